This design comes from an exercise in tuning for small area, a short achievable clock period and few clock cycles per item on the open sky130 flow, not from production work.
Where RTL was checked, it was by simulation tests only, not by an equivalence proof against the original.
Order is by start time. A run may have started before the one above it ended, and the first run may already hold edits.
Some runs may be left out. An edit can pass the tests and still lose a function that they never use.
The RTL of runs 3 and 4 was laid out without a check of its function.
Power is estimated from default activity; no workload was simulated.

## design/flow/config.mk

```make
export PLATFORM = sky130hd
export DESIGN_NAME = sha256_stream
export DESIGN_NICKNAME = sha256_stream
export VERILOG_FILES = /design/flow/design.v
export SDC_FILE = /design/flow/constraint.sdc
export NUM_CORES = 4
export LEC_CHECK = 0
export CAP_MARGIN = 20
export CORE_MARGIN = 2
export CORE_UTILIZATION = 40
export SLEW_MARGIN = 20
```

## design/flow/constraint.sdc

```tcl
create_clock -name core_clock -period 10.0 [get_ports {clk}]
set_input_delay 2.0000 -clock core_clock [delete_from_list [all_inputs] [get_ports {clk}]]
set_output_delay 2.0000 -clock core_clock [all_outputs]
set_load 0.01 [all_outputs]
```

## design/flow/design.v

```verilog
module sha256_stream (
    input  wire         clk,
    input  wire         rst,           
    input  wire         in_valid,
    output wire         in_ready,
    input  wire [63:0]  in_data,
    input  wire         in_last,
    input  wire [3:0]   in_nbytes,     
    output wire         out_valid,
    input  wire         out_ready,
    output wire [255:0] out_digest
);
    localparam [2:0] S_LOAD  = 3'd0;   
    localparam [2:0] S_PAD   = 3'd1;   
    localparam [2:0] S_ROUND = 3'd2;   
    localparam [2:0] S_ADD   = 3'd3;   
    localparam [2:0] S_DONE  = 3'd4;   
    reg [2:0]  state;
    reg        msg_open;     
    reg        ended;        
    reg        marker;       
    reg        len_done;     
    reg [2:0]  beat;         
    reg [5:0]  t;            
    reg [60:0] nbytes;       
    reg [31:0] w [0:15];     
    reg [31:0] h [0:7];      
    reg [31:0] a, b, c, d, e, f, g, hh;
    integer i;
    wire [5:0]  k_idx = t;
    reg  [31:0] k_t;
    always @(*) begin
        case (k_idx)
            6'd0:  k_t = 32'h428a2f98; 6'd1:  k_t = 32'h71374491;
            6'd2:  k_t = 32'hb5c0fbcf; 6'd3:  k_t = 32'he9b5dba5;
            6'd4:  k_t = 32'h3956c25b; 6'd5:  k_t = 32'h59f111f1;
            6'd6:  k_t = 32'h923f82a4; 6'd7:  k_t = 32'hab1c5ed5;
            6'd8:  k_t = 32'hd807aa98; 6'd9:  k_t = 32'h12835b01;
            6'd10: k_t = 32'h243185be; 6'd11: k_t = 32'h550c7dc3;
            6'd12: k_t = 32'h72be5d74; 6'd13: k_t = 32'h80deb1fe;
            6'd14: k_t = 32'h9bdc06a7; 6'd15: k_t = 32'hc19bf174;
            6'd16: k_t = 32'he49b69c1; 6'd17: k_t = 32'hefbe4786;
            6'd18: k_t = 32'h0fc19dc6; 6'd19: k_t = 32'h240ca1cc;
            6'd20: k_t = 32'h2de92c6f; 6'd21: k_t = 32'h4a7484aa;
            6'd22: k_t = 32'h5cb0a9dc; 6'd23: k_t = 32'h76f988da;
            6'd24: k_t = 32'h983e5152; 6'd25: k_t = 32'ha831c66d;
            6'd26: k_t = 32'hb00327c8; 6'd27: k_t = 32'hbf597fc7;
            6'd28: k_t = 32'hc6e00bf3; 6'd29: k_t = 32'hd5a79147;
            6'd30: k_t = 32'h06ca6351; 6'd31: k_t = 32'h14292967;
            6'd32: k_t = 32'h27b70a85; 6'd33: k_t = 32'h2e1b2138;
            6'd34: k_t = 32'h4d2c6dfc; 6'd35: k_t = 32'h53380d13;
            6'd36: k_t = 32'h650a7354; 6'd37: k_t = 32'h766a0abb;
            6'd38: k_t = 32'h81c2c92e; 6'd39: k_t = 32'h92722c85;
            6'd40: k_t = 32'ha2bfe8a1; 6'd41: k_t = 32'ha81a664b;
            6'd42: k_t = 32'hc24b8b70; 6'd43: k_t = 32'hc76c51a3;
            6'd44: k_t = 32'hd192e819; 6'd45: k_t = 32'hd6990624;
            6'd46: k_t = 32'hf40e3585; 6'd47: k_t = 32'h106aa070;
            6'd48: k_t = 32'h19a4c116; 6'd49: k_t = 32'h1e376c08;
            6'd50: k_t = 32'h2748774c; 6'd51: k_t = 32'h34b0bcb5;
            6'd52: k_t = 32'h391c0cb3; 6'd53: k_t = 32'h4ed8aa4a;
            6'd54: k_t = 32'h5b9cca4f; 6'd55: k_t = 32'h682e6ff3;
            6'd56: k_t = 32'h748f82ee; 6'd57: k_t = 32'h78a5636f;
            6'd58: k_t = 32'h84c87814; 6'd59: k_t = 32'h8cc70208;
            6'd60: k_t = 32'h90befffa; 6'd61: k_t = 32'ha4506ceb;
            6'd62: k_t = 32'hbef9a3f7; default: k_t = 32'hc67178f2;
        endcase
    end
    localparam [255:0] IV = {32'h6a09e667, 32'hbb67ae85, 32'h3c6ef372, 32'ha54ff53a,
                             32'h510e527f, 32'h9b05688c, 32'h1f83d9ab, 32'h5be0cd19};
    wire [31:0] s1  = {e[5:0], e[31:6]} ^ {e[10:0], e[31:11]} ^ {e[24:0], e[31:25]};
    wire [31:0] ch  = (e & f) ^ (~e & g);
    wire [31:0] s0  = {a[1:0], a[31:2]} ^ {a[12:0], a[31:13]} ^ {a[21:0], a[31:22]};
    wire [31:0] maj = (a & b) ^ (a & c) ^ (b & c);
    wire [31:0] t1  = hh + s1 + ch + k_t + w[0];
    wire [31:0] t2  = s0 + maj;
    wire [31:0] ss0 = {w[1][6:0], w[1][31:7]} ^ {w[1][17:0], w[1][31:18]} ^ (w[1] >> 3);
    wire [31:0] ss1 = {w[14][16:0], w[14][31:17]} ^ {w[14][18:0], w[14][31:19]} ^ (w[14] >> 10);
    wire [31:0] w_new = ss1 + w[9] + ss0 + w[0];
    reg [63:0] last_beat;
    always @(*) begin
        for (i = 0; i < 8; i = i + 1) begin
            if (i < in_nbytes)
                last_beat[8*i +: 8] = in_data[8*i +: 8];
            else if (i == in_nbytes)
                last_beat[8*i +: 8] = 8'h80;
            else
                last_beat[8*i +: 8] = 8'h00;
        end
    end
    wire [63:0] bitlen = {nbytes, 3'b000};
    wire [63:0] pad_beat =
        (marker && beat == 3'd7) ? {bitlen[7:0], bitlen[15:8], bitlen[23:16], bitlen[31:24],
                                    bitlen[39:32], bitlen[47:40], bitlen[55:48], bitlen[63:56]} :
        marker ? 64'd0 : 64'h80;
    wire        load_beat = (state == S_LOAD) && in_valid;
    wire        pad_step  = (state == S_PAD);
    wire [63:0] beat_in   = pad_step ? pad_beat :
                            in_last  ? last_beat : in_data;
    assign in_ready   = (state == S_LOAD);
    assign out_valid  = (state == S_DONE);
    genvar gj;
    generate
        for (gj = 0; gj < 8; gj = gj + 1) begin : g_out
            assign out_digest[32*gj +: 32] = {h[gj][7:0], h[gj][15:8], h[gj][23:16], h[gj][31:24]};
        end
    endgenerate
    always @(posedge clk) begin
        if (rst) begin
            state    <= S_LOAD;
            msg_open <= 1'b0;
            ended    <= 1'b0;
            marker   <= 1'b0;
            len_done <= 1'b0;
            beat     <= 3'd0;
        end else begin
            case (state)
                S_LOAD, S_PAD: begin
                    if (load_beat || pad_step) begin
                        for (i = 0; i < 14; i = i + 1)
                            w[i] <= w[i + 2];
                        w[14] <= {beat_in[7:0],   beat_in[15:8],  beat_in[23:16], beat_in[31:24]};
                        w[15] <= {beat_in[39:32], beat_in[47:40], beat_in[55:48], beat_in[63:56]};
                        beat  <= beat + 3'd1;
                        if (load_beat) begin
                            if (!msg_open) begin
                                for (i = 0; i < 8; i = i + 1)
                                    h[i] <= IV[255 - 32*i -: 32];
                                msg_open <= 1'b1;
                                nbytes   <= in_last ? {57'd0, in_nbytes} : 61'd8;
                            end else begin
                                nbytes <= nbytes + (in_last ? {57'd0, in_nbytes} : 61'd8);
                            end
                            if (in_last) begin
                                ended  <= 1'b1;
                                marker <= (in_nbytes != 4'd8);
                            end
                        end else begin
                            marker   <= 1'b1;
                            len_done <= marker && (beat == 3'd7);
                        end
                        if (beat == 3'd7) begin
                            state <= S_ROUND;
                            a <= h[0]; b <= h[1]; c <= h[2]; d <= h[3];
                            e <= h[4]; f <= h[5]; g <= h[6]; hh <= h[7];
                        end
                        else if (load_beat && in_last)
                            state <= S_PAD;
                    end
                    t <= 6'd0;
                end
                S_ROUND: begin
                    hh <= g;
                    g  <= f;
                    f  <= e;
                    e  <= d + t1;
                    d  <= c;
                    c  <= b;
                    b  <= a;
                    a  <= t1 + t2;
                    for (i = 0; i < 15; i = i + 1)
                        w[i] <= w[i + 1];
                    w[15] <= w_new;
                    t <= t + 6'd1;
                    if (t == 6'd63)
                        state <= S_ADD;
                end
                S_ADD: begin
                    h[0] <= h[0] + a; h[1] <= h[1] + b; h[2] <= h[2] + c; h[3] <= h[3] + d;
                    h[4] <= h[4] + e; h[5] <= h[5] + f; h[6] <= h[6] + g; h[7] <= h[7] + hh;
                    if (len_done)
                        state <= S_DONE;
                    else if (ended)
                        state <= S_PAD;
                    else
                        state <= S_LOAD;
                end
                S_DONE: begin
                    if (out_ready) begin
                        state    <= S_LOAD;
                        msg_open <= 1'b0;
                        ended    <= 1'b0;
                        marker   <= 1'b0;
                        len_done <= 1'b0;
                    end
                end
                default: state <= S_LOAD;
            endcase
        end
    end
endmodule
```

## design/flow/run.sh

```bash
#!/bin/bash
# synth_recipe.tcl (not shown) runs the flow's synth.tcl, then flattens the netlist and writes it again
# the make line also repeats each setting of config.mk as NAME=value (left out here)
make -C /OpenROAD-flow-scripts/flow DESIGN_CONFIG=/design/flow/config.mk WORK_HOME=/design/flow/orfs CLKGATE_MAP_FILE= SYNTH_SCRIPT=/design/flow/synth_recipe.tcl finish
```

==> results of run 1 <==
[worst max path at each step]
stage / start / endpoint / slack (ns) / depth (start not counted)
6_report: e[26] / a[30] / 1.19 / 31
5_1_grt: e[26] / a[30] / 0.79 / 31
4_1_cts: e[26] / a[30] / 1.21 / 31
3_5_place_dp: e[26] / a[30] / 1.27 / 31
3_3_place_gp: e[26] / a[30] / 1.31 / 31
2_1_floorplan: rst / a[0] / -7.19 / 4
[sequential cells by signal, indices dropped and copies added (netlist names), 6 cells and up]
name and count:
h 256, f 32, c 32, k_t 32
t 6, w 512, e 32, g 32
d 32, b 32, a 32, nbytes 61
hh 32
[metrics by stage]
stage | util, % | instance area, um2
after floorplan | - | 74700
after global placement | 43.3 | 80200
after detailed placement | 43.3 | 80200
after CTS | 45.7 | 84700
after global routing | 45.7 | 84700
final | 45.7 | 84700
[area by class of cell]
| cell class | instances | area (um2) | area share (%) |
|---|---|---|---|
| tap | 2480 | 3100 | 3.66 |
| timing repair buffer | 382 | 3780 | 4.47 |
| multi-input combinational | 6050 | 38300 | 45.2 |
| clock buffer | 175 | 3650 | 4.32 |
| clock inverter | 76 | 805 | 0.950 |
| sequential | 1133 | 33600 | 39.7 |
| antenna | 4 | 10.0 | 0.0118 |
| inverter | 391 | 1470 | 1.73 |
[power groups by stage]
stage          clock (mW)  combinational (mW)  sequential [mW]
2_1_floorplan           0                3.41             5.61
3_3_place_gp            0                4.92             5.63
3_5_place_dp            0                4.91             5.63
4_1_cts              5.10                4.95             5.54
5_1_grt              5.27                5.49             5.55
6_report             5.02                5.03             5.54
[routing by layer]
layer / share of wire, % / GRT usage (%) / vias up
met2: 46 / 42.9 / 2369
met5: 0.011 / 0 / -
met3: 6.9 / 3.42 / 387
met4: 3.6 / 9.26 / 4
li1: - / - / 27800
met1: 44 / 38.2 / 29000
[logic make-up after synthesis]
kind of cell,Yosys count,synth area share (%)
AO/OA/AOI/OAI,1456,12.6
XOR/XNOR,583,6.88
adder cells (fa/ha/maj),614,12.2
buffers and inverters,777,3.92
flip-flops,1133,45.0
multiplexers,45,0.655
AND/OR/NAND/NOR,3352,18.7
[critical path: cells and delay by family, from the launching register on]
kind            cells  cell delay, ns
compound gates     15            3.44
buf+inv             2            0.13
xor+xnor            4            1.17
flops               1            0.54
simple gates        3            0.34
fa+ha+maj           7            2.91
[layout by cell type, fill, tap and decap left out, types with 32 or more instances in the layout]
cell type                         instances
sky130_fd_sc_hd__a211oi_1                50
sky130_fd_sc_hd__a21o_1                 182
sky130_fd_sc_hd__a21oi_1                374
sky130_fd_sc_hd__a221oi_1                67
sky130_fd_sc_hd__a31oi_1                 48
sky130_fd_sc_hd__and2_1                  75
sky130_fd_sc_hd__and3_1                  47
sky130_fd_sc_hd__buf_4                   45
sky130_fd_sc_hd__clkbuf_1                33
sky130_fd_sc_hd__clkbuf_16              140
sky130_fd_sc_hd__clkdlybuf4s50_1        330
sky130_fd_sc_hd__dfxtp_1                 41
sky130_fd_sc_hd__edfxtp_1              1091
sky130_fd_sc_hd__fa_1                   196
sky130_fd_sc_hd__ha_1                   395
sky130_fd_sc_hd__inv_1                  389
sky130_fd_sc_hd__nand2_1               2340
sky130_fd_sc_hd__nand2b_1                67
sky130_fd_sc_hd__nand3_1                100
sky130_fd_sc_hd__nand4_1                 32
sky130_fd_sc_hd__nor2_1                 394
sky130_fd_sc_hd__nor2b_1                 57
sky130_fd_sc_hd__nor3_1                 122
sky130_fd_sc_hd__o211ai_1                48
sky130_fd_sc_hd__o21a_1                  61
sky130_fd_sc_hd__o21ai_0                335
sky130_fd_sc_hd__o21bai_1                40
sky130_fd_sc_hd__or3_1                   34
sky130_fd_sc_hd__xnor2_1                411
sky130_fd_sc_hd__xor2_1                 170
==> results.ini, run 1 <==
[timing]
clock.fmax_mhz = 114
tightest_slew_ns = 1.24
rsz0062_at_grt = false
timing.max_slew.rel_slack_pct = 16.4
setup_total_negative_slack_ns = 0
finalCritPeriodShare_pct = 88.1
final_max_slew_viol_count = 0
final-hold-violation-count = 0
hold_slack_ns = 0.515
finalClockSkew_ns = 0.0399
setup_viol_count_final = 0
setup_slack_ns = 1.19
post-route-min-period_ns = 8.81

[synth]
yosys.area.top_type = sky130_fd_sc_hd__edfxtp_1
netlist_top_cells_area = sky130_fd_sc_hd__edfxtp_1 (44%), sky130_fd_sc_hd__nand2_1 (12%), sky130_fd_sc_hd__ha_1 (6.6%)
ys_top_cells_by_count = sky130_fd_sc_hd__nand2_1 (2341), sky130_fd_sc_hd__edfxtp_1 (1091), sky130_fd_sc_hd__xnor2_1 (411), sky130_fd_sc_hd__ha_1 (395), sky130_fd_sc_hd__nor2_1 (395)
primary_ff_master_synth = sky130_fd_sc_hd__edfxtp_1
postSynthCellCount = 7960
synth_enable_flop_cells = 1091
proportion_of_netlist_area_held_by_the_largest_area_contributor_pct = 43.9
synthMostInstantiatedCell = sky130_fd_sc_hd__nand2_1
seq_area_frac_synth_pct = 45.0
mappedNetlistNets = 8624
yosys_register_bits = 1133
number_of_different_library_cells_in_the_post_synthesis_netlist = 90
synthArstFlopShare_pct = 0
synth.avg_cell_area_um2 = 9.38
mappedNetlistArea_um2 = 74700
yosysWarningCount = 3

[final_layout]
post_route_cells_drive_above_1_share_pct = 3.90
fin_cells = 10700
final.fill_count = 18000
design.final.nets = 8759
syn_to_final_growth_pct = 13.4

[hold_path]
min_path_cells = 2
hold_path_startpoint = beat[2]
min_path_type = flop to flop
hold_path_end = beat[2]

[outcome]
run_status = complete, no violations

[floorplanning]
core_area_um2 = 185000
core.rowCount = 158
effective_utilization_at_floorplan_pct = 40.3
ios = 331
die_footprint_um2 = 190000
die_height_um = 436
die_extent_in_x_um = 436

[placement]
worst_setup_timing_slack_at_the_placement_stage_ns = 1.27
dp.final_hpwl_um = 199000
io_buffer_count = 330
dp_cells = 10400
finalWeightedCongestion = 0.968

[clock_network]
htree_num_levels = 4
clock_latency_ns = 0.80
cts-buffers-inserted = 137
cts_tree = built
cts_setup_buffers = 0
cts.repair.resized = 0
cts.path.max_buffers = 3
holdBufCountCts = 0
clkTransAtPathRegs_ns = 0.06
clk_root_buffer_cell = sky130_fd_sc_hd__clkbuf_16
clock_sinks = 1133

[drt]
route.antenna.remaining_nets = 0
post_drt_wl_per_cell_um = 24.7
routed_wl_um = 264000
drc_violation_count_after_routing = 0
vias = 59600
avgViaCountPerCell = 5.58
detail_route.first_pass.iterations = 7
drt-initial-drc-count = 7710

[worst_setup_path]
crit_path_max_fanout = 6
timing.critical_path.to_type = flop
required_ns = 10.52
worstSetupStartpointType = flop
regToRegEndpoint = a[30]
worst-endpoint-arrival_ns = 9.32
timing.critical_path.slowest_stage_cell = sky130_fd_sc_hd__a2111oi_0
critical-path-max-stage-delay_ns = 0.60
regToRegSetupSlack_ns = 1.19
critical_path.reg2reg.startpoint = e[26]
critical_path.most_common_cell = sky130_fd_sc_hd__fa_1
critical_path_class = flop to flop
worst-r2r-cell-count = 31

[global_routing]
antenna_violations_before_repair = 5
grt_pass1_vias = 55800
grt.total_usage_pct = 27.1
largest_net_degree_at_the_start_of_global_routing = 213
grt.overflow.total = 0
grt_pass1_wl_um = 383000

[power_and_ir_drop]
total_leakage_power_nw = 33.7
power_frac_seq_pct = 35.5
power.density_nw_per_um2 = 184
pwr-share-comb_pct = 32.3
total_power_mw = 15.6
net-switching-power_mw = 5.46
max-vdd-ir-drop_uv = 157
switching_share_pct = 35.1
clock_power_share_pct = 32.2
power_report.internal_total_mw = 10.1

[run]
timing.max_cap.violations = 0

Testbench counts, summed over its fixed seeds: cycles 166,413, bytes 137,133.
==> run 2, diff against run 1 <==
==> design/flow/design.v (replaced) <==
module sha256_stream (
    input  wire         clk,
    input  wire         rst,           
    input  wire         in_valid,
    output wire         in_ready,
    input  wire [63:0]  in_data,
    input  wire         in_last,
    input  wire [3:0]   in_nbytes,     
    output wire         out_valid,
    input  wire         out_ready,
    output wire [255:0] out_digest
);
    integer i;
    reg [31:0] w [0:15];               
    reg [31:0] a, b, c, d, e, f, g, hk;
    reg [31:0] h [0:7];                
    reg [3:0]  q;                      
    reg        running;                
    reg [5:0]  t;                      
    reg        upd_pending;            
    reg        umode;                  
    reg        blk_first, blk_last;    
    reg [3:0]  m;                      
    reg        pend_first, pend_last;  
    reg        ended;                  
    reg        marker;                 
    reg        fresh;                  
    reg [60:0] nbytes;                 
    reg        ov;                     
    reg [31:0] kn;
    always @(*) begin
        case (t)
            6'd63: kn = 32'h428a2f98; 6'd0:  kn = 32'h71374491;
            6'd1:  kn = 32'hb5c0fbcf; 6'd2:  kn = 32'he9b5dba5;
            6'd3:  kn = 32'h3956c25b; 6'd4:  kn = 32'h59f111f1;
            6'd5:  kn = 32'h923f82a4; 6'd6:  kn = 32'hab1c5ed5;
            6'd7:  kn = 32'hd807aa98; 6'd8:  kn = 32'h12835b01;
            6'd9:  kn = 32'h243185be; 6'd10: kn = 32'h550c7dc3;
            6'd11: kn = 32'h72be5d74; 6'd12: kn = 32'h80deb1fe;
            6'd13: kn = 32'h9bdc06a7; 6'd14: kn = 32'hc19bf174;
            6'd15: kn = 32'he49b69c1; 6'd16: kn = 32'hefbe4786;
            6'd17: kn = 32'h0fc19dc6; 6'd18: kn = 32'h240ca1cc;
            6'd19: kn = 32'h2de92c6f; 6'd20: kn = 32'h4a7484aa;
            6'd21: kn = 32'h5cb0a9dc; 6'd22: kn = 32'h76f988da;
            6'd23: kn = 32'h983e5152; 6'd24: kn = 32'ha831c66d;
            6'd25: kn = 32'hb00327c8; 6'd26: kn = 32'hbf597fc7;
            6'd27: kn = 32'hc6e00bf3; 6'd28: kn = 32'hd5a79147;
            6'd29: kn = 32'h06ca6351; 6'd30: kn = 32'h14292967;
            6'd31: kn = 32'h27b70a85; 6'd32: kn = 32'h2e1b2138;
            6'd33: kn = 32'h4d2c6dfc; 6'd34: kn = 32'h53380d13;
            6'd35: kn = 32'h650a7354; 6'd36: kn = 32'h766a0abb;
            6'd37: kn = 32'h81c2c92e; 6'd38: kn = 32'h92722c85;
            6'd39: kn = 32'ha2bfe8a1; 6'd40: kn = 32'ha81a664b;
            6'd41: kn = 32'hc24b8b70; 6'd42: kn = 32'hc76c51a3;
            6'd43: kn = 32'hd192e819; 6'd44: kn = 32'hd6990624;
            6'd45: kn = 32'hf40e3585; 6'd46: kn = 32'h106aa070;
            6'd47: kn = 32'h19a4c116; 6'd48: kn = 32'h1e376c08;
            6'd49: kn = 32'h2748774c; 6'd50: kn = 32'h34b0bcb5;
            6'd51: kn = 32'h391c0cb3; 6'd52: kn = 32'h4ed8aa4a;
            6'd53: kn = 32'h5b9cca4f; 6'd54: kn = 32'h682e6ff3;
            6'd55: kn = 32'h748f82ee; 6'd56: kn = 32'h78a5636f;
            6'd57: kn = 32'h84c87814; 6'd58: kn = 32'h8cc70208;
            6'd59: kn = 32'h90befffa; 6'd60: kn = 32'ha4506ceb;
            6'd61: kn = 32'hbef9a3f7; default: kn = 32'hc67178f2;
        endcase
    end
    wire [1:0] k = q[1:0];
    reg [31:0] iva, ive;
    always @(*) begin
        case (k)
            2'd0:    begin iva = 32'ha54ff53a; ive = 32'h5be0cd19; end
            2'd1:    begin iva = 32'h3c6ef372; ive = 32'h1f83d9ab; end
            2'd2:    begin iva = 32'hbb67ae85; ive = 32'h9b05688c; end
            default: begin iva = 32'h6a09e667; ive = 32'h510e527f; end
        endcase
    end
    wire [31:0] s1  = {e[5:0], e[31:6]} ^ {e[10:0], e[31:11]} ^ {e[24:0], e[31:25]};
    wire [31:0] ch  = (e & f) ^ (~e & g);
    wire [31:0] s0  = {a[1:0], a[31:2]} ^ {a[12:0], a[31:13]} ^ {a[21:0], a[31:22]};
    wire [31:0] maj = (a & b) | (c & (a | b));
    wire [31:0] t1  = hk + s1 + ch;
    wire [31:0] a_rnd = t1 + s0 + maj;
    wire [31:0] e_rnd = d + t1;
    wire [31:0] ss0 = {w[1][6:0], w[1][31:7]} ^ {w[1][17:0], w[1][31:18]} ^ (w[1] >> 3);
    wire [31:0] ss1 = {w[14][16:0], w[14][31:17]} ^ {w[14][18:0], w[14][31:19]} ^ (w[14] >> 10);
    wire [31:0] w_new = ss1 + w[9] + ss0 + w[0];
    wire win0    = (k == 2'd0);
    wire upd_now = win0 ? (upd_pending && !ov && !running) : umode;
    wire ldiv    = pend_first && (upd_now || !upd_pending);
    wire start   = (q == 4'd15) && !running && (m == 4'd8) && (upd_now || !upd_pending);
    wire kw_en   = (running && t != 6'd63) || start;
    wire [31:0] hop_a = upd_now ? (blk_first ? iva : h[3]) : 32'd0;
    wire [31:0] hop_e = upd_now ? (blk_first ? ive : h[7]) : 32'd0;
    wire [31:0] sum_a = hop_a + d;
    wire [31:0] sum_e = hop_e + hk;
    reg [63:0] last_beat;
    always @(*) begin
        for (i = 0; i < 8; i = i + 1) begin
            if (i < in_nbytes)
                last_beat[8*i +: 8] = in_data[8*i +: 8];
            else if (i == in_nbytes)
                last_beat[8*i +: 8] = 8'h80;
            else
                last_beat[8*i +: 8] = 8'h00;
        end
    end
    wire [63:0] data_beat = in_last ? last_beat : in_data;
    wire [63:0] bitlen  = {nbytes, 3'b000};
    wire        len_beat = marker && (m == 4'd7);
    wire [31:0] pad_lo = len_beat ? bitlen[63:32] : marker ? 32'd0 : 32'h80000000;
    wire [31:0] pad_hi = len_beat ? bitlen[31:0]  : 32'd0;
    wire [31:0] dat_lo = {data_beat[7:0],   data_beat[15:8],  data_beat[23:16], data_beat[31:24]};
    wire [31:0] dat_hi = {data_beat[39:32], data_beat[47:40], data_beat[55:48], data_beat[63:56]};
    wire slot_ok = (q == {m[2:0], 1'b0}) && !m[3] && (!running || t >= 6'd48);
    assign in_ready = slot_ok && !ended;
    wire take  = in_ready && in_valid;
    wire wr    = take || (slot_ok && ended);
    wire [31:0] beat_lo = ended ? pad_lo : dat_lo;
    wire [31:0] beat_hi = ended ? pad_hi : dat_hi;
    wire freeze = (q == 4'd0) && !running && !upd_pending && (m == 4'd0) && pend_first && !wr;
    assign out_valid = ov;
    genvar gj;
    generate
        for (gj = 0; gj < 8; gj = gj + 1) begin : g_out
            assign out_digest[32*gj +: 32] = {h[gj][7:0], h[gj][15:8], h[gj][23:16], h[gj][31:24]};
        end
    endgenerate
    always @(posedge clk) begin
        for (i = 1; i < 15; i = i + 1)
            w[i] <= w[i + 1];
        w[0]  <= wr ? beat_hi : w[1];
        w[15] <= wr ? beat_lo : (running && t < 6'd48) ? w_new : w[0];
        a  <= running ? a_rnd : (ldiv ? iva : sum_a);
        b  <= a;
        c  <= b;
        d  <= c;
        e  <= running ? e_rnd : (ldiv ? ive : sum_e);
        f  <= e;
        g  <= f;
        hk <= g + (kw_en ? kn : 32'd0) + (kw_en ? w[1] : 32'd0);
        if (upd_now && !running) begin
            h[0] <= sum_a; h[1] <= h[0]; h[2] <= h[1]; h[3] <= h[2];
            h[4] <= sum_e; h[5] <= h[4]; h[6] <= h[5]; h[7] <= h[6];
        end
        if (take)
            nbytes <= (fresh ? 61'd0 : nbytes) + (in_last ? {57'd0, in_nbytes} : 61'd8);
    end
    always @(posedge clk) begin
        if (rst) begin
            q           <= 4'd0;
            running     <= 1'b0;
            t           <= 6'd63;
            upd_pending <= 1'b0;
            umode       <= 1'b0;
            m           <= 4'd0;
            pend_first  <= 1'b1;
            pend_last   <= 1'b0;
            ended       <= 1'b0;
            marker      <= 1'b0;
            fresh       <= 1'b1;
            ov          <= 1'b0;
        end else begin
            umode <= upd_now;
            if (start)
                q <= 4'd12;
            else if (!freeze)
                q <= q + 4'd1;
            if (running) begin
                if (t != 6'd63)
                    t <= t + 6'd1;
                else begin
                    running     <= 1'b0;
                    upd_pending <= 1'b1;
                end
            end else if (start) begin
                running <= 1'b1;
                t       <= 6'd0;
            end
            if (upd_now && !running && k == 2'd3) begin
                upd_pending <= 1'b0;
                if (blk_last)
                    ov <= 1'b1;
            end else if (ov && out_ready) begin
                ov <= 1'b0;
            end
            if (wr) begin
                m <= m + 4'd1;
                if (take) begin
                    fresh <= 1'b0;
                    if (in_last) begin
                        ended  <= 1'b1;
                        marker <= (in_nbytes != 4'd8);
                    end
                end else if (len_beat) begin
                    pend_last <= 1'b1;
                    ended     <= 1'b0;
                    marker    <= 1'b0;
                    fresh     <= 1'b1;
                end else begin
                    marker <= 1'b1;
                end
            end
            if (start) begin
                blk_first  <= pend_first;
                blk_last   <= pend_last;
                pend_first <= pend_last;
                pend_last  <= 1'b0;
                m          <= 4'd0;
            end
        end
    end
endmodule
==> results.ini, run 2 <==
[outcome]
run_status = complete, no violations

[final_layout]
design.final.nets = 5529
layout.cell_area.non_filler_um2 = 61200
max_flop_register = w
syn_to_final_growth_pct = 17.8
layout_commonest_cell = sky130_fd_sc_hd__dfxtp_1
post_route_cells_drive_above_1_share_pct = 6.00
mostFrequentLayoutCells = sky130_fd_sc_hd__dfxtp_1 (821), sky130_fd_sc_hd__a21oi_1 (359), sky130_fd_sc_hd__xnor2_1 (353)
largest_reg_flops = 512
biggestRegsByFlops = w: 512 flops, h: 256 flops, nbytes: 61 flops

[synth]
yosys.area.top_type = sky130_fd_sc_hd__dfxtp_1
synthMostInstantiatedCell = sky130_fd_sc_hd__dfxtp_1
synthArstFlopShare_pct = 0
number_of_different_library_cells_in_the_post_synthesis_netlist = 101
postSynthCellCount = 4745
proportion_of_netlist_area_held_by_the_largest_area_contributor_pct = 31.7
seq_area_frac_synth_pct = 50.2
mappedNetlistArea_um2 = 51900
netlist_top_cells_area = sky130_fd_sc_hd__dfxtp_1 (32%), sky130_fd_sc_hd__edfxtp_1 (18%), sky130_fd_sc_hd__fa_1 (6.2%)
ys_top_cells_by_count = sky130_fd_sc_hd__dfxtp_1 (823), sky130_fd_sc_hd__a21oi_1 (360), sky130_fd_sc_hd__xnor2_1 (353), sky130_fd_sc_hd__nor2_1 (324), sky130_fd_sc_hd__edfxtp_1 (319)
synth_enable_flop_cells = 319
mappedNetlistNets = 5226
yosysWarningCount = 3
synth.avg_cell_area_um2 = 10.9
primary_ff_master_synth = sky130_fd_sc_hd__dfxtp_1
yosys_register_bits = 1142

[timing]
rsz0062_at_grt = false
setup_viol_count_final = 0
clock.fmax_mhz = 138
final-hold-violation-count = 0
final_max_slew_viol_count = 0
finalCritPeriodShare_pct = 72.7
timing.max_slew.rel_slack_pct = 29.5
setup_slack_ns = 2.73
finalClockSkew_ns = 0.0717
setup_total_negative_slack_ns = 0
tightest_slew_ns = 1.06
post-route-min-period_ns = 7.27

[clock_network]
htree_num_levels = 3
cts_setup_buffers = 0
cts.path.max_buffers = 3
cts_tree = built
cts.repair.resized = 0
clock_sinks = 1142
clkTransAtPathRegs_ns = 0.06
clock_latency_ns = 0.78
holdBufCountCts = 0
clk_root_buffer_cell = sky130_fd_sc_hd__clkbuf_16
cts-buffers-inserted = 118

[worst_setup_path]
worstSetupStartpointType = flop
critical_path_buf_inv_count = 2
critical_path_class = flop to flop
critPathTopFamily = compound AO/OA/AOI/OAI gates
timing.critical_path.to_type = flop
required_ns = 10.59
timing.critical_path.slowest_stage_cell = sky130_fd_sc_hd__a211oi_1
worst-endpoint-arrival_ns = 7.86
crit_path_max_fanout = 6
critical_path.most_common_cell = sky130_fd_sc_hd__a21oi_1
critical-path-max-stage-delay_ns = 0.58

[floorplanning]
ios = 331
effective_utilization_at_floorplan_pct = 40.2
core.rowCount = 132
die_extent_in_x_um = 364
die_footprint_um2 = 133000
core_area_um2 = 129000
die_height_um = 364

[drt]
post_drt_wl_per_cell_um = 23.9
vias = 37700
wl_met1_um = 73400
wl_met3_um = 11900
route.antenna.remaining_nets = 0
routed_wl_um = 165000
top_signal_layer_used = met5
drc_violation_count_after_routing = 0
met2RoutedLength_um = 73200
detail_route.first_pass.iterations = 5
avgViaCountPerCell = 5.47
drt-initial-drc-count = 3594

[placement]
place_area_um2 = 57000
dp.final_hpwl_um = 126000
finalWeightedCongestion = 0.942
io_buffer_count = 330
worst_setup_timing_slack_at_the_placement_stage_ns = 2.94

[global_routing]
grt.overflow.total = 0
grt_pass1_vias = 36200
largest_net_degree_at_the_start_of_global_routing = 168
antenna_violations_before_repair = 13
grt_pass1_wl_um = 240000
grt.total_usage_pct = 24.5

[hold_path]
min_path_type = flop to flop

[run]
timing.max_cap.violations = 0

-- run 2: cell count changes after synthesis, moves of 38 or more --
cell,before,now
sky130_fd_sc_hd__dfxtp_1,42,823
sky130_fd_sc_hd__a21o_1,182,144
sky130_fd_sc_hd__nand2_1,2341,223
sky130_fd_sc_hd__clkbuf_1,360,140
sky130_fd_sc_hd__inv_1,389,191
sky130_fd_sc_hd__o21ai_0,335,207
sky130_fd_sc_hd__nor2_1,395,324
sky130_fd_sc_hd__ha_1,395,246
sky130_fd_sc_hd__xnor2_1,411,353
sky130_fd_sc_hd__nor3_1,124,72
sky130_fd_sc_hd__edfxtp_1,1091,319
-- run 2: per-stage QoR --
| stage | hold slack [ns] | std cells | utilization, % |
|---|---|---|---|
| 3_5_place_dp | 0.312 | 6669 | 44.1 |
| 5_1_grt | 0.323 | 6890 | 47.4 |
| 2_1_floorplan | 0.310 | 4745 | - |
| 6_report | 0.295 | 6892 | 47.4 |
| 3_3_place_gp | 0.310 | 6669 | 44.1 |
| 4_1_cts | 0.301 | 6889 | 47.4 |
-- run 2: final timing paths --
path	startpoint	to	slack (ns)	cells after the start
worst max-delay path	e[12]	a[30]	2.73	27
worst min-delay path	w[2][30]	w[1][30]	0.29	0
worst max register to register	e[12]	a[30]	2.73	27
worst min register to register	w[2][30]	w[1][30]	0.29	0
-- run 2: kinds of logic (layout without fill, tap and decap cells) --
logic type               after synthesis  after routing  share of synthesized area (%)
XOR/XNOR                             506            506                           8.56
multiplexers                          41             41                          0.819
buffers and inverters                385            788                           2.96
flip-flops                          1142           1142                           50.2
adder cells (fa/ha/maj)              431            431                           12.6
AO/OA/AOI/OAI                       1182           1182                           14.9
other                                  0              2                              0
AND/OR/NAND/NOR                     1058           1058                           10.0
-- run 2: layout make-up --
cell class	count	area, um2
Clock buffer	149	3220
Sequential cell	1142	26100
Tap cell	1742	2180
Antenna cell	2	5.00
Fill cell	11900	68000
Clock inverter	71	950
Timing Repair Buffer	373	3640
Inverter	195	732
Multi-Input combinational cell	3218	24400
-- run 2: layer usage --
metal | global-route usage [%] | vias up
met3 | 3.64 | 299
met1 | 34.3 | 18400
li1 | - | 17400
met5 | 0 | -
met2 | 38.0 | 1525
met4 | 9.71 | 6
-- run 2: worst register-to-register path, cell delays in order, from the launching register on --
cell and delay, ns:
sky130_fd_sc_hd__dfxtp_1 0.46, sky130_fd_sc_hd__xor2_1 0.25, sky130_fd_sc_hd__xnor2_1 0.16, sky130_fd_sc_hd__fa_1 0.51, sky130_fd_sc_hd__inv_1 0.04, sky130_fd_sc_hd__ha_1 0.21
sky130_fd_sc_hd__fa_1 0.48, sky130_fd_sc_hd__a211oi_1 0.25, sky130_fd_sc_hd__nor2_1 0.10, sky130_fd_sc_hd__o31ai_1 0.46, sky130_fd_sc_hd__or2b_1 0.28, sky130_fd_sc_hd__a21oi_1 0.22
sky130_fd_sc_hd__o21bai_1 0.09, sky130_fd_sc_hd__a21oi_1 0.17, sky130_fd_sc_hd__xnor2_1 0.21, sky130_fd_sc_hd__fa_1 0.48, sky130_fd_sc_hd__ha_1 0.39, sky130_fd_sc_hd__and3_1 0.24
sky130_fd_sc_hd__a221o_1 0.32, sky130_fd_sc_hd__a21oi_1 0.17, sky130_fd_sc_hd__o31ai_1 0.11, sky130_fd_sc_hd__buf_4 0.17, sky130_fd_sc_hd__a21o_1 0.18, sky130_fd_sc_hd__a211oi_1 0.58
sky130_fd_sc_hd__o31ai_1 0.12, sky130_fd_sc_hd__a21oi_1 0.19, sky130_fd_sc_hd__xor2_1 0.16, sky130_fd_sc_hd__o21ai_0 0.08
Testbench counts for the RTL of run 2, summed over its fixed seeds: cycles 154,972, bytes 137,133.
Power of run 2 is left out: the tool's default activity adds up to more than one toggle a clock period on the data nets, which glitch-free logic cannot reach.
==> run 3, diff against run 2 <==
--- a/design/flow/design.v
+++ b/design/flow/design.v
@@ -80,8 +80,23 @@
     wire [31:0] maj = (a & b) | (c & (a | b));
-    wire [31:0] t1  = hk + s1 + ch;
-    wire [31:0] a_rnd = t1 + s0 + maj;
-    wire [31:0] e_rnd = d + t1;
+    wire [31:0] x1 = hk ^ s1 ^ ch;
+    wire [31:0] c1 = (hk & s1) | (ch & (hk | s1));
+    wire [31:0] y1 = {c1[30:0], 1'b0};
+    wire [31:0] x2 = x1 ^ y1 ^ d;
+    wire [31:0] c2 = (x1 & y1) | (d & (x1 | y1));
+    wire [31:0] e_rnd = x2 + {c2[30:0], 1'b0};
+    wire [31:0] x3 = x1 ^ y1 ^ s0;
+    wire [31:0] c3 = (x1 & y1) | (s0 & (x1 | y1));
+    wire [31:0] y3 = {c3[30:0], 1'b0};
+    wire [31:0] x4 = x3 ^ y3 ^ maj;
+    wire [31:0] c4 = (x3 & y3) | (maj & (x3 | y3));
+    wire [31:0] a_rnd = x4 + {c4[30:0], 1'b0};
     wire [31:0] ss0 = {w[1][6:0], w[1][31:7]} ^ {w[1][17:0], w[1][31:18]} ^ (w[1] >> 3);
     wire [31:0] ss1 = {w[14][16:0], w[14][31:17]} ^ {w[14][18:0], w[14][31:19]} ^ (w[14] >> 10);
-    wire [31:0] w_new = ss1 + w[9] + ss0 + w[0];
+    wire [31:0] wx1 = ss1 ^ w[9] ^ ss0;
+    wire [31:0] wc1 = (ss1 & w[9]) | (ss0 & (ss1 | w[9]));
+    wire [31:0] wy1 = {wc1[30:0], 1'b0};
+    wire [31:0] wx2 = wx1 ^ wy1 ^ w[0];
+    wire [31:0] wc2 = (wx1 & wy1) | (w[0] & (wx1 | wy1));
+    wire [31:0] w_new;
+    sha256_stream_bk #(.W(32), .LG(5)) u_add_w (.x(wx2), .y({wc2[30:0], 1'b0}), .s(w_new));
     wire win0    = (k == 2'd0);
@@ -91,6 +106,12 @@
     wire kw_en   = (running && t != 6'd63) || start;
+    wire [31:0] kk = kw_en ? kn : 32'd0;
+    wire [31:0] ww = kw_en ? w[1] : 32'd0;
+    wire [31:0] hx = g ^ kk ^ ww;
+    wire [31:0] hc = (g & kk) | (ww & (g | kk));
     wire [31:0] hop_a = upd_now ? (blk_first ? iva : h[3]) : 32'd0;
     wire [31:0] hop_e = upd_now ? (blk_first ? ive : h[7]) : 32'd0;
-    wire [31:0] sum_a = hop_a + d;
-    wire [31:0] sum_e = hop_e + hk;
+    wire [31:0] sum_a, sum_e, hk_sum;
+    sha256_stream_bk #(.W(32), .LG(5)) u_add_sa (.x(hop_a), .y(d), .s(sum_a));
+    sha256_stream_bk #(.W(32), .LG(5)) u_add_se (.x(hop_e), .y(hk), .s(sum_e));
+    sha256_stream_bk #(.W(32), .LG(5)) u_add_hk (.x(hx), .y({hc[30:0], 1'b0}), .s(hk_sum));
     reg [63:0] last_beat;
@@ -120,2 +141,8 @@
     wire freeze = (q == 4'd0) && !running && !upd_pending && (m == 4'd0) && pend_first && !wr;
+    wire [60:0] nb_cur = fresh ? 61'd0 : nbytes;
+    wire [3:0]  nb_inc = !take ? 4'd0 : in_last ? in_nbytes : 4'd8;
+    wire [3:0]  nb_lo  = {1'b0, nb_cur[2:0]} + nb_inc;
+    wire [63:0] nb_hi;
+    sha256_stream_bk #(.W(64), .LG(6)) u_add_nb (.x({6'd0, nb_cur[60:3]}), .y({63'd0, nb_lo[3]}), .s(nb_hi));
+    wire [60:0] nb_next = {nb_hi[57:0], nb_lo[2:0]};
     assign out_valid = ov;
@@ -139,3 +166,3 @@
         g  <= f;
-        hk <= g + (kw_en ? kn : 32'd0) + (kw_en ? w[1] : 32'd0);
+        hk <= hk_sum;
         if (upd_now && !running) begin
@@ -144,4 +171,3 @@
         end
-        if (take)
-            nbytes <= (fresh ? 61'd0 : nbytes) + (in_last ? {57'd0, in_nbytes} : 61'd8);
+        nbytes <= nb_next[60:0];
     end
@@ -212 +238,36 @@
 endmodule
+module sha256_stream_bk #(parameter W = 32, parameter LG = 5) (
+    input  wire [W-1:0] x,
+    input  wire [W-1:0] y,
+    output wire [W-1:0] s
+);
+    localparam NL = 2 * LG - 1;
+    function [W-1:0] opmask;
+        input integer l;
+        integer i, sp;
+        begin
+            sp = (l < LG) ? (1 << l) : (1 << (NL - 1 - l));
+            for (i = 0; i < W; i = i + 1)
+                opmask[i] = (l < LG) ? (((i + 1) % (2 * sp)) == 0)
+                                     : ((((i + 1) % (2 * sp)) == sp) && i >= 2 * sp);
+        end
+    endfunction
+    genvar l;
+    generate
+        for (l = 0; l < NL; l = l + 1) begin : lvl
+            localparam integer SP = (l < LG) ? (1 << l) : (1 << (NL - 1 - l));
+            localparam [W-1:0] M = opmask(l);
+            wire [W-1:0] gi, pi_, go, po;
+            if (l == 0) begin : first
+                assign gi  = x & y;
+                assign pi_ = x ^ y;
+            end else begin : next
+                assign gi  = lvl[l-1].go;
+                assign pi_ = lvl[l-1].po;
+            end
+            assign go = gi | (M & pi_ & (gi << SP));
+            assign po = pi_ & (~M | (pi_ << SP));
+        end
+    endgenerate
+    assign s = (x ^ y) ^ {lvl[NL-1].go[W-2:0], 1'b0};
+endmodule
--- a/design/flow/config.mk
+++ b/design/flow/config.mk
@@ -10,2 +10,3 @@
 export CORE_UTILIZATION = 40
+export SETUP_SLACK_MARGIN = 5
 export SLEW_MARGIN = 20
==> results.ini, run 3 <==
[final_layout]
layout_commonest_cell = sky130_fd_sc_hd__dfxtp_1
mostFrequentLayoutCells = sky130_fd_sc_hd__dfxtp_1 (824), sky130_fd_sc_hd__clkdlybuf4s50_1 (325), sky130_fd_sc_hd__inv_1 (322)
biggestRegsByFlops = w: 512 flops, h: 256 flops, nbytes: 61 flops
max_flop_register = w
fin_cells = 6589
syn_to_final_growth_pct = 23.7
design.final.nets = 5431
largest_reg_flops = 512
regArea_um2 = 25600
layout.cell_area.non_filler_um2 = 62200
final.fill_count = 11200
multi_input_comb_area_um2 = 24400
post_route_cells_drive_above_1_share_pct = 13.4

[worst_setup_path]
timing.critical_path.to_type = flop
crit_path_max_fanout = 6
worst-endpoint-arrival_ns = 6.07
critical_path_class = flop to flop
required_ns = 10.68
worstSetupStartpointType = flop

[synth]
synthArstFlopShare_pct = 0
postSynthCellCount = 4396
synthMostInstantiatedCell = sky130_fd_sc_hd__dfxtp_1
yosys.area.top_type = sky130_fd_sc_hd__dfxtp_1
ys_top_cells_by_count = sky130_fd_sc_hd__dfxtp_1 (884), sky130_fd_sc_hd__inv_1 (328), sky130_fd_sc_hd__nor2_1 (279), sky130_fd_sc_hd__fa_1 (278), sky130_fd_sc_hd__xnor2_1 (277)
mappedNetlistArea_um2 = 50300
seq_area_frac_synth_pct = 50.6
number_of_different_library_cells_in_the_post_synthesis_netlist = 80
mappedNetlistNets = 4992
primary_ff_master_synth = sky130_fd_sc_hd__dfxtp_1
synth.avg_cell_area_um2 = 11.4
yosys_register_bits = 1142
yosysWarningCount = 3
netlist_top_cells_area = sky130_fd_sc_hd__dfxtp_1 (35%), sky130_fd_sc_hd__edfxtp_1 (15%), sky130_fd_sc_hd__fa_1 (11%)
proportion_of_netlist_area_held_by_the_largest_area_contributor_pct = 35.2
synth_enable_flop_cells = 258

[placement]
dp.final_hpwl_um = 120000
io_buffer_count = 330
finalWeightedCongestion = 0.959
dp_cells = 6252
place_area_um2 = 55500

[drt]
drt-initial-drc-count = 3042
drc_violation_count_after_routing = 0
route.antenna.remaining_nets = 0
detail_route.first_pass.iterations = 5
post_drt_wl_per_cell_um = 24.6
vias = 34900
avgViaCountPerCell = 5.29
routed_wl_um = 162000

[global_routing]
largest_net_degree_at_the_start_of_global_routing = 86
grt.total_usage_pct = 24.9
antenna_violations_before_repair = 6
grt_pass1_vias = 34700
grt.overflow.total = 0
grt_pass1_wl_um = 234000

[outcome]
run_status = complete, no violations

[timing]
tightest_slew_ns = 1.08
post-route-min-period_ns = 5.39
final_max_slew_viol_count = 0
finalClockSkew_ns = 0.0571
final-hold-violation-count = 0
clock.fmax_mhz = 185
setup_total_negative_slack_ns = 0
rsz0062_at_grt = true
timing.max_slew.rel_slack_pct = 28.0
setup_viol_count_final = 0
finalCritPeriodShare_pct = 53.9

[clock_network]
clkTransAtPathRegs_ns = 0.07
clk_root_buffer_cell = sky130_fd_sc_hd__clkbuf_16
htree_num_levels = 3
clock_sinks = 1142
holdBufCountCts = 0
cts_tree = built
clock_latency_ns = 0.77
cts.path.max_buffers = 3
cts-buffers-inserted = 117

[floorplanning]
core_area_um2 = 125000
core.rowCount = 130
die_extent_in_x_um = 359
effective_utilization_at_floorplan_pct = 40.1
die_height_um = 359
die_footprint_um2 = 129000
ios = 331

[hold_path]
min_path_type = flop to flop

[run]
timing.max_cap.violations = 0

run 3: cell types whose count changed after synthesis, moves of 54 or more:
cell                       change
sky130_fd_sc_hd__a21oi_1      -91
sky130_fd_sc_hd__o21ai_0      -54
sky130_fd_sc_hd__edfxtp_1     -61
sky130_fd_sc_hd__dfxtp_1      +61
sky130_fd_sc_hd__nor2b_1      +61
sky130_fd_sc_hd__fa_1        +116
sky130_fd_sc_hd__and2_1       -57
sky130_fd_sc_hd__inv_1       +137
sky130_fd_sc_hd__xnor2_1      -76
run 3: cell families after synthesis:
family,after synthesis,share of synthesized area [%]
and+or+nand+nor,900,8.93
AOI/OAI and AO/OA,879,11.3
DFF,1142,50.6
xor gates and xnor gates,404,7.04
adders and majority gates,540,17.5
muxes,44,0.908
buffers and inverters,487,3.68
run 3: area by class of cell:
| cell class | count | share of cell area, % |
|---|---|---|
| Antenna cell | 1 | 0.00403 |
| Clock buffer | 163 | 5.32 |
| Clock inverter | 59 | 1.29 |
| Inverter | 329 | 2.00 |
| Multi-Input combinational cell | 2767 | 39.3 |
| Sequential cell | 1142 | 41.1 |
| Tap cell | 1650 | 3.32 |
| Timing Repair Buffer | 478 | 7.62 |
run 3: per-layer routing:
metal | wire, um | GRT usage, % | part of all wire, %
met1 | 66700 | 31.8 | 41
met2 | 77600 | 41.6 | 48
met3 | 8970 | 3.66 | 5.5
met4 | 8850 | 11.7 | 5.5
met5 | 13 | 0 | 0.0080
run 3: critical path: stages, from the launching register on:
cell                        delay [ns]
sky130_fd_sc_hd__dfxtp_4          0.39
sky130_fd_sc_hd__inv_4            0.05
sky130_fd_sc_hd__ha_4             0.17
sky130_fd_sc_hd__nor3b_4          0.15
sky130_fd_sc_hd__o311a_4          0.34
sky130_fd_sc_hd__nor2_4           0.19
sky130_fd_sc_hd__buf_12           0.16
sky130_fd_sc_hd__buf_4            0.12
sky130_fd_sc_hd__nor2b_4          0.05
sky130_fd_sc_hd__fa_1             0.58
sky130_fd_sc_hd__ha_4             0.25
sky130_fd_sc_hd__a2111oi_4        0.30
sky130_fd_sc_hd__nor2_1           0.10
sky130_fd_sc_hd__a221oi_2         0.25
sky130_fd_sc_hd__buf_4            0.18
sky130_fd_sc_hd__a21oi_4          0.06
sky130_fd_sc_hd__a31o_4           0.25
sky130_fd_sc_hd__a211o_1          0.27
sky130_fd_sc_hd__a41o_1           0.24
sky130_fd_sc_hd__o41a_1           0.39
sky130_fd_sc_hd__fa_2             0.34
sky130_fd_sc_hd__xor2_1           0.18
sky130_fd_sc_hd__xnor2_1          0.17
sky130_fd_sc_hd__xnor2_1          0.13
run 3: final timing paths:
path | startpoint | end | slack, ns | cells past startpoint
setup / recovery | q[1] | hk[31] | 4.61 | 23
hold / removal | w[6][1] | w[5][1] | 0.30 | 0
setup reg to reg | q[1] | hk[31] | 4.61 | 23
hold reg to reg | w[6][1] | w[5][1] | 0.30 | 0
run 3: timing repair:
action | CTS | global route
setup endpoints to repair | 159 | 65
resized for setup | 227 | 160
endpoints found under the hold margin | 0 | 0
setup buffers | 66 | 41
gates cloned | 6 | 1
pin swaps | 82 | 96
run 3: through the flow:
stage	hold slack, ns	setup slack [ns]	utilization (%)
after floorplan	0.310	4.43	-
after detailed placement	0.312	3.33	44.3
after global routing	0.319	4.42	49.6
after global placement	0.310	3.47	44.3
final	0.296	4.61	49.6
after CTS	0.302	4.58	48.8
Power of run 3 is left out for the same reason.
==> run 4, diff against run 3 <==
--- a/design/flow/config.mk
+++ b/design/flow/config.mk
@@ -10,3 +10,2 @@
 export CORE_UTILIZATION = 40
-export SETUP_SLACK_MARGIN = 5
 export SLEW_MARGIN = 20
==> results.ini, run 4 <==
[outcome]
run_status = complete, no violations

[worst_setup_path]
critical_path_class = flop to flop
required_ns = 10.67
critical_path.most_common_cell = sky130_fd_sc_hd__ha_1
critical_path_buf_inv_count = 1
timing.critical_path.to_type = flop
regToRegEndpoint = nbytes[60]
worst-r2r-cell-count = 25
timing.critical_path.slowest_stage_cell = sky130_fd_sc_hd__nand4_1
worstSetupStartpointType = flop
critPathTopFamily = simple AND/OR/NAND/NOR gates
crit_path_max_fanout = 56
regToRegSetupSlack_ns = 3.25
critical_path.reg2reg.startpoint = t[4]
critical-path-max-stage-delay_ns = 0.69
worst-endpoint-arrival_ns = 7.42

[drt]
drt-initial-drc-count = 2918
route.antenna.remaining_nets = 0
avgViaCountPerCell = 5.25
post_drt_wl_per_cell_um = 24.2
detail_route.first_pass.iterations = 5
vias = 34100
drc_violation_count_after_routing = 0
routed_wl_um = 157000

[clock_network]
clk_root_buffer_cell = sky130_fd_sc_hd__clkbuf_16
cts.repair.resized = 0
cts.path.max_buffers = 3
cts_tree = built
htree_num_levels = 3
cts_setup_buffers = 0
cts-buffers-inserted = 118
clock_sinks = 1142
holdBufCountCts = 0
clock_latency_ns = 0.77
clkTransAtPathRegs_ns = 0.06

[final_layout]
syn_to_final_growth_pct = 18.5
biggestRegsByFlops = w: 512 flops, h: 256 flops, nbytes: 61 flops
final.fill_count = 11500
max_flop_register = w
post_route_cells_drive_above_1_share_pct = 6.21
layout_commonest_cell = sky130_fd_sc_hd__dfxtp_1
mostFrequentLayoutCells = sky130_fd_sc_hd__dfxtp_1 (882), sky130_fd_sc_hd__clkdlybuf4s50_1 (330), sky130_fd_sc_hd__inv_1 (326)
design.final.nets = 5323
largest_reg_flops = 512

[synth]
primary_ff_master_synth = sky130_fd_sc_hd__dfxtp_1
ys_top_cells_by_count = sky130_fd_sc_hd__dfxtp_1 (884), sky130_fd_sc_hd__inv_1 (328), sky130_fd_sc_hd__nor2_1 (279), sky130_fd_sc_hd__fa_1 (278), sky130_fd_sc_hd__xnor2_1 (277)
mappedNetlistArea_um2 = 50300
synthArstFlopShare_pct = 0
yosysWarningCount = 3
synth_enable_flop_cells = 258
synth.avg_cell_area_um2 = 11.4
proportion_of_netlist_area_held_by_the_largest_area_contributor_pct = 35.2
mappedNetlistNets = 4992
number_of_different_library_cells_in_the_post_synthesis_netlist = 80
netlist_top_cells_area = sky130_fd_sc_hd__dfxtp_1 (35%), sky130_fd_sc_hd__edfxtp_1 (15%), sky130_fd_sc_hd__fa_1 (11%)
postSynthCellCount = 4396
yosys_register_bits = 1142
yosys.area.top_type = sky130_fd_sc_hd__dfxtp_1
synthMostInstantiatedCell = sky130_fd_sc_hd__dfxtp_1
seq_area_frac_synth_pct = 50.6

[timing]
post-route-min-period_ns = 6.75
tightest_slew_ns = 1.08
finalCritPeriodShare_pct = 67.5
setup_viol_count_final = 0
final_max_slew_viol_count = 0
finalClockSkew_ns = 0.0657
setup_total_negative_slack_ns = 0
timing.max_slew.rel_slack_pct = 28.2
clock.fmax_mhz = 148
rsz0062_at_grt = false
final-hold-violation-count = 0

[global_routing]
grt.total_usage_pct = 24.2
grt_pass1_vias = 34100
antenna_violations_before_repair = 7
grt.overflow.total = 0
grt_pass1_wl_um = 227000
largest_net_degree_at_the_start_of_global_routing = 159

[floorplanning]
die_extent_in_x_um = 359
die_footprint_um2 = 129000
die_height_um = 359
core.rowCount = 130
core_area_um2 = 125000
effective_utilization_at_floorplan_pct = 40.1
ios = 331

[placement]
dp.final_hpwl_um = 121000
finalWeightedCongestion = 0.943
io_buffer_count = 330

[run]
timing.max_cap.violations = 0

[hold_path]
min_path_type = flop to flop
min_path_cells = 0
hold_path_startpoint = w[5][6]
hold_path_end = w[4][6]

[run 4: cell counts after synthesis]
No cell type changed its count.
[run 4: routing by layer]
layer  global-route usage, %  up-vias  wire [um]
li1                        -    15700          -
met1                    31.2    16800      66200
met2                    40.2     1246      74000
met3                    3.23      309       8610
met4                    11.7        4       7800
met5                       0        -         27
[run 4: cell families after synthesis]
family | count (synthesis) | synth area share (%)
multiplexers | 44 | 0.908
XOR/XNOR | 404 | 7.04
AND/OR/NAND/NOR | 900 | 8.93
adder cells (fa/ha/maj) | 540 | 17.5
buffers and inverters | 487 | 3.68
AO/OA/AOI/OAI | 879 | 11.3
flip-flops | 1142 | 50.6
[run 4: area by class of cell]
class | count | area, um2 | area share, %
Clock buffer | 155 | 3300 | 5.55
Tap cell | 1650 | 2060 | 3.46
Timing Repair Buffer | 369 | 3610 | 6.06
Multi-Input combinational cell | 2767 | 23000 | 38.7
Antenna cell | 2 | 5.00 | 0.00840
Clock inverter | 69 | 872 | 1.46
Inverter | 329 | 1230 | 2.07
Sequential cell | 1142 | 25400 | 42.7
[run 4: stage by stage]
stage          hold slack [ns]  worst slack (ns)  utilization, %  instance area (um2)  instances
6_report                 0.281              3.25            47.6                59600       6483
4_1_cts                  0.288              3.25            47.6                59600       6481
3_3_place_gp             0.310              2.82            44.2                55400       6257
5_1_grt                  0.305              2.74            47.6                59600       6481
3_5_place_dp             0.312              2.76            44.2                55400       6257
2_1_floorplan            0.310              1.24               -                50300       4396
[run 4: worst max-delay path by stage]
stage                            end      from  slack (ns)  cells past startpoint
final                     nbytes[60]      t[4]        3.25                     25
after global routing          hk[31]      q[1]        2.74                     21
after CTS                     hk[31]      q[0]        3.25                     21
after detailed placement  nbytes[60]  in_valid        2.76                     21
after global placement    nbytes[60]  in_valid        2.82                     21
after floorplan                   ov      q[0]        1.24                      8
Power of run 4 is left out for the same reason.
==> run 5, diff against run 4 <==
--- a/design/flow/design.v
+++ b/design/flow/design.v
@@ -14,4 +14,4 @@
     reg [31:0] w [0:15];               
-    reg [31:0] a, b, c, d, e, f, g, hk;
-    reg [31:0] h [0:7];                
+    reg [31:0] a, b, c, d, e, f, g, hh, hk;
+    reg [31:0] hv [0:7];               
     reg [3:0]  q;                      
@@ -20,3 +20,2 @@
     reg        upd_pending;            
-    reg        umode;                  
     reg        blk_first, blk_last;    
@@ -27,4 +26,12 @@
     reg        fresh;                  
-    reg [60:0] nbytes;                 
     reg        ov;                     
+    reg        upd;                    
+    reg        ldiv;                   
+    reg        start;                  
+    reg        hsel_h, hsel_iv;        
+    reg        sched;                  
+    reg        slot_ok;                
+    reg [60:0] nbytes;
+    reg [3:0]  inc_r;
+    reg        first_r;
     reg [31:0] kn;
@@ -80,38 +87,33 @@
     wire [31:0] maj = (a & b) | (c & (a | b));
-    wire [31:0] x1 = hk ^ s1 ^ ch;
-    wire [31:0] c1 = (hk & s1) | (ch & (hk | s1));
-    wire [31:0] y1 = {c1[30:0], 1'b0};
-    wire [31:0] x2 = x1 ^ y1 ^ d;
-    wire [31:0] c2 = (x1 & y1) | (d & (x1 | y1));
-    wire [31:0] e_rnd = x2 + {c2[30:0], 1'b0};
-    wire [31:0] x3 = x1 ^ y1 ^ s0;
-    wire [31:0] c3 = (x1 & y1) | (s0 & (x1 | y1));
-    wire [31:0] y3 = {c3[30:0], 1'b0};
-    wire [31:0] x4 = x3 ^ y3 ^ maj;
-    wire [31:0] c4 = (x3 & y3) | (maj & (x3 | y3));
-    wire [31:0] a_rnd = x4 + {c4[30:0], 1'b0};
+    wire [31:0] xe1 = hk ^ ch ^ d;
+    wire [31:0] ce1 = (hk & ch) | (d & (hk | ch));
+    wire [31:0] ye1 = {ce1[30:0], 1'b0};
+    wire [31:0] xe2 = xe1 ^ ye1 ^ s1;
+    wire [31:0] ce2 = (xe1 & ye1) | (s1 & (xe1 | ye1));
+    wire [31:0] e_rnd = xe2 + {ce2[30:0], 1'b0};
+    wire [31:0] xa1 = hk ^ ch ^ maj;
+    wire [31:0] ca1 = (hk & ch) | (maj & (hk | ch));
+    wire [31:0] ya1 = {ca1[30:0], 1'b0};
+    wire [31:0] xa2 = xa1 ^ ya1 ^ s0;
+    wire [31:0] ca2 = (xa1 & ya1) | (s0 & (xa1 | ya1));
+    wire [31:0] ya2 = {ca2[30:0], 1'b0};
+    wire [31:0] xa3 = xa2 ^ ya2 ^ s1;
+    wire [31:0] ca3 = (xa2 & ya2) | (s1 & (xa2 | ya2));
+    wire [31:0] a_rnd = xa3 + {ca3[30:0], 1'b0};
     wire [31:0] ss0 = {w[1][6:0], w[1][31:7]} ^ {w[1][17:0], w[1][31:18]} ^ (w[1] >> 3);
     wire [31:0] ss1 = {w[14][16:0], w[14][31:17]} ^ {w[14][18:0], w[14][31:19]} ^ (w[14] >> 10);
-    wire [31:0] wx1 = ss1 ^ w[9] ^ ss0;
-    wire [31:0] wc1 = (ss1 & w[9]) | (ss0 & (ss1 | w[9]));
+    wire [31:0] wx1 = w[9] ^ w[0] ^ ss0;
+    wire [31:0] wc1 = (w[9] & w[0]) | (ss0 & (w[9] | w[0]));
     wire [31:0] wy1 = {wc1[30:0], 1'b0};
-    wire [31:0] wx2 = wx1 ^ wy1 ^ w[0];
-    wire [31:0] wc2 = (wx1 & wy1) | (w[0] & (wx1 | wy1));
-    wire [31:0] w_new;
-    sha256_stream_bk #(.W(32), .LG(5)) u_add_w (.x(wx2), .y({wc2[30:0], 1'b0}), .s(w_new));
-    wire win0    = (k == 2'd0);
-    wire upd_now = win0 ? (upd_pending && !ov && !running) : umode;
-    wire ldiv    = pend_first && (upd_now || !upd_pending);
-    wire start   = (q == 4'd15) && !running && (m == 4'd8) && (upd_now || !upd_pending);
-    wire kw_en   = (running && t != 6'd63) || start;
-    wire [31:0] kk = kw_en ? kn : 32'd0;
-    wire [31:0] ww = kw_en ? w[1] : 32'd0;
-    wire [31:0] hx = g ^ kk ^ ww;
-    wire [31:0] hc = (g & kk) | (ww & (g | kk));
-    wire [31:0] hop_a = upd_now ? (blk_first ? iva : h[3]) : 32'd0;
-    wire [31:0] hop_e = upd_now ? (blk_first ? ive : h[7]) : 32'd0;
-    wire [31:0] sum_a, sum_e, hk_sum;
-    sha256_stream_bk #(.W(32), .LG(5)) u_add_sa (.x(hop_a), .y(d), .s(sum_a));
-    sha256_stream_bk #(.W(32), .LG(5)) u_add_se (.x(hop_e), .y(hk), .s(sum_e));
-    sha256_stream_bk #(.W(32), .LG(5)) u_add_hk (.x(hx), .y({hc[30:0], 1'b0}), .s(hk_sum));
+    wire [31:0] wx2 = wx1 ^ wy1 ^ ss1;
+    wire [31:0] wc2 = (wx1 & wy1) | (ss1 & (wx1 | wy1));
+    wire [31:0] w_new = wx2 + {wc2[30:0], 1'b0};
+    wire [31:0] hx = g ^ kn ^ w[1];
+    wire [31:0] hc = (g & kn) | (w[1] & (g | kn));
+    wire [31:0] hk_new = hx + {hc[30:0], 1'b0};
+    wire [31:0] hop_a = (hsel_h ? hv[3] : 32'd0) | (hsel_iv ? iva : 32'd0);
+    wire [31:0] hop_e = (hsel_h ? hv[7] : 32'd0) | (hsel_iv ? ive : 32'd0);
+    wire [31:0] sum_a, sum_e;
+    sha256_stream_bk #(.W(32), .LG(5)) u_add_sa (.x(hop_a), .y(d),  .s(sum_a));
+    sha256_stream_bk #(.W(32), .LG(5)) u_add_se (.x(hop_e), .y(hh), .s(sum_e));
     reg [63:0] last_beat;
@@ -134,15 +136,11 @@
     wire [31:0] dat_hi = {data_beat[39:32], data_beat[47:40], data_beat[55:48], data_beat[63:56]};
-    wire slot_ok = (q == {m[2:0], 1'b0}) && !m[3] && (!running || t >= 6'd48);
     assign in_ready = slot_ok && !ended;
     wire take  = in_ready && in_valid;
-    wire wr    = take || (slot_ok && ended);
+    wire wr    = slot_ok && (ended || in_valid);
     wire [31:0] beat_lo = ended ? pad_lo : dat_lo;
     wire [31:0] beat_hi = ended ? pad_hi : dat_hi;
-    wire freeze = (q == 4'd0) && !running && !upd_pending && (m == 4'd0) && pend_first && !wr;
-    wire [60:0] nb_cur = fresh ? 61'd0 : nbytes;
-    wire [3:0]  nb_inc = !take ? 4'd0 : in_last ? in_nbytes : 4'd8;
-    wire [3:0]  nb_lo  = {1'b0, nb_cur[2:0]} + nb_inc;
+    wire [60:0] nb_cur = first_r ? 61'd0 : nbytes;
+    wire [3:0]  nb_lo  = {1'b0, nb_cur[2:0]} + inc_r;
     wire [63:0] nb_hi;
     sha256_stream_bk #(.W(64), .LG(6)) u_add_nb (.x({6'd0, nb_cur[60:3]}), .y({63'd0, nb_lo[3]}), .s(nb_hi));
-    wire [60:0] nb_next = {nb_hi[57:0], nb_lo[2:0]};
     assign out_valid = ov;
@@ -151,3 +149,3 @@
         for (gj = 0; gj < 8; gj = gj + 1) begin : g_out
-            assign out_digest[32*gj +: 32] = {h[gj][7:0], h[gj][15:8], h[gj][23:16], h[gj][31:24]};
+            assign out_digest[32*gj +: 32] = {hv[gj][7:0], hv[gj][15:8], hv[gj][23:16], hv[gj][31:24]};
         end
@@ -158,4 +156,4 @@
         w[0]  <= wr ? beat_hi : w[1];
-        w[15] <= wr ? beat_lo : (running && t < 6'd48) ? w_new : w[0];
-        a  <= running ? a_rnd : (ldiv ? iva : sum_a);
+        w[15] <= wr ? beat_lo : sched ? w_new : w[0];
+        a  <= running ? a_rnd : ldiv ? iva : sum_a;
         b  <= a;
@@ -163,75 +161,94 @@
         d  <= c;
-        e  <= running ? e_rnd : (ldiv ? ive : sum_e);
+        e  <= running ? e_rnd : ldiv ? ive : sum_e;
         f  <= e;
         g  <= f;
-        hk <= hk_sum;
-        if (upd_now && !running) begin
-            h[0] <= sum_a; h[1] <= h[0]; h[2] <= h[1]; h[3] <= h[2];
-            h[4] <= sum_e; h[5] <= h[4]; h[6] <= h[5]; h[7] <= h[6];
-        end
-        nbytes <= nb_next[60:0];
+        hh <= g;
+        hk <= hk_new;
+        if (upd) begin
+            hv[0] <= sum_a; hv[1] <= hv[0]; hv[2] <= hv[1]; hv[3] <= hv[2];
+            hv[4] <= sum_e; hv[5] <= hv[4]; hv[6] <= hv[5]; hv[7] <= hv[6];
+        end
+        inc_r   <= !take ? 4'd0 : in_last ? in_nbytes : 4'd8;
+        first_r <= take && fresh;
+        nbytes  <= {nb_hi[57:0], nb_lo[2:0]};
+    end
+    reg [3:0] q_n, m_n;
+    reg [5:0] t_n;
+    reg       running_n, upd_pending_n, blk_first_n, blk_last_n;
+    reg       pend_first_n, pend_last_n, ended_n, marker_n, fresh_n, ov_n;
+    reg       upd_n, ldiv_n, start_n, sched_n, slot_ok_n;
+    always @(*) begin
+        q_n = q; m_n = m; t_n = t;
+        running_n = running; upd_pending_n = upd_pending;
+        blk_first_n = blk_first; blk_last_n = blk_last;
+        pend_first_n = pend_first; pend_last_n = pend_last;
+        ended_n = ended; marker_n = marker; fresh_n = fresh; ov_n = ov;
+        if (start)
+            q_n = 4'd12;
+        else if (!((q == 4'd0) && !running && !upd_pending && (m == 4'd0) && pend_first && !wr))
+            q_n = q + 4'd1;
+        if (running) begin
+            if (t != 6'd63)
+                t_n = t + 6'd1;
+            else begin
+                running_n     = 1'b0;
+                upd_pending_n = 1'b1;
+            end
+        end else if (start) begin
+            running_n = 1'b1;
+            t_n       = 6'd0;
+        end
+        if (upd && k == 2'd3) begin
+            upd_pending_n = 1'b0;
+            if (blk_last)
+                ov_n = 1'b1;
+        end else if (ov && out_ready) begin
+            ov_n = 1'b0;
+        end
+        if (wr) begin
+            m_n = m + 4'd1;
+            if (!ended) begin
+                fresh_n = 1'b0;
+                if (in_last) begin
+                    ended_n  = 1'b1;
+                    marker_n = (in_nbytes != 4'd8);
+                end
+            end else if (len_beat) begin
+                pend_last_n = 1'b1;
+                ended_n     = 1'b0;
+                marker_n    = 1'b0;
+                fresh_n     = 1'b1;
+            end else begin
+                marker_n = 1'b1;
+            end
+        end
+        if (start) begin
+            blk_first_n  = pend_first;
+            blk_last_n   = pend_last;
+            pend_first_n = pend_last;
+            pend_last_n  = 1'b0;
+            m_n          = 4'd0;
+        end
+        if (rst) begin
+            q_n = 4'd0; m_n = 4'd0; t_n = 6'd63;
+            running_n = 1'b0; upd_pending_n = 1'b0;
+            pend_first_n = 1'b1; pend_last_n = 1'b0;
+            ended_n = 1'b0; marker_n = 1'b0; fresh_n = 1'b1; ov_n = 1'b0;
+        end
+        upd_n     = (q_n[1:0] == 2'd0) ? (upd_pending_n && !ov_n && !running_n) : upd;
+        ldiv_n    = pend_first_n && (upd_n || !upd_pending_n);
+        start_n   = (q_n == 4'd15) && !running_n && (m_n == 4'd8) && (upd_n || !upd_pending_n);
+        sched_n   = running_n && (t_n < 6'd48);
+        slot_ok_n = (q_n == {m_n[2:0], 1'b0}) && !m_n[3] && (!running_n || t_n >= 6'd48);
     end
     always @(posedge clk) begin
-        if (rst) begin
-            q           <= 4'd0;
-            running     <= 1'b0;
-            t           <= 6'd63;
-            upd_pending <= 1'b0;
-            umode       <= 1'b0;
-            m           <= 4'd0;
-            pend_first  <= 1'b1;
-            pend_last   <= 1'b0;
-            ended       <= 1'b0;
-            marker      <= 1'b0;
-            fresh       <= 1'b1;
-            ov          <= 1'b0;
-        end else begin
-            umode <= upd_now;
-            if (start)
-                q <= 4'd12;
-            else if (!freeze)
-                q <= q + 4'd1;
-            if (running) begin
-                if (t != 6'd63)
-                    t <= t + 6'd1;
-                else begin
-                    running     <= 1'b0;
-                    upd_pending <= 1'b1;
-                end
-            end else if (start) begin
-                running <= 1'b1;
-                t       <= 6'd0;
-            end
-            if (upd_now && !running && k == 2'd3) begin
-                upd_pending <= 1'b0;
-                if (blk_last)
-                    ov <= 1'b1;
-            end else if (ov && out_ready) begin
-                ov <= 1'b0;
-            end
-            if (wr) begin
-                m <= m + 4'd1;
-                if (take) begin
-                    fresh <= 1'b0;
-                    if (in_last) begin
-                        ended  <= 1'b1;
-                        marker <= (in_nbytes != 4'd8);
-                    end
-                end else if (len_beat) begin
-                    pend_last <= 1'b1;
-                    ended     <= 1'b0;
-                    marker    <= 1'b0;
-                    fresh     <= 1'b1;
-                end else begin
-                    marker <= 1'b1;
-                end
-            end
-            if (start) begin
-                blk_first  <= pend_first;
-                blk_last   <= pend_last;
-                pend_first <= pend_last;
-                pend_last  <= 1'b0;
-                m          <= 4'd0;
-            end
-        end
+        q <= q_n; m <= m_n; t <= t_n;
+        running <= running_n; upd_pending <= upd_pending_n;
+        blk_first <= blk_first_n; blk_last <= blk_last_n;
+        pend_first <= pend_first_n; pend_last <= pend_last_n;
+        ended <= ended_n; marker <= marker_n; fresh <= fresh_n; ov <= ov_n;
+        upd <= upd_n; ldiv <= ldiv_n; start <= start_n;
+        hsel_h  <= upd_n && !blk_first_n;
+        hsel_iv <= upd_n && blk_first_n;
+        sched <= sched_n; slot_ok <= slot_ok_n;
     end
--- a/design/flow/config.mk
+++ b/design/flow/config.mk
@@ -10,2 +10,3 @@
 export CORE_UTILIZATION = 40
+export SETUP_SLACK_MARGIN = 5
 export SLEW_MARGIN = 20
==> results.ini, run 5 <==
[hold_path]
hold_path_startpoint = w[4][14]
min_path_type = flop to flop

[floorplanning]
die_footprint_um2 = 133000
die_extent_in_x_um = 365
effective_utilization_at_floorplan_pct = 40.3
core_area_um2 = 129000
ios = 331
die_height_um = 365
core.rowCount = 132

[placement]
dp.final_hpwl_um = 132000
io_buffer_count = 330
finalWeightedCongestion = 0.979

[clock_network]
clk_root_buffer_cell = sky130_fd_sc_hd__clkbuf_16
cts.path.max_buffers = 3
clkTransAtPathRegs_ns = 0.06
holdBufCountCts = 0
clock_latency_ns = 0.80
cts_tree = built
clock_sinks = 1185
htree_num_levels = 4
cts-buffers-inserted = 132

[global_routing]
grt.total_usage_pct = 25.2
grt_pass1_wl_um = 242000
grt_pass1_vias = 35700
largest_net_degree_at_the_start_of_global_routing = 75
antenna_violations_before_repair = 2
grt.overflow.total = 0

[synth]
netlist_top_cells_area = sky130_fd_sc_hd__dfxtp_1 (36%), sky130_fd_sc_hd__edfxtp_1 (15%), sky130_fd_sc_hd__fa_1 (11%)
yosysWarningCount = 3
number_of_different_library_cells_in_the_post_synthesis_netlist = 87
mappedNetlistArea_um2 = 52100
mappedNetlistNets = 5277
seq_area_frac_synth_pct = 50.4
synth_compound_gate_area_share_pct = 11.9
muxShareOfSynthArea_pct = 1.13
synthMostInstantiatedCell = sky130_fd_sc_hd__dfxtp_1
synth_enable_flop_cells = 257
proportion_of_netlist_area_held_by_the_largest_area_contributor_pct = 35.6
synth_comb_area_leader = adder cells
synthAdderAreaFrac_pct = 16.7
primary_ff_master_synth = sky130_fd_sc_hd__dfxtp_1
parity_gate_share_of_the_synthesized_area_counting_xor_and_xnor_cells_pct = 7.09
synth-simple-area-share_pct = 7.95
yosys.area.top_type = sky130_fd_sc_hd__dfxtp_1
synth.avg_cell_area_um2 = 11.1
ys_top_cells_by_count = sky130_fd_sc_hd__dfxtp_1 (928), sky130_fd_sc_hd__inv_1 (505), sky130_fd_sc_hd__nand2_1 (309), sky130_fd_sc_hd__xnor2_1 (289), sky130_fd_sc_hd__fa_1 (281)
synthArstFlopShare_pct = 0
postSynthCellCount = 4678
yosys_register_bits = 1185

[timing]
tightest_slew_ns = 1.08
timing.max_slew.rel_slack_pct = 27.7
final_max_slew_viol_count = 0
finalClockSkew_ns = 0.0572
setup_total_negative_slack_ns = 0
final-hold-violation-count = 0
hold_slack_ns = 0.298
rsz0062_at_grt = true
setup_viol_count_final = 0
clock.fmax_mhz = 203
finalCritPeriodShare_pct = 49.2
post-route-min-period_ns = 4.92

[worst_setup_path]
crit_path_from = q[1]
worstSetupStartpointType = flop
required_ns = 10.66
critical_path_class = flop to flop
crit_path_max_fanout = 5
timing.critical_path.to_type = flop
critical_path.reg2reg.startpoint = q[1]
worst-endpoint-arrival_ns = 5.58

[drt]
post_drt_wl_per_cell_um = 24.5
drt-initial-drc-count = 3465
avgViaCountPerCell = 5.28
drc_violation_count_after_routing = 0
route.antenna.remaining_nets = 0
routed_wl_um = 169000
vias = 36300
detail_route.first_pass.iterations = 8

[final_layout]
mostFrequentLayoutCells = sky130_fd_sc_hd__dfxtp_1 (894), sky130_fd_sc_hd__inv_1 (504), sky130_fd_sc_hd__clkdlybuf4s50_1 (329)
antenna_cells = 0
final.fill_count = 11800
post_route_cells_drive_above_1_share_pct = 6.85
design.final.nets = 5616
biggestRegsByFlops = w: 512 flops, hv: 256 flops, nbytes: 61 flops
largest_reg_flops = 512
final_util_pct = 48.2
layout_commonest_cell = sky130_fd_sc_hd__dfxtp_1
max_flop_register = w
syn_to_final_growth_pct = 19.6

[outcome]
run_status = complete, no violations

[run]
timing.max_cap.violations = 0

-- run 5: cell types whose count changed in the layout (fill, tap and decap cells not counted), sizes merged, moves of 44 or more --
cell	before	now
inv	335	519
nand2	190	309
nor2	279	181
o21ai	154	247
a221oi	64	11
dfxtp	884	928
-- run 5: layer usage --
layer	routed length, um	track usage, %	vias up
met2	77200	40.4	1509
li1	-	-	16600
met1	72300	33.6	17900
met4	7460	11.0	0
met5	0	0	-
met3	11600	4.16	318
-- run 5: path summary, 6_finish.rpt --
path         slack [ns]  cells after the start        to
min reg2reg        0.30                      0  w[3][14]
min                0.30                      0  w[3][14]
max reg2reg        5.08                     17     e[31]
max                5.08                     17     e[31]
-- run 5: what timing repair did --
item | in CTS | in global routing
resized for setup | 45 | 49
cloned | 0 | 0
setup endpoints to repair | 103 | 38
pin swaps | 2 | 6
setup buffers | 2 | 1
endpoints found under the hold margin | 0 | 0
-- run 5: stage by stage --
stage / std cells / worst slack, ns / instance area (um2)
after CTS: 6868 / 4.86 / 62200
final: 6869 / 5.08 / 62400
after detailed placement: 6622 / 3.46 / 57300
after global placement: 6622 / 3.55 / 57300
after floorplan: 4678 / 5.44 / 52100
after global routing: 6869 / 4.91 / 62400
-- run 5: cells by family (layout without fill, tap and decap cells) --
group                      count (synthesis)  in the layout
muxes                                     57             57
xor gates and xnor gates                 422            422
and+or+nand+nor                          856            856
buffers and inverters                    670           1119
adders and majority gates                528            528
AOI/OAI and AO/OA                        960            960
DFF                                     1185           1185
-- run 5: layout make-up --
cell class	instances	area (um2)	share of cell area (%)
clock buffer	183	3750	6.02
clock inverter	61	971	1.56
inverter	512	1920	3.08
multi-input combinational	2823	23600	37.9
sequential	1185	26400	42.2
tap	1742	2180	3.49
timing repair buffer	363	3580	5.74
-- run 5: critical path, cell delays in order, from the launching register on --
cell and delay (ns):
sky130_fd_sc_hd__dfxtp_1 0.56, sky130_fd_sc_hd__inv_1 0.24, sky130_fd_sc_hd__ha_2 0.56, sky130_fd_sc_hd__nor2_1 0.17, sky130_fd_sc_hd__a21o_1 0.27, sky130_fd_sc_hd__ha_1 0.30
sky130_fd_sc_hd__a21boi_1 0.15, sky130_fd_sc_hd__o21ai_1 0.13, sky130_fd_sc_hd__a2111oi_4 0.45, sky130_fd_sc_hd__o21ai_4 0.16, sky130_fd_sc_hd__a2111oi_4 0.38, sky130_fd_sc_hd__o221ai_2 0.19
sky130_fd_sc_hd__o21a_1 0.23, sky130_fd_sc_hd__fa_1 0.40, sky130_fd_sc_hd__xnor2_1 0.20, sky130_fd_sc_hd__xnor2_1 0.12, sky130_fd_sc_hd__a21boi_0 0.20, sky130_fd_sc_hd__mux2i_1 0.09
Testbench counts for the RTL of run 5, summed over its fixed seeds: cycles 154,972, bytes 137,133.
Power of run 5 is left out for the same reason.
==> run 6, diff against run 5 <==
--- a/design/flow/config.mk
+++ b/design/flow/config.mk
@@ -9,3 +9,4 @@
 export CORE_MARGIN = 2
-export CORE_UTILIZATION = 40
+export CORE_UTILIZATION = 60
+export CTS_BUF_LIST = sky130_fd_sc_hd__clkbuf_4 sky130_fd_sc_hd__clkbuf_8
 export SETUP_SLACK_MARGIN = 5
==> results.ini, run 6 <==
[outcome]
run_status = complete, no violations

[final_layout]
design.final.nets = 5673
biggestRegsByFlops = w: 512 flops, hv: 256 flops, nbytes: 61 flops
syn_to_final_growth_pct = 17.0
largest_reg_flops = 512
mostFrequentLayoutCells = sky130_fd_sc_hd__dfxtp_1 (900), sky130_fd_sc_hd__inv_1 (504), sky130_fd_sc_hd__clkdlybuf4s50_1 (330)
final.fill_count = 6365
max_flop_register = w
regArea_um2 = 26300
post_route_cells_drive_above_1_share_pct = 8.59
layout_commonest_cell = sky130_fd_sc_hd__dfxtp_1
multi_input_comb_area_um2 = 23600

[synth]
mappedNetlistNets = 5277
ys_top_cells_by_count = sky130_fd_sc_hd__dfxtp_1 (928), sky130_fd_sc_hd__inv_1 (505), sky130_fd_sc_hd__nand2_1 (309), sky130_fd_sc_hd__xnor2_1 (289), sky130_fd_sc_hd__fa_1 (281)
mappedNetlistArea_um2 = 52100
number_of_different_library_cells_in_the_post_synthesis_netlist = 87
netlist_top_cells_area = sky130_fd_sc_hd__dfxtp_1 (36%), sky130_fd_sc_hd__edfxtp_1 (15%), sky130_fd_sc_hd__fa_1 (11%)
yosysWarningCount = 3
yosys_register_bits = 1185
postSynthCellCount = 4678
synthMostInstantiatedCell = sky130_fd_sc_hd__dfxtp_1
synth_enable_flop_cells = 257
primary_ff_master_synth = sky130_fd_sc_hd__dfxtp_1
synthArstFlopShare_pct = 0
proportion_of_netlist_area_held_by_the_largest_area_contributor_pct = 35.6
yosys.area.top_type = sky130_fd_sc_hd__dfxtp_1
synth.avg_cell_area_um2 = 11.1
seq_area_frac_synth_pct = 50.4

[floorplanning]
core_area_um2 = 86500
core.rowCount = 108
ios = 331
die_extent_in_x_um = 299
die_footprint_um2 = 89300
effective_utilization_at_floorplan_pct = 60.3
die_height_um = 299

[timing]
hold_slack_ns = 0.294
setup_viol_count_final = 0
finalCritPeriodShare_pct = 49.3
final-hold-violation-count = 0
finalClockSkew_ns = 0.0494
clock.fmax_mhz = 203
rsz0062_at_grt = true
tightest_slew_ns = 1.08
setup_slack_ns = 5.07
timing.max_slew.rel_slack_pct = 28.3
post-route-min-period_ns = 4.93
setup_total_negative_slack_ns = 0
final_max_slew_viol_count = 0

[worst_setup_path]
worstSetupStartpointType = flop
timing.critical_path.to_type = flop
worst-r2r-cell-count = 17
worst-endpoint-arrival_ns = 5.67
regToRegSetupSlack_ns = 5.07
critical_path.reg2reg.startpoint = g[16]
critical_path_class = flop to flop
regToRegEndpoint = a[28]
crit_path_max_fanout = 7
required_ns = 10.75

[global_routing]
antenna_violations_before_repair = 7
grt_pass1_wl_um = 237000
largest_net_degree_at_the_start_of_global_routing = 182
grt.overflow.total = 0
grt_pass1_vias = 36700
grt.total_usage_pct = 36.5

[drt]
drt-initial-drc-count = 3520
drc_violation_count_after_routing = 0
post_drt_wl_per_cell_um = 25.6
routed_wl_um = 164000
vias = 37200
detail_route.first_pass.iterations = 9
route.antenna.remaining_nets = 0
avgViaCountPerCell = 5.84

[clock_network]
clock_sinks = 1185
clkTransAtPathRegs_ns = 0.06
cts-buffers-inserted = 186
clock_latency_ns = 0.91
clk_root_buffer_cell = sky130_fd_sc_hd__clkbuf_8
htree_num_levels = 4
holdBufCountCts = 0
cts_tree = built
cts.path.max_buffers = 3

[hold_path]
hold_path_startpoint = w[3][5]
min_path_cells = 0
hold_path_end = w[2][5]
min_path_type = flop to flop

[placement]
worst_setup_timing_slack_at_the_placement_stage_ns = 4.10
io_buffer_count = 330
dp.final_hpwl_um = 127000
finalWeightedCongestion = 1.02

[run]
timing.max_cap.violations = 0

==> run 6: how the worst max path moves through the flow <==
| stage | startpoint | to | slack [ns] |
|---|---|---|---|
| 2_1_floorplan | hsel_h | e[31] | 5.44 |
| 3_3_place_gp | rst | kn[13] | 4.12 |
| 3_5_place_dp | rst | kn[13] | 4.10 |
| 4_1_cts | q[0] | e[31] | 4.94 |
| 5_1_grt | q[0] | e[31] | 4.88 |
| 6_report | g[16] | a[28] | 5.07 |
==> run 6: critical path, stage by stage (launching register included) <==
cell	delay [ns]
sky130_fd_sc_hd__dfxtp_1	0.50
sky130_fd_sc_hd__mux2i_1	0.23
sky130_fd_sc_hd__fa_1	0.52
sky130_fd_sc_hd__inv_1	0.05
sky130_fd_sc_hd__fa_1	0.49
sky130_fd_sc_hd__inv_1	0.06
sky130_fd_sc_hd__fa_1	0.50
sky130_fd_sc_hd__inv_1	0.06
sky130_fd_sc_hd__ha_1	0.39
sky130_fd_sc_hd__and3_1	0.23
sky130_fd_sc_hd__nand2_1	0.07
sky130_fd_sc_hd__a211oi_1	0.21
sky130_fd_sc_hd__o31a_1	0.34
sky130_fd_sc_hd__nand2_1	0.10
sky130_fd_sc_hd__a311o_1	0.38
sky130_fd_sc_hd__o311ai_1	0.39
sky130_fd_sc_hd__xnor2_1	0.19
sky130_fd_sc_hd__o21ai_1	0.07
==> run 6: cells by family after synthesis <==
logic type | synth area share, %
compound gates | 11.9
xor+xnor | 7.09
flops | 50.4
mux | 1.13
buf+inv | 4.83
simple gates | 7.95
fa+ha+maj | 16.7
==> run 6: layer usage <==
layer	share of wire [%]	wire [um]	track usage [%]	up-vias
met5	0.0067	11	0	-
met1	37	61200	44.8	18000
met2	46	75100	58.5	1983
li1	-	-	-	16700
met4	7.7	12700	24.4	2
met3	8.9	14600	7.71	520
==> run 6: cell type report <==
cell class / instances / area share, %
diodes: 6 / 0.0246
clock buffers: 277 / 5.75
clock inverters: 55 / 1.05
inverters: 512 / 3.16
multi-input cells: 2823 / 38.6
flip-flops and latches: 1185 / 43.1
well taps: 1155 / 2.37
repair buffers: 366 / 5.89
==> run 6: per-stage QoR <==
step           util, %  area, um2  std cells
6_report          70.6      61000       6379
5_1_grt           70.6      61000       6377
4_1_cts           70.4      60800       6372
3_5_place_dp      65.5      56600       6040
3_3_place_gp      65.5      56600       6040
2_1_floorplan        -      52100       4678
==> run 6: what timing repair did <==
item                                    CTS  global route
resized for setup                        19            44
gates cloned                              0             0
pin swaps                                 0             2
endpoints found under the setup margin   20            43
setup buffers                             0             1
Power of run 6 is left out for the same reason.
==> run 7, diff against run 6 <==
==> design/flow/flow/run.sh (new file) <==
#!/bin/bash
# The standard layout (standard.sh, unchanged synthesis), with two make
# variables set: timing repair aims at a setup slack of 6 ns, and the port
# buffers use the smallest buffer cell. Its output goes to flow_make.log.
set -o pipefail
bash standard.sh SETUP_SLACK_MARGIN=6 "BUFFER_PORTS_ARGS=-buffer_cell sky130_fd_sc_hd__buf_1" finish > flow_make.log 2>&1
status=$?
tail -n 40 flow_make.log
exit $status
==> design/flow/standard.sh (new file) <==
#!/bin/bash
# synth_recipe.tcl (not shown) runs the flow's synth.tcl, then flattens the netlist and writes it again
# the make line also repeats each setting of config.mk as NAME=value (left out here)
make -C /OpenROAD-flow-scripts/flow DESIGN_CONFIG=/design/flow/config.mk WORK_HOME=/design/flow/orfs CLKGATE_MAP_FILE= SYNTH_SCRIPT=/design/flow/synth_recipe.tcl "${@:-finish}"
removed: design/flow/run.sh
==> results.ini, run 7 <==
[outcome]
run_status = complete, no violations

[hold_path]
hold_path_startpoint = w[3][31]
min_path_cells = 0
min_path_type = flop to flop
hold_path_end = w[2][31]

[worst_setup_path]
worst-endpoint-arrival_ns = 5.21
worstSetupStartpointType = flop
critical-path-max-stage-delay_ns = 0.53
regToRegEndpoint = a[26]
crit_path_max_fanout = 3
required_ns = 10.71
regToRegSetupSlack_ns = 5.50
timing.critical_path.slowest_stage_cell = sky130_fd_sc_hd__fa_1
critical_path_class = flop to flop
worst-r2r-cell-count = 18
critical_path_buf_inv_count = 4
critPathTopFamily = adder cells
critical_path.reg2reg.startpoint = e[11]
path_cells = mux2i_4 > fa_1 > inv_1 > fa_1 > inv_2 > fa_1 > inv_2 > ha_4 > a21o_1 > a21o_1 > a21o_1 > o31a_1 > buf_4 > a21boi_4 > o2111ai_4 > a31oi_1 > xor2_1 > o22ai_1
timing.critical_path.to_type = flop

[floorplanning]
effective_utilization_at_floorplan_pct = 60.3
die_extent_in_x_um = 299
die_footprint_um2 = 89300
core_area_um2 = 86500
die_height_um = 299
core.rowCount = 108
ios = 331

[timing]
setup_slack_ns = 5.50
setup_viol_count_final = 0
finalClockSkew_ns = 0.0452
final_max_slew_viol_count = 0
timing.max_slew.rel_slack_pct = 18.3
tightest_slew_ns = 1.23
final-hold-violation-count = 0
finalCritPeriodShare_pct = 45.0
post-route-min-period_ns = 4.50
setup_total_negative_slack_ns = 0
clock.fmax_mhz = 222
rsz0062_at_grt = true

[synth]
seq_area_frac_synth_pct = 50.4
muxShareOfSynthArea_pct = 1.13
number_of_different_library_cells_in_the_post_synthesis_netlist = 87
ys_top_cells_by_count = sky130_fd_sc_hd__dfxtp_1 (928), sky130_fd_sc_hd__inv_1 (505), sky130_fd_sc_hd__nand2_1 (309), sky130_fd_sc_hd__xnor2_1 (289), sky130_fd_sc_hd__fa_1 (281)
proportion_of_netlist_area_held_by_the_largest_area_contributor_pct = 35.6
synthArstFlopShare_pct = 0
synthAdderAreaFrac_pct = 16.7
mappedNetlistArea_um2 = 52100
mappedNetlistNets = 5277
yosysWarningCount = 3
parity_gate_share_of_the_synthesized_area_counting_xor_and_xnor_cells_pct = 7.09
primary_ff_master_synth = sky130_fd_sc_hd__dfxtp_1
yosys.area.top_type = sky130_fd_sc_hd__dfxtp_1
postSynthCellCount = 4678
synth-simple-area-share_pct = 7.95
synth.avg_cell_area_um2 = 11.1
yosys_register_bits = 1185
synth_compound_gate_area_share_pct = 11.9
synthMostInstantiatedCell = sky130_fd_sc_hd__dfxtp_1
synth_enable_flop_cells = 257
synth_comb_area_leader = adder cells
netlist_top_cells_area = sky130_fd_sc_hd__dfxtp_1 (36%), sky130_fd_sc_hd__edfxtp_1 (15%), sky130_fd_sc_hd__fa_1 (11%)

[final_layout]
multi_input_comb_area_um2 = 25900
design.final.nets = 5852
regArea_um2 = 26600
post_route_cells_drive_above_1_share_pct = 19.3
layout_commonest_cell = sky130_fd_sc_hd__dfxtp_1
max_flop_register = w
mostFrequentLayoutCells = sky130_fd_sc_hd__dfxtp_1 (815), sky130_fd_sc_hd__inv_1 (474), sky130_fd_sc_hd__buf_1 (329)
fin_cells = 6562
syn_to_final_growth_pct = 21.2
final.fill_count = 6007
largest_reg_flops = 512
biggestRegsByFlops = w: 512 flops, hv: 256 flops, nbytes: 61 flops

[drt]
routed_wl_um = 174000
vias = 38500
drt-initial-drc-count = 3945
detail_route.first_pass.iterations = 6
avgViaCountPerCell = 5.86
post_drt_wl_per_cell_um = 26.5
drc_violation_count_after_routing = 0
route.antenna.remaining_nets = 0

[global_routing]
grt_pass1_vias = 37300
grt.overflow.total = 0
largest_net_degree_at_the_start_of_global_routing = 184
antenna_violations_before_repair = 9
grt_pass1_wl_um = 245000
grt.total_usage_pct = 38.1

[clock_network]
cts.path.max_buffers = 3
cts-buffers-inserted = 184
clk_root_buffer_cell = sky130_fd_sc_hd__clkbuf_8
htree_num_levels = 4
cts_tree = built
clock_sinks = 1185
clkTransAtPathRegs_ns = 0.08
clock_latency_ns = 0.88

[placement]
dp.final_hpwl_um = 127000
dp_cells = 6034
finalWeightedCongestion = 1.04
worst_setup_timing_slack_at_the_placement_stage_ns = 3.93
io_buffer_count = 330

[run]
timing.max_cap.violations = 0

-- run 7: worst max-delay path by stage --
stage	from	to	slack (ns)	depth (start not counted)
4_1_cts	w[1][19]	w[15][29]	5.56	17
6_report	e[11]	a[26]	5.50	18
3_5_place_dp	hsel_iv	a[31]	3.93	19
3_3_place_gp	hsel_iv	a[31]	4.04	19
5_1_grt	q[1]	e[31]	5.37	21
2_1_floorplan	e[1]	a[19]	5.89	18
-- run 7: worst register-to-register path, cell delays in order (launching register included) --
cell and delay, ns:
sky130_fd_sc_hd__dfxtp_4 0.36, sky130_fd_sc_hd__mux2i_4 0.20, sky130_fd_sc_hd__fa_1 0.49, sky130_fd_sc_hd__inv_1 0.05
sky130_fd_sc_hd__fa_1 0.49, sky130_fd_sc_hd__inv_2 0.05, sky130_fd_sc_hd__fa_1 0.53, sky130_fd_sc_hd__inv_2 0.06
sky130_fd_sc_hd__ha_4 0.24, sky130_fd_sc_hd__a21o_1 0.19, sky130_fd_sc_hd__a21o_1 0.19, sky130_fd_sc_hd__a21o_1 0.18
sky130_fd_sc_hd__o31a_1 0.32, sky130_fd_sc_hd__buf_4 0.17, sky130_fd_sc_hd__a21boi_4 0.21, sky130_fd_sc_hd__o2111ai_4 0.15
sky130_fd_sc_hd__a31oi_1 0.20, sky130_fd_sc_hd__xor2_1 0.17, sky130_fd_sc_hd__o22ai_1 0.09
-- run 7: what timing repair did --
item,in CTS,in global routing
setup endpoints to repair,187,125
hold buffers,0,0
resized for setup,435,282
gates cloned,2,2
pin swaps,137,140
setup buffers,114,69
endpoints found under the hold margin,0,0
-- run 7: cell families (layout without fill, tap and decap cells) --
kind of cell,Yosys count,in the layout
compound gates,960,960
simple gates,856,856
flops,1185,1185
other cells,0,7
xor+xnor,422,422
fa+ha+maj,528,528
mux,57,57
buf+inv,670,1392
-- run 7: cell type report --
| type | count | area share (%) |
|---|---|---|
| inverters | 512 | 3.07 |
| clock buffers | 270 | 5.41 |
| multi-input cells | 2823 | 41.0 |
| repair buffers | 547 | 5.14 |
| well taps | 1155 | 2.29 |
| flip-flops and latches | 1185 | 42.1 |
| clock inverters | 63 | 0.976 |
| diodes | 7 | 0.0277 |
-- run 7: metal layers --
metal	wire length (um)	global-route usage, %	up-vias
met1	61500	43.9	18500
met2	81000	61.7	2189
met5	45	0	-
li1	-	-	17100
met3	14700	8.03	650
met4	16800	30.8	6
-- run 7: through the flow --
| stage | area, um2 | utilization, % | hold slack, ns |
|---|---|---|---|
| floorplan | 52500 | - | 0.310 |
| global placement | 54800 | 63.3 | 0.310 |
| detailed placement | 54800 | 63.3 | 0.312 |
| CTS | 61400 | 71.0 | 0.304 |
| global route | 63200 | 73.1 | 0.315 |
| finish | 63200 | 73.1 | 0.308 |
Power of run 7 is left out for the same reason.
==> run 8, diff against run 7 <==
==> design/flow/flow/run.sh (replaced) <==
#!/bin/bash
# The standard layout (standard.sh, unchanged synthesis), with two make
# variables set: timing repair aims at a setup slack of 5.5 ns, and the port
# buffers use the smallest buffer cell. Its output goes to flow_make.log.
set -o pipefail
bash standard.sh SETUP_SLACK_MARGIN=5.5 "BUFFER_PORTS_ARGS=-buffer_cell sky130_fd_sc_hd__buf_1" finish > flow_make.log 2>&1
status=$?
tail -n 40 flow_make.log
exit $status
--- a/design/flow/config.mk
+++ b/design/flow/config.mk
@@ -10,3 +10,5 @@
 export CORE_UTILIZATION = 60
-export CTS_BUF_LIST = sky130_fd_sc_hd__clkbuf_4 sky130_fd_sc_hd__clkbuf_8
+export CTS_BUF_LIST = sky130_fd_sc_hd__clkbuf_8
+export CTS_CLUSTER_DIAMETER = 60
+export CTS_CLUSTER_SIZE = 16
 export SETUP_SLACK_MARGIN = 5
==> results.ini, run 8 <==
[timing]
finalCritPeriodShare_pct = 45.4
finalClockSkew_ns = 0.0693
post-route-min-period_ns = 4.54
setup_total_negative_slack_ns = 0
setup_slack_ns = 5.46
clock.fmax_mhz = 220
final_max_slew_viol_count = 0
timing.max_slew.rel_slack_pct = 26.3
tightest_slew_ns = 1.11
setup_viol_count_final = 0
rsz0062_at_grt = true
final-hold-violation-count = 0

[placement]
finalWeightedCongestion = 1.04
dp_cells = 6044
dp.final_hpwl_um = 126000
worst_setup_timing_slack_at_the_placement_stage_ns = 4.54
io_buffer_count = 330

[floorplanning]
die_height_um = 299
die_extent_in_x_um = 299
ios = 331
die_footprint_um2 = 89300
effective_utilization_at_floorplan_pct = 60.3
core.rowCount = 108
core_area_um2 = 86500

[synth]
synthMostInstantiatedCell = sky130_fd_sc_hd__dfxtp_1
postSynthCellCount = 4678
yosys_register_bits = 1185
yosys.area.top_type = sky130_fd_sc_hd__dfxtp_1
primary_ff_master_synth = sky130_fd_sc_hd__dfxtp_1
synthArstFlopShare_pct = 0
proportion_of_netlist_area_held_by_the_largest_area_contributor_pct = 35.6
yosysWarningCount = 3
netlist_top_cells_area = sky130_fd_sc_hd__dfxtp_1 (36%), sky130_fd_sc_hd__edfxtp_1 (15%), sky130_fd_sc_hd__fa_1 (11%)
synth_enable_flop_cells = 257
ys_top_cells_by_count = sky130_fd_sc_hd__dfxtp_1 (928), sky130_fd_sc_hd__inv_1 (505), sky130_fd_sc_hd__nand2_1 (309), sky130_fd_sc_hd__xnor2_1 (289), sky130_fd_sc_hd__fa_1 (281)
mappedNetlistNets = 5277
synth.avg_cell_area_um2 = 11.1
mappedNetlistArea_um2 = 52100
seq_area_frac_synth_pct = 50.4
number_of_different_library_cells_in_the_post_synthesis_netlist = 87

[worst_setup_path]
path_cells = mux2i_4 > fa_1 > inv_2 > fa_1 > inv_2 > fa_1 > inv_2 > ha_4 > a21o_1 > a21o_1 > a21o_1 > a311o_1 > o21ai_4 > a31oi_4 > buf_6 > a21oi_4 > nand4_1 > o211a_1
required_ns = 10.69
timing.critical_path.to_type = flop
crit_path_max_fanout = 4
critical-path-max-stage-delay_ns = 0.51
critical_path_class = flop to flop
timing.critical_path.slowest_stage_cell = sky130_fd_sc_hd__fa_1
worst-endpoint-arrival_ns = 5.22
worstSetupStartpointType = flop

[final_layout]
fin_cells = 6286
regArea_um2 = 26500
post_route_cells_drive_above_1_share_pct = 10.0
mostFrequentLayoutCells = sky130_fd_sc_hd__dfxtp_1 (842), sky130_fd_sc_hd__inv_1 (508), sky130_fd_sc_hd__buf_1 (330)
syn_to_final_growth_pct = 11.9
final.fill_count = 6794
design.final.nets = 5659
multi_input_comb_area_um2 = 24300
layout_commonest_cell = sky130_fd_sc_hd__dfxtp_1
max_flop_register = w
largest_reg_flops = 512
biggestRegsByFlops = w: 512 flops, hv: 256 flops, nbytes: 61 flops

[clock_network]
clock_sinks = 1185
cts_tree = built
cts-buffers-inserted = 99
holdBufCountCts = 0
htree_num_levels = 3
clk_root_buffer_cell = sky130_fd_sc_hd__clkbuf_8
clkTransAtPathRegs_ns = 0.10
cts.path.max_buffers = 3
clock_latency_ns = 0.85

[drt]
route.antenna.remaining_nets = 0
post_drt_wl_per_cell_um = 25.7
drt-initial-drc-count = 3544
detail_route.first_pass.iterations = 6
vias = 36800
drc_violation_count_after_routing = 0
avgViaCountPerCell = 5.85
routed_wl_um = 162000

[global_routing]
largest_net_degree_at_the_start_of_global_routing = 181
grt.overflow.total = 0
grt_pass1_vias = 35500
grt.total_usage_pct = 35.8
grt_pass1_wl_um = 233000
antenna_violations_before_repair = 3

[outcome]
run_status = complete, no violations

[hold_path]
min_path_type = flop to flop

[run]
timing.max_cap.violations = 0

run 8: kinds of logic after synthesis:
family / after synthesis / synth area share, %
adders and majority gates: 528 / 16.7
muxes: 57 / 1.13
DFF: 1185 / 50.4
xor gates and xnor gates: 422 / 7.09
buffers and inverters: 670 / 4.83
AOI/OAI and AO/OA: 960 / 11.9
and+or+nand+nor: 856 / 7.95
run 8: critical path, delay by kind of cell (launching register included):
family                     cells  cell delay [ns]
AOI/OAI and AO/OA              8             1.65
adders and majority gates      4             1.73
buffers and inverters          4             0.32
DFF                            1             0.47
muxes                          1             0.11
and+or+nand+nor                1             0.10
run 8: worst paths after layout:
| check | start | slack (ns) | cells past startpoint | endpoint |
|---|---|---|---|---|
| max | g[14] | 5.46 | 18 | a[31] |
| min | w[6][6] | 0.32 | 0 | w[5][6] |
| max reg2reg | g[14] | 5.46 | 18 | a[31] |
| min reg2reg | w[6][6] | 0.32 | 0 | w[5][6] |
run 8: final cells by class:
type                    count  share of cell area, %
flip-flops and latches   1185                   45.4
inverters                 512                   3.31
diodes                     11                 0.0472
clock inverters            60                   1.08
clock buffers             101                   2.38
multi-input cells        2823                   41.7
repair buffers            439                   3.63
well taps                1155                   2.48
run 8: routing by layer:
layer	track usage, %	part of all wire [%]	vias up
met4	23.4	7.9	0
met1	44.2	38	17800
met3	5.59	7.7	479
met2	58.6	46	1849
met5	0	0	-
li1	-	-	16600
run 8: through the flow:
step | utilization [%] | cell area, um2 | hold WS [ns]
final | 67.5 | 58300 | 0.319
after global routing | 67.5 | 58300 | 0.326
after CTS | 66.3 | 57300 | 0.314
after detailed placement | 63.1 | 54600 | 0.312
after global placement | 63.1 | 54600 | 0.309
after floorplan | - | 52200 | 0.310
run 8: timing repair:
action | CTS | global route
setup endpoints to repair | 75 | 75
pin swaps | 25 | 75
setup buffers | 26 | 44
resized for setup | 158 | 173
Power of run 8 is left out for the same reason.
==> run 9, diff against run 8 <==
--- a/design/flow/config.mk
+++ b/design/flow/config.mk
@@ -10,5 +10,5 @@
 export CORE_UTILIZATION = 60
-export CTS_BUF_LIST = sky130_fd_sc_hd__clkbuf_8
-export CTS_CLUSTER_DIAMETER = 60
-export CTS_CLUSTER_SIZE = 16
+export CTS_BUF_LIST = sky130_fd_sc_hd__clkbuf_16
+export CTS_CLUSTER_DIAMETER = 100
+export CTS_CLUSTER_SIZE = 24
 export SETUP_SLACK_MARGIN = 5
==> results.ini, run 9 <==
[clock_network]
cts.path.max_buffers = 3
clk_root_buffer_cell = sky130_fd_sc_hd__clkbuf_16
holdBufCountCts = 0
cts-buffers-inserted = 57
cts_tree = built
clkTransAtPathRegs_ns = 0.10
htree_num_levels = 2
clock_sinks = 1185
clock_latency_ns = 0.69

[worst_setup_path]
worstSetupStartpointType = flop
timing.critical_path.to_type = flop
critical-path-max-stage-delay_ns = 0.49
critical_path.reg2reg.startpoint = g[14]
timing.critical_path.slowest_stage_cell = sky130_fd_sc_hd__fa_1
required_ns = 10.55
critical_path_class = flop to flop
crit_path_max_fanout = 4
critPathTopFamily = compound AO/OA/AOI/OAI gates
regToRegEndpoint = a[29]
regToRegSetupSlack_ns = 5.47
worst-endpoint-arrival_ns = 5.08
worst-r2r-cell-count = 17
critical_path_buf_inv_count = 3
path_cells = mux2i_4 > fa_1 > inv_1 > fa_1 > inv_2 > fa_1 > inv_1 > ha_4 > a21o_1 > a21o_1 > a21o_1 > a311o_1 > o21ai_4 > a31oi_4 > a211oi_2 > xor2_1 > a21oi_1

[hold_path]
hold_path_startpoint = w[2][28]
min_path_cells = 0
hold_path_end = w[1][28]
min_path_type = flop to flop

[drt]
post_drt_wl_per_cell_um = 25.9
route.antenna.remaining_nets = 0
met2RoutedLength_um = 75100
vias = 36500
drc_violation_count_after_routing = 0
wl_met3_um = 12300
top_signal_layer_used = met5
routed_wl_um = 161000
detail_route.first_pass.iterations = 9
wl_met1_um = 61000
drt-initial-drc-count = 3365
avgViaCountPerCell = 5.88

[floorplanning]
core.rowCount = 108
die_extent_in_x_um = 299
ios = 331
effective_utilization_at_floorplan_pct = 60.3
die_footprint_um2 = 89300
core_area_um2 = 86500
die_height_um = 299

[global_routing]
grt_pass1_vias = 35100
largest_net_degree_at_the_start_of_global_routing = 181
grt.total_usage_pct = 35.5
grt.overflow.total = 0
grt_pass1_wl_um = 231000
antenna_violations_before_repair = 5

[timing]
post-route-min-period_ns = 4.53
finalClockSkew_ns = 0.0270
tightest_slew_ns = 1.09
finalCritPeriodShare_pct = 45.3
setup_total_negative_slack_ns = 0
final_max_slew_viol_count = 0
final-hold-violation-count = 0
clock.fmax_mhz = 221
hold_slack_ns = 0.309
rsz0062_at_grt = true
timing.max_slew.rel_slack_pct = 27.0
setup_viol_count_final = 0

[synth]
seq_area_frac_synth_pct = 50.4
synth.avg_cell_area_um2 = 11.1
synth_enable_flop_cells = 257
yosys_register_bits = 1185
yosys.area.top_type = sky130_fd_sc_hd__dfxtp_1
proportion_of_netlist_area_held_by_the_largest_area_contributor_pct = 35.6
mappedNetlistNets = 5277
mappedNetlistArea_um2 = 52100
netlist_top_cells_area = sky130_fd_sc_hd__dfxtp_1 (36%), sky130_fd_sc_hd__edfxtp_1 (15%), sky130_fd_sc_hd__fa_1 (11%)
synthArstFlopShare_pct = 0
primary_ff_master_synth = sky130_fd_sc_hd__dfxtp_1
yosysWarningCount = 3
synthMostInstantiatedCell = sky130_fd_sc_hd__dfxtp_1
ys_top_cells_by_count = sky130_fd_sc_hd__dfxtp_1 (928), sky130_fd_sc_hd__inv_1 (505), sky130_fd_sc_hd__nand2_1 (309), sky130_fd_sc_hd__xnor2_1 (289), sky130_fd_sc_hd__fa_1 (281)
postSynthCellCount = 4678
number_of_different_library_cells_in_the_post_synthesis_netlist = 87

[final_layout]
largest_reg_flops = 512
post_route_cells_drive_above_1_share_pct = 9.03
syn_to_final_growth_pct = 11.3
fin_cells = 6208
design.final.nets = 5625
mostFrequentLayoutCells = sky130_fd_sc_hd__dfxtp_1 (838), sky130_fd_sc_hd__inv_1 (512), sky130_fd_sc_hd__buf_1 (330)
biggestRegsByFlops = w: 512 flops, hv: 256 flops, nbytes: 61 flops
final.fill_count = 6786
max_flop_register = w
layout_commonest_cell = sky130_fd_sc_hd__dfxtp_1

[outcome]
run_status = complete, no violations

[run]
timing.max_cap.violations = 0

[placement]
dp_cells = 6044
finalWeightedCongestion = 1.04
dp.final_hpwl_um = 126000
io_buffer_count = 330

-- run 9: cell count changes in the layout (fill, tap and decap cells not counted), moves of 8 or more --
| cell | before | now |
|---|---|---|
| sky130_fd_sc_hd__buf_4 | 96 | 104 |
| sky130_fd_sc_hd__diode_2 | 11 | 3 |
| sky130_fd_sc_hd__clkbuf_16 | 0 | 58 |
| sky130_fd_sc_hd__clkbuf_8 | 101 | 0 |
| sky130_fd_sc_hd__inv_6 | 9 | 1 |
| sky130_fd_sc_hd__inv_8 | 9 | 1 |
-- run 9: stage by stage --
step           setup WS, ns  utilization (%)  cell area, um2
5_1_grt                5.35             67.1           58000
2_1_floorplan          5.51                -           52200
4_1_cts                5.41             65.8           56900
3_5_place_dp           4.54             63.1           54600
3_3_place_gp           4.64             63.1           54600
6_report               5.47             67.1           58000
-- run 9: worst max-delay path by stage --
stage | from | to | slack (ns) | cells past startpoint
after detailed placement | q[1] | e[31] | 4.54 | 19
final | g[14] | a[29] | 5.47 | 17
after global routing | b[14] | a[29] | 5.35 | 18
after CTS | q[0] | e[31] | 5.41 | 21
after global placement | q[0] | e[31] | 4.64 | 19
after floorplan | hsel_h | e[31] | 5.51 | 21
-- run 9: kinds of logic (layout without fill, tap and decap cells) --
| logic type | count (synthesis) | in the layout | share of synthesized area [%] |
|---|---|---|---|
| buf+inv | 670 | 1042 | 4.83 |
| compound gates | 960 | 960 | 11.9 |
| other cells | 0 | 3 | 0 |
| fa+ha+maj | 528 | 528 | 16.7 |
| xor+xnor | 422 | 422 | 7.09 |
| flops | 1185 | 1185 | 50.4 |
| mux | 57 | 57 | 1.13 |
| simple gates | 856 | 856 | 7.95 |
-- run 9: layout make-up --
cell class                      count  area, um2  share of cell area, %
Clock buffer                       58       1450                   2.50
Sequential cell                  1185      26500                   45.6
Clock inverter                     25        179                  0.308
Multi-Input combinational cell   2823      24300                   41.9
Timing Repair Buffer              447       2190                   3.78
Antenna cell                        3       7.51                 0.0129
Tap cell                         1155       1450                   2.49
Inverter                          512       1930                   3.33
-- run 9: per-layer routing --
layer	track usage, %	vias up
met5	0	-
met1	44.1	17700
li1	-	16500
met3	5.05	475
met2	58.6	1751
met4	22.2	6
-- run 9: repair_timing --
action | CTS | global route
gates resized for setup | 144 | 196
pin swaps | 24 | 76
endpoints found under the setup margin | 73 | 73
setup buffers | 24 | 54
Power of run 9 is left out for the same reason.
==> run 10, diff against run 9 <==
--- a/design/flow/config.mk
+++ b/design/flow/config.mk
@@ -9,3 +9,3 @@
 export CORE_MARGIN = 2
-export CORE_UTILIZATION = 60
+export CORE_UTILIZATION = 70
 export CTS_BUF_LIST = sky130_fd_sc_hd__clkbuf_16
@@ -13,2 +13,3 @@
 export CTS_CLUSTER_SIZE = 24
+export PLACE_DENSITY = 0.72
 export SETUP_SLACK_MARGIN = 5
==> results.ini, run 10 <==
[worst_setup_path]
path_cells = mux2i_2 > inv_1 > fa_1 > fa_1 > ha_1 > a211oi_1 > o211ai_1 > o221ai_1 > buf_4 > nand3_1 > nand2_1 > o211ai_1 > o31ai_1 > xor2_1 > a21oi_1
critPathTopFamily = compound AO/OA/AOI/OAI gates
timing.critical_path.to_type = flop
critical_path_class = flop to flop
critical_path_buf_inv_count = 2
worst-endpoint-arrival_ns = 5.13
critical-path-max-stage-delay_ns = 0.56
crit_path_max_fanout = 5
required_ns = 10.55
worst-r2r-cell-count = 15
worstSetupStartpointType = flop
crit_cells = 15
timing.critical_path.slowest_stage_cell = sky130_fd_sc_hd__a211oi_1

[synth]
number_of_different_library_cells_in_the_post_synthesis_netlist = 87
mappedNetlistArea_um2 = 52100
primary_ff_master_synth = sky130_fd_sc_hd__dfxtp_1
synth_enable_flop_cells = 257
ys_top_cells_by_count = sky130_fd_sc_hd__dfxtp_1 (928), sky130_fd_sc_hd__inv_1 (505), sky130_fd_sc_hd__nand2_1 (309), sky130_fd_sc_hd__xnor2_1 (289), sky130_fd_sc_hd__fa_1 (281)
yosys.area.top_type = sky130_fd_sc_hd__dfxtp_1
yosys_register_bits = 1185
mappedNetlistNets = 5277
synthMostInstantiatedCell = sky130_fd_sc_hd__dfxtp_1
synth.avg_cell_area_um2 = 11.1
postSynthCellCount = 4678
seq_area_frac_synth_pct = 50.4
proportion_of_netlist_area_held_by_the_largest_area_contributor_pct = 35.6
synthArstFlopShare_pct = 0
netlist_top_cells_area = sky130_fd_sc_hd__dfxtp_1 (36%), sky130_fd_sc_hd__edfxtp_1 (15%), sky130_fd_sc_hd__fa_1 (11%)
yosysWarningCount = 3

[final_layout]
final.fill_count = 4683
layout_commonest_cell = sky130_fd_sc_hd__dfxtp_1
largest_reg_flops = 512
layout.cell_area.non_filler_um2 = 57400
mostFrequentLayoutCells = sky130_fd_sc_hd__dfxtp_1 (828), sky130_fd_sc_hd__inv_1 (520), sky130_fd_sc_hd__buf_1 (330)
biggestRegsByFlops = w: 512 flops, hv: 256 flops, nbytes: 61 flops
design.final.nets = 5601
syn_to_final_growth_pct = 10.0
post_route_cells_drive_above_1_share_pct = 8.14
max_flop_register = w

[floorplanning]
ios = 331
core_area_um2 = 74100
effective_utilization_at_floorplan_pct = 70.4
die_height_um = 277
die_footprint_um2 = 76700
die_extent_in_x_um = 277
core.rowCount = 100

[placement]
io_buffer_count = 330
finalWeightedCongestion = 1.04
dp.final_hpwl_um = 127000
place_area_um2 = 54300

[clock_network]
cts-buffers-inserted = 55
htree_num_levels = 2
clock_sinks = 1185
holdBufCountCts = 0
cts.path.max_buffers = 3
cts_tree = built
clk_root_buffer_cell = sky130_fd_sc_hd__clkbuf_16
clock_latency_ns = 0.70
clkTransAtPathRegs_ns = 0.11

[timing]
clock.fmax_mhz = 218
rsz0062_at_grt = true
setup_viol_count_final = 0
tightest_slew_ns = 1.05
timing.max_slew.rel_slack_pct = 30.1
final-hold-violation-count = 0
final_max_slew_viol_count = 0
finalCritPeriodShare_pct = 45.9
setup_total_negative_slack_ns = 0
post-route-min-period_ns = 4.59
finalClockSkew_ns = 0.0366

[drt]
routed_wl_um = 166000
drc_violation_count_after_routing = 0
vias = 37900
post_drt_wl_per_cell_um = 27.7
avgViaCountPerCell = 6.32
route.antenna.remaining_nets = 0
detail_route.first_pass.iterations = 10
drt-initial-drc-count = 5378

[global_routing]
grt_pass1_vias = 36800
largest_net_degree_at_the_start_of_global_routing = 189
antenna_violations_before_repair = 7
grt_pass1_wl_um = 238000
grt.overflow.total = 0
grt.total_usage_pct = 42.3

[run]
timing.max_cap.violations = 0

[hold_path]
min_path_cells = 0
min_path_type = flop to flop

[outcome]
run_status = complete, no violations

run 10: cell types whose count changed in the layout (fill, tap and decap cells not counted), moves of 7 or more:
cell | previous run | this run
sky130_fd_sc_hd__dfxtp_4 | 33 | 46
sky130_fd_sc_hd__ha_1 | 220 | 227
sky130_fd_sc_hd__buf_4 | 104 | 92
sky130_fd_sc_hd__dfxtp_1 | 838 | 828
sky130_fd_sc_hd__inv_1 | 512 | 520
sky130_fd_sc_hd__buf_6 | 7 | 0
run 10: per-stage QoR:
| stage | util [%] | setup slack (ns) | hold slack [ns] | std cells |
|---|---|---|---|---|
| 2_1_floorplan | - | 5.51 | 0.310 | 4678 |
| 3_3_place_gp | 73.4 | 4.65 | 0.310 | 5853 |
| 3_5_place_dp | 73.4 | 4.50 | 0.312 | 5853 |
| 4_1_cts | 76.1 | 5.42 | 0.323 | 5942 |
| 5_1_grt | 77.5 | 5.36 | 0.324 | 5993 |
| 6_report | 77.5 | 5.41 | 0.315 | 5994 |
run 10: logic make-up (layout without fill, tap and decap cells):
family	after synthesis	after routing	share of synthesized area (%)
fa+ha+maj	528	528	16.7
simple gates	856	856	7.95
buf+inv	670	1015	4.83
other cells	0	2	0
mux	57	57	1.13
xor+xnor	422	422	7.09
compound gates	960	960	11.9
flops	1185	1185	50.4
run 10: per-layer routing:
layer / vias to the layer above / wire, um / global-route usage, %
met5: - / 47 / 0
met4: 8 / 16100 / 31.7
met3: 719 / 16100 / 7.30
met2: 2569 / 76400 / 68.2
met1: 18100 / 57400 / 51.3
li1: 16500 / - / -
run 10: worst reg2reg max path: cells and delay by family (launching register included):
kind            cells  cell delay (ns)
compound gates      6             1.41
mux                 1             0.29
simple gates        2             0.44
buf+inv             2             0.28
xor+xnor            1             0.20
fa+ha+maj           3             1.33
flops               1             0.47
run 10: repair_timing:
action                     in CTS  in global routing
setup endpoints to repair      77                 50
cloned                          0                  1
pin swaps                      23                 60
setup buffers                  11                 49
gates resized for setup       133                187
run 10: final timing paths:
path                 from       to  slack [ns]
setup / recovery     e[2]    e[30]        5.41
hold reg to reg   w[5][8]  w[4][8]        0.31
setup reg to reg     e[2]    e[30]        5.41
hold / removal    w[5][8]  w[4][8]        0.31
run 10: layout make-up:
class	count	area (um2)	share of cell area, %
clock buffers	55	1380	2.40
clock inverters	23	134	0.233
inverters	512	1930	3.36
flip-flops and latches	1185	26500	46.2
diodes	2	5.00	0.00872
multi-input cells	2823	24200	42.2
repair buffers	425	1990	3.48
well taps	969	1210	2.11
Power of run 10 is left out for the same reason.

[static timing again, ports no longer ideal]
No port has a modelled driver above. Below, the same layouts with a new extraction and two added sets of constraints.
Step 1 (the two cells are an assumption about what drives the block):
set clk [get_ports {clk}]
set_driving_cell -lib_cell sky130_fd_sc_hd__clkbuf_16 $clk
set_driving_cell -lib_cell sky130_fd_sc_hd__buf_2 [delete_from_list [all_inputs] $clk]
Step 2, shift: input delay + t, output delay - t, t = (earliest + latest rising clock arrival at the registers) / 2. This alone moves slack from input paths to output paths.
Slacks: ideal ports / drivers / drivers and shift; pairs: ideal ports / drivers.
| run | shift t [ns] | slack for setup (ns) | worst register clock-pin slew, ns | worst slew at a driven data input, ns |
|---|---|---|---|---|
| run 1 | 0.873 | 1.194 / 1.194 / 1.194 | 0.07 / 0.07 | 0.18 |
| run 2 | 0.828 | 2.729 / 2.729 / 2.729 | 0.07 / 0.07 | 0.06 |
| run 3 | 0.816 | 4.606 / 4.606 / 4.183 | 0.07 / 0.07 | 0.14 |
| run 4 | 0.807 | 3.255 / 3.255 / 2.761 | 0.07 / 0.07 | 0.07 |
| run 5 | 0.843 | 5.077 / 5.077 / 4.562 | 0.07 / 0.07 | 0.09 |
| run 6 | 0.956 | 5.074 / 5.074 / 4.365 | 0.07 / 0.07 | 0.09 |
| run 7 | 0.929 | 5.499 / 5.499 / 5.202 | 0.08 / 0.08 | 0.14 |
| run 8 | 0.887 | 5.463 / 5.463 / 4.763 | 0.11 / 0.11 | 0.10 |
| run 9 | 0.744 | 5.473 / 5.473 / 4.847 | 0.11 / 0.11 | 0.10 |
| run 10 | 0.756 | 5.413 / 5.413 / 4.827 | 0.11 / 0.11 | 0.08 |
After both steps every run listed still meets setup and hold. For run 6, which loses most, drivers alone change the setup slack by 0.000 ns; drivers and shift together by -0.709 ns.
